Context: an optimization exercise on an open-source flow, tuned for small area, a short achievable clock period and few clock cycles per item. The choices shown serve that exercise and are no tape-out recipe. Function was checked by simulation only, so behaviour that the tests miss may differ from the original. Order is by start time. A run may have started before the one above it ended, and the first run may already hold edits. The series may have gaps, and a smaller design here may also do less where the tests do not look. Power and IR drop assume default switching activity.

[flow/config.mk]
export PLATFORM = sky130hd
export DESIGN_NAME = sdft_core
export DESIGN_NICKNAME = sdft_core
export VERILOG_FILES = /design/flow/design.v
export SDC_FILE = /design/flow/constraint.sdc
export NUM_CORES = 4
export LEC_CHECK = 0
export CAP_MARGIN = 20
export CORE_MARGIN = 2
export CORE_UTILIZATION = 40
export SLEW_MARGIN = 20
[flow/constraint.sdc]
create_clock -name core_clock -period 25.0 [get_ports {clk}]
set_input_delay 5.0000 -clock core_clock [delete_from_list [all_inputs] [get_ports {clk}]]
set_output_delay 5.0000 -clock core_clock [all_outputs]
set_load 0.01 [all_outputs]
[flow/design.v]
module sdft_core (
    input  wire         clk,
    input  wire         rst,         
    input  wire         op_valid,
    output wire         op_ready,
    input  wire         op_clr,      
    input  wire [7:0]   op_mask,
    input  wire         op_half,     
    input  wire         op_neg,      
    input  wire [255:0] op_xn,       
    input  wire [255:0] op_xo,
    input  wire [31:0]  op_cos,      
    input  wire [31:0]  op_sin,
    output wire         idle,
    input  wire [2:0]   rd_ch,
    output wire [79:0]  rd_re,
    output wire [79:0]  rd_im,
    output wire [7:0]   wrap
);
    localparam S_IDLE = 1'b0;
    localparam S_RUN  = 1'b1;
    reg         state;
    reg [2:0]   ch;
    reg [7:0]   mask_r;
    reg         half_r, neg_r;
    reg [31:0]  xn_r [0:7];
    reg [31:0]  xo_r [0:7];
    reg [31:0]  cos_r, sin_r;
    reg [79:0]  s_re [0:7];
    reg [79:0]  s_im [0:7];
    reg [7:0]   wrap_r;
    assign op_ready = (state == S_IDLE);
    assign idle     = (state == S_IDLE);
    assign rd_re    = s_re[rd_ch];
    assign rd_im    = s_im[rd_ch];
    assign wrap     = wrap_r;
    wire signed [32:0] xn_c = {xn_r[ch][31], xn_r[ch]};
    wire signed [32:0] xo_c = {xo_r[ch][31], xo_r[ch]};
    wire signed [32:0] dval = half_r ? (xn_c + xo_c) : (xn_c - xo_c);
    wire signed [64:0] p_re = dval * $signed(cos_r);
    wire signed [64:0] p_im = dval * $signed(sin_r);
    wire signed [79:0] p_re_x = {{15{p_re[64]}}, p_re};
    wire signed [79:0] p_im_x = {{15{p_im[64]}}, p_im};
    wire [80:0] n_re = neg_r ? ({s_re[ch][79], s_re[ch]} - {p_re_x[79], p_re_x})
                             : ({s_re[ch][79], s_re[ch]} + {p_re_x[79], p_re_x});
    wire [80:0] n_im = neg_r ? ({s_im[ch][79], s_im[ch]} + {p_im_x[79], p_im_x})
                             : ({s_im[ch][79], s_im[ch]} - {p_im_x[79], p_im_x});
    wire        ovf  = (n_re[80] != n_re[79]) || (n_im[80] != n_im[79]);
    integer i;
    always @(posedge clk) begin
        if (rst) begin
            state  <= S_IDLE;
            ch     <= 3'd0;
            wrap_r <= 8'd0;
            for (i = 0; i < 8; i = i + 1) begin
                s_re[i] <= 80'd0;
                s_im[i] <= 80'd0;
            end
        end else if (state == S_IDLE) begin
            if (op_valid) begin
                if (op_clr) begin
                    for (i = 0; i < 8; i = i + 1) begin
                        if (op_mask[i]) begin
                            s_re[i]   <= 80'd0;
                            s_im[i]   <= 80'd0;
                            wrap_r[i] <= 1'b0;
                        end
                    end
                end else begin
                    state <= S_RUN;
                    ch    <= 3'd0;
                end
            end
        end else begin
            if (mask_r[ch]) begin
                s_re[ch] <= n_re[79:0];
                s_im[ch] <= n_im[79:0];
                if (ovf)
                    wrap_r[ch] <= 1'b1;
            end
            ch <= ch + 3'd1;
            if (ch == 3'd7)
                state <= S_IDLE;
        end
    end
    always @(posedge clk) begin
        if (state == S_IDLE && op_valid && !op_clr && !rst) begin
            mask_r <= op_mask;
            half_r <= op_half;
            neg_r  <= op_neg;
            cos_r  <= op_cos;
            sin_r  <= op_sin;
            for (i = 0; i < 8; i = i + 1) begin
                xn_r[i] <= op_xn[32*i +: 32];
                xo_r[i] <= op_xo[32*i +: 32];
            end
        end
    end
endmodule
[flow/run.sh]
#!/bin/bash
# synth_recipe.tcl (not shown) runs the flow's synth.tcl, then flattens the netlist and writes it again
# the make line also repeats each setting of config.mk as NAME=value (left out here)
make -C /OpenROAD-flow-scripts/flow DESIGN_CONFIG=/design/flow/config.mk WORK_HOME=/design/flow/orfs CLKGATE_MAP_FILE= SYNTH_SCRIPT=/design/flow/synth_recipe.tcl finish
==> summary.txt, run 1 <==
slowest cell delay on critical path=1080 ps; syn_area_per_cell=11.3 um2; final setup vio count=0; clock skew=107 ps; gr ovfl total=0; Least-Margin Pin Slew=1190 ps; Worst Setup Slack, final=1970 ps; gpl congestion=0.921; cell area after placement=188000 um2; setup TNS=0 ps; die width=665 um; Initial DRT Pass Iterations=8; area delta synth->final=12.0%; WL/cell=25.5 um; total track usage=0.250; Finished Cell Area=196000 um2; CP startpoint kind=register; Netlist cell types=120; Max Freq=43.4 MHz; worst skew pair latency=980 ps; non-filler cells, final=21700; unrepaired setup endpoints after global routing=false; Buffers on Ports=762; Core Region=435000 um2; Max-Cap Viols=0; Fin. Hold Viols=0; Filler Cell Count=39900; CTS Buf Count=217; status=complete, no violations; Via Count=122000; top_reg_cell synth=edfxtp_1; num ports=763; post-synthesis register bit count=1881; Ys Warns=3; Tmin final=23030 ps; number of synthesized flops with an enable pin=1866; clock sinks=1881; hold-fix buffer count after cts=0; HPWL Detailed=398000 um; Nets=19200; DIE HEIGHT=665 um; Critical Path Most Common Cell=fa_1; DRC Markers=0; placed insts=21300; row count=242; die area=442000 um2; WL final=554000 um; CTS resizes=0; Hold WC Path Type=register to register; ANT nets after route=0; vias per std cell=5.63; Worst Path Required=25840 ps; Slew Limit Headroom=0.206; share of post-route cells with drive strength above 1=0.107; crit path DAT=23870 ps; initial antenna violation count=42; first-pass GRT wire length=828000 um; crit path max fanout=71; Initial Utilization=0.402; setup bufs post-CTS=0; Mapped Area=175000 um2; vias in the first global route=126000; Slew Limit Fails=0; root buffer cell=clkbuf_16; Clock Path Buffers=4; H-tree levels=4; instance count of the mapped netlist=15500; post-synthesis sequential area ratio=0.323; pre-CTS setup slack=2360 ps; Clock Pin Slew Worst Setup and Hold Paths=60 ps; Async SR Flop Fraction=0; CTS tree=built; largest net degree at the start of global routing=164; Post-Syn Nets=18900; fin crit share=0.921; CP max-delay cell=o21ai_0; worst setup path class=register to register; starting DRC count in detailed routing=12100; CP endpoint kind=register
==> cell families (layout without fill, tap and decap cells) <==
group                      count (synthesis)  in the layout  share of synthesized area
AOI/OAI and AO/OA                       1511           1511                     0.0589
xor gates and xnor gates                 466            466                     0.0234
adders and majority gates               2801           2801                      0.296
buffers and inverters                   3101           3591                     0.0670
DFF                                     1881           1881                      0.323
muxes                                   1028           1028                      0.107
other                                      0             32                          0
and+or+nand+nor                         4677           4677                      0.125
==> synthesized netlist by cell type (12+ instances only) <==
master / n / area [um2]
fa_1: 2211 / 44300
inv_1: 2196 / 8240
edfxtp_1: 1866 / 56000
nor2_1: 1634 / 6130
nand2_1: 1376 / 5160
and2_1: 1081 / 6760
clkbuf_1: 788 / 2960
mux4_2: 640 / 14400
ha_1: 590 / 7380
a21oi_1: 446 / 2230
mux2_2: 371 / 4180
xnor2_1: 283 / 2480
o21ai_0: 199 / 996
xor2_1: 183 / 1600
a21o_1: 175 / 1310
a31oi_1: 100 / 626
buf_1: 94 / 353
nand3_1: 92 / 460
nor3_1: 77 / 385
and3_1: 70 / 438
nand4_1: 69 / 432
a222oi_1: 64 / 641
nand2b_1: 55 / 344
a221oi_1: 53 / 464
o21a_1: 52 / 390
o21bai_1: 52 / 390
nor2b_1: 45 / 282
a22o_1: 44 / 385
a211oi_1: 38 / 285
or3_1: 37 / 231
o211ai_1: 32 / 240
o31ai_1: 30 / 225
nor4_1: 27 / 169
or2_2: 27 / 169
a41oi_1: 18 / 158
mux2i_1: 17 / 170
a311oi_1: 15 / 131
dfxtp_1: 15 / 300
nor3b_1: 15 / 113
a21boi_0: 14 / 105
o2111ai_1: 14 / 123
a2111oi_0: 13 / 114
and4_1: 12 / 105
==> final timing paths <==
kind / slack (ps) / cells past startpoint / startpoint / endpoint
setup / recovery: 1970 / 69 / ch[2]$_SDFFE_PP0P_ / wrap_r[6]$_SDFFE_PP0P_
hold / removal: 510 / 2 / wrap_r[0]$_SDFFE_PP0P_ / wrap_r[0]$_SDFFE_PP0P_
setup reg to reg: 1970 / 69 / ch[2]$_SDFFE_PP0P_ / wrap_r[6]$_SDFFE_PP0P_
hold reg to reg: 510 / 2 / wrap_r[0]$_SDFFE_PP0P_ / wrap_r[0]$_SDFFE_PP0P_
==> cell type report <==
type	count	area, um2	area share
antenna	32	80.1	0.000410
clock buffer	261	5640	0.0288
clock inverter	131	1330	0.00681
inverter	2199	8250	0.0422
multi-input combinational	10500	107000	0.548
sequential	1881	56300	0.288
tap	5734	7170	0.0367
timing repair buffer	1000	9590	0.0490
==> registers in the layout, indices dropped and copies added, names as in the netlist, named ones only <==
signal,flops
ch,3
cos_r,32
half_r,1
mask_r,8
neg_r,1
s_im,640
s_re,640
sin_r,32
state,1
wrap_r,8
xn_r,256
xo_r,256
==> metrics by stage <==
stage           util  hold WS, ps
4_1_cts        0.450          495
3_3_place_gp   0.434          479
3_5_place_dp   0.434          484
6_report       0.450          512
5_1_grt        0.450          511
2_1_floorplan      -          477
==> critical path, delay by kind of cell, from the launching register on <==
family          cells  cell delay (ps)
fa+ha+maj          12             5740
compound gates     27             9220
xor+xnor            2              800
simple gates       21             4820
buf+inv             7             1390
flops               1              780
==> layout by cell type, fill, tap and decap left out, types with 53 or more instances in the layout <==
cell type | synthesis | layout
a21o_1 | 175 | 175
a21oi_1 | 446 | 446
a221oi_1 | 53 | 53
a222oi_1 | 64 | 64
a31oi_1 | 100 | 99
and2_1 | 1081 | 1079
and3_1 | 70 | 70
buf_4 | 8 | 224
clkbuf_16 | 0 | 219
clkdlybuf4s50_1 | 0 | 759
edfxtp_1 | 1866 | 1866
fa_1 | 2211 | 2209
ha_1 | 590 | 584
inv_1 | 2196 | 2196
mux2_2 | 371 | 371
mux4_2 | 640 | 640
nand2_1 | 1376 | 1361
nand2b_1 | 55 | 55
nand3_1 | 92 | 90
nand4_1 | 69 | 69
nor2_1 | 1634 | 1632
nor3_1 | 77 | 77
o21ai_0 | 199 | 197
xnor2_1 | 283 | 258
xor2_1 | 183 | 176
==> layer usage <==
metal  wire, um  GRT usage  vias up
li1           -          -    52100
met1     237000      0.360    64300
met2     254000      0.389     5138
met3      47600     0.0435      737
met4      15300     0.0680       18
met5        103          0        -
Testbench counts, summed over its fixed seeds: cycles 3,390, ops 384.
Power of run 1 is not shown: default switching activity piles up to over one toggle a cycle in this logic, so the estimate is an artifact.
==> run 2, diff against run 1 <==
==> flow/design.v (replaced) <==
module sdft_core (
    input  wire         clk,
    input  wire         rst,         
    input  wire         op_valid,
    output wire         op_ready,
    input  wire         op_clr,      
    input  wire [7:0]   op_mask,
    input  wire         op_half,     
    input  wire         op_neg,      
    input  wire [255:0] op_xn,       
    input  wire [255:0] op_xo,
    input  wire [31:0]  op_cos,      
    input  wire [31:0]  op_sin,
    output wire         idle,
    input  wire [2:0]   rd_ch,
    output wire [79:0]  rd_re,
    output wire [79:0]  rd_im,
    output wire [7:0]   wrap
);
    wire acc = op_valid & ~rst;      
    reg         p;                   
    reg         ph;                  
    reg         busy;                
    reg [3:0]   clr_r;               
    reg [54:0]  b_r [0:3];           
    reg [34:0]  cm1_r, cm3_r;        
    reg [34:0]  sm1_r, sm3_r;        
    reg [79:0]  x_re [0:3];
    reg [79:0]  x_im [0:3];
    reg [79:0]  y_re [0:3];
    reg [79:0]  y_im [0:3];
    reg [7:0]   wrap_r;
    assign op_ready = ph;
    assign idle     = ~busy & ~ph;
    wire   rd_y     = rd_ch[2] ~^ p;
    assign rd_re    = rd_y ? y_re[rd_ch[1:0]] : x_re[rd_ch[1:0]];
    assign rd_im    = rd_y ? y_im[rd_ch[1:0]] : x_im[rd_ch[1:0]];
    assign wrap     = wrap_r;
    wire        cneg = op_neg;           
    wire        sneg = ~op_neg;          
    wire [34:0] cx = {35{cneg}} ^ {{3{op_cos[31]}}, op_cos};
    wire [34:0] sx = {35{sneg}} ^ {{3{op_sin[31]}}, op_sin};
    wire [34:0] cm1, cm3, sm1, sm3;
    sdft_add35 u_c1 (.a(cx), .b(35'd0), .cin(cneg), .y(cm1));
    sdft_add35 u_s1 (.a(sx), .b(35'd0), .cin(sneg), .y(sm1));
    wire [34:0] c3, s3;              
    sdft_add35 u_c3a (.a({{3{op_cos[31]}}, op_cos}), .b({{2{op_cos[31]}}, op_cos, 1'b0}), .cin(1'b0), .y(c3));
    sdft_add35 u_s3a (.a({{3{op_sin[31]}}, op_sin}), .b({{2{op_sin[31]}}, op_sin, 1'b0}), .cin(1'b0), .y(s3));
    sdft_add35 u_c3 (.a({35{cneg}} ^ c3), .b(35'd0), .cin(cneg), .y(cm3));
    sdft_add35 u_s3 (.a({35{sneg}} ^ s3), .b(35'd0), .cin(sneg), .y(sm3));
    always @(posedge clk) begin
        if (rst) begin
            p    <= 1'b0;
            ph   <= 1'b0;
            busy <= 1'b0;
        end else begin
            p    <= ~p;
            ph   <= op_valid & ~ph;
            busy <= op_valid;
        end
        cm1_r <= cm1;
        cm3_r <= cm3;
        sm1_r <= sm1;
        sm3_r <= sm3;
    end
    genvar l;
    generate
        for (l = 0; l < 4; l = l + 1) begin : g_lane
            wire [31:0] xn0 = p ? op_xn[32*l +: 32] : op_xn[32*(l+4) +: 32];
            wire [31:0] xo0 = p ? op_xo[32*l +: 32] : op_xo[32*(l+4) +: 32];
            wire        mk  = p ? op_mask[l] : op_mask[l+4];
            wire [32:0] xn = {xn0[31], xn0};
            wire [32:0] xo = {xo0[31], xo0};
            wire [32:0] dv;
            sdft_add33 u_d (.a(xn), .b(op_half ? xo : ~xo), .cin(~op_half), .y(dv));
            wire [54:0] bv;
            sdft_benc u_enc (.d(dv), .bs(bv));
            always @(posedge clk) begin
                b_r[l]   <= (acc & ~op_clr & mk) ? bv : 55'd0;
                clr_r[l] <= acc & op_clr & mk;
            end
            wire [79:0] nre, nim;
            wire        ore, oim;
            sdft_mac u_re (.s(y_re[l]), .bs(b_r[l]), .m1(cm1_r), .m3(cm3_r), .s_new(nre), .ovf(ore));
            sdft_mac u_im (.s(y_im[l]), .bs(b_r[l]), .m1(sm1_r), .m3(sm3_r), .s_new(nim), .ovf(oim));
            wire kill = rst | clr_r[l];
            always @(posedge clk) begin
                x_re[l] <= kill ? 80'd0 : nre;
                x_im[l] <= kill ? 80'd0 : nim;
                y_re[l] <= rst ? 80'd0 : x_re[l];
                y_im[l] <= rst ? 80'd0 : x_im[l];
                if (rst | ~p)
                    wrap_r[l]   <= ~kill & (wrap_r[l] | ore | oim);
                if (rst | p)
                    wrap_r[l+4] <= ~kill & (wrap_r[l+4] | ore | oim);
            end
        end
    endgenerate
endmodule
module sdft_mac (
    input  wire [79:0] s,
    input  wire [54:0] bs,      
    input  wire [34:0] m1,
    input  wire [34:0] m3,
    output wire [79:0] s_new,
    output wire        ovf
);
    wire [34:0] m2 = {m1[33:0], 1'b0};
    wire [34:0] m4 = {m1[32:0], 2'b00};
    wire ng0 = bs[4];
    wire [34:0] r0 = ({35{bs[0]}} & m1 | {35{bs[1]}} & m2 | {35{bs[2]}} & m3 | {35{bs[3]}} & m4) ^ {35{ng0}};
    wire nr0 = ~r0[34];
    wire ng1 = bs[9];
    wire [34:0] r1 = ({35{bs[5]}} & m1 | {35{bs[6]}} & m2 | {35{bs[7]}} & m3 | {35{bs[8]}} & m4) ^ {35{ng1}};
    wire nr1 = ~r1[34];
    wire ng2 = bs[14];
    wire [34:0] r2 = ({35{bs[10]}} & m1 | {35{bs[11]}} & m2 | {35{bs[12]}} & m3 | {35{bs[13]}} & m4) ^ {35{ng2}};
    wire nr2 = ~r2[34];
    wire ng3 = bs[19];
    wire [34:0] r3 = ({35{bs[15]}} & m1 | {35{bs[16]}} & m2 | {35{bs[17]}} & m3 | {35{bs[18]}} & m4) ^ {35{ng3}};
    wire nr3 = ~r3[34];
    wire ng4 = bs[24];
    wire [34:0] r4 = ({35{bs[20]}} & m1 | {35{bs[21]}} & m2 | {35{bs[22]}} & m3 | {35{bs[23]}} & m4) ^ {35{ng4}};
    wire nr4 = ~r4[34];
    wire ng5 = bs[29];
    wire [34:0] r5 = ({35{bs[25]}} & m1 | {35{bs[26]}} & m2 | {35{bs[27]}} & m3 | {35{bs[28]}} & m4) ^ {35{ng5}};
    wire nr5 = ~r5[34];
    wire ng6 = bs[34];
    wire [34:0] r6 = ({35{bs[30]}} & m1 | {35{bs[31]}} & m2 | {35{bs[32]}} & m3 | {35{bs[33]}} & m4) ^ {35{ng6}};
    wire nr6 = ~r6[34];
    wire ng7 = bs[39];
    wire [34:0] r7 = ({35{bs[35]}} & m1 | {35{bs[36]}} & m2 | {35{bs[37]}} & m3 | {35{bs[38]}} & m4) ^ {35{ng7}};
    wire nr7 = ~r7[34];
    wire ng8 = bs[44];
    wire [34:0] r8 = ({35{bs[40]}} & m1 | {35{bs[41]}} & m2 | {35{bs[42]}} & m3 | {35{bs[43]}} & m4) ^ {35{ng8}};
    wire nr8 = ~r8[34];
    wire ng9 = bs[49];
    wire [34:0] r9 = ({35{bs[45]}} & m1 | {35{bs[46]}} & m2 | {35{bs[47]}} & m3 | {35{bs[48]}} & m4) ^ {35{ng9}};
    wire nr9 = ~r9[34];
    wire ng10 = bs[54];
    wire [34:0] r10 = ({35{bs[50]}} & m1 | {35{bs[51]}} & m2 | {35{bs[52]}} & m3 | {35{bs[53]}} & m4) ^ {35{ng10}};
    wire nr10 = ~r10[34];
    wire hs1, hc1;
    assign {hc1, hs1} = s[21] + r0[21];
    wire hs2, hc2;
    assign {hc2, hs2} = s[22] + r0[22];
    wire hs3, hc3;
    assign {hc3, hs3} = s[23] + r0[23];
    wire fs1, fc1;
    assign {fc1, fs1} = s[24] + r0[24] + r1[21];
    wire hs4, hc4;
    assign {hc4, hs4} = r2[18] + r3[15];
    wire fs2, fc2;
    assign {fc2, fs2} = s[25] + r0[25] + r1[22];
    wire hs5, hc5;
    assign {hc5, hs5} = r2[19] + r3[16];
    wire fs3, fc3;
    assign {fc3, fs3} = s[26] + r0[26] + r1[23];
    wire hs6, hc6;
    assign {hc6, hs6} = r2[20] + r3[17];
    wire fs4, fc4;
    assign {fc4, fs4} = s[27] + r0[27] + r1[24];
    wire fs5, fc5;
    assign {fc5, fs5} = r2[21] + r3[18] + r4[15];
    wire hs7, hc7;
    assign {hc7, hs7} = r5[12] + r6[9];
    wire fs6, fc6;
    assign {fc6, fs6} = s[28] + r0[28] + r1[25];
    wire fs7, fc7;
    assign {fc7, fs7} = r2[22] + r3[19] + r4[16];
    wire hs8, hc8;
    assign {hc8, hs8} = r5[13] + r6[10];
    wire fs8, fc8;
    assign {fc8, fs8} = s[29] + r0[29] + r1[26];
    wire fs9, fc9;
    assign {fc9, fs9} = r2[23] + r3[20] + r4[17];
    wire hs9, hc9;
    assign {hc9, hs9} = r5[14] + r6[11];
    wire fs10, fc10;
    assign {fc10, fs10} = s[30] + r0[30] + r1[27];
    wire fs11, fc11;
    assign {fc11, fs11} = r2[24] + r3[21] + r4[18];
    wire fs12, fc12;
    assign {fc12, fs12} = r5[15] + r6[12] + r7[9];
    wire hs10, hc10;
    assign {hc10, hs10} = r8[6] + r9[3];
    wire fs13, fc13;
    assign {fc13, fs13} = s[31] + r0[31] + r1[28];
    wire fs14, fc14;
    assign {fc14, fs14} = r2[25] + r3[22] + r4[19];
    wire fs15, fc15;
    assign {fc15, fs15} = r5[16] + r6[13] + r7[10];
    wire hs11, hc11;
    assign {hc11, hs11} = r8[7] + r9[4];
    wire fs16, fc16;
    assign {fc16, fs16} = s[32] + r0[32] + r1[29];
    wire fs17, fc17;
    assign {fc17, fs17} = r2[26] + r3[23] + r4[20];
    wire fs18, fc18;
    assign {fc18, fs18} = r5[17] + r6[14] + r7[11];
    wire hs12, hc12;
    assign {hc12, hs12} = r8[8] + r9[5];
    wire fs19, fc19;
    assign {fc19, fs19} = s[33] + r0[33] + r1[30];
    wire fs20, fc20;
    assign {fc20, fs20} = r2[27] + r3[24] + r4[21];
    wire fs21, fc21;
    assign {fc21, fs21} = r5[18] + r6[15] + r7[12];
    wire hs13, hc13;
    assign {hc13, hs13} = r8[9] + r9[6];
    wire fs22, fc22;
    assign {fc22, fs22} = s[34] + nr0 + r1[31];
    wire fs23, fc23;
    assign {fc23, fs23} = r2[28] + r3[25] + r4[22];
    wire fs24, fc24;
    assign {fc24, fs24} = r5[19] + r6[16] + r7[13];
    wire fs25, fc25;
    assign {fc25, fs25} = r8[10] + r9[7] + r10[4];
    wire fs26, fc26;
    assign {fc26, fs26} = s[35] + r1[32] + r2[29];
    wire fs27, fc27;
    assign {fc27, fs27} = r3[26] + r4[23] + r5[20];
    wire fs28, fc28;
    assign {fc28, fs28} = r6[17] + r7[14] + r8[11];
    wire hs14, hc14;
    assign {hc14, hs14} = r9[8] + r10[5];
    wire fs29, fc29;
    assign {fc29, fs29} = s[36] + r1[33] + r2[30];
    wire fs30, fc30;
    assign {fc30, fs30} = r3[27] + r4[24] + r5[21];
    wire fs31, fc31;
    assign {fc31, fs31} = r6[18] + r7[15] + r8[12];
    wire hs15, hc15;
    assign {hc15, hs15} = r9[9] + r10[6];
    wire fs32, fc32;
    assign {fc32, fs32} = s[37] + nr1 + r2[31];
    wire fs33, fc33;
    assign {fc33, fs33} = r3[28] + r4[25] + r5[22];
    wire fs34, fc34;
    assign {fc34, fs34} = r6[19] + r7[16] + r8[13];
    wire fs35, fc35;
    assign {fc35, fs35} = s[38] + r2[32] + r3[29];
    wire fs36, fc36;
    assign {fc36, fs36} = r4[26] + r5[23] + r6[20];
    wire hs16, hc16;
    assign {hc16, hs16} = r7[17] + r8[14];
    wire fs37, fc37;
    assign {fc37, fs37} = s[39] + r2[33] + r3[30];
    wire fs38, fc38;
    assign {fc38, fs38} = r4[27] + r5[24] + r6[21];
    wire hs17, hc17;
    assign {hc17, hs17} = r7[18] + r8[15];
    wire fs39, fc39;
    assign {fc39, fs39} = s[40] + nr2 + r3[31];
    wire fs40, fc40;
    assign {fc40, fs40} = r4[28] + r5[25] + r6[22];
    wire fs41, fc41;
    assign {fc41, fs41} = s[41] + r3[32] + r4[29];
    wire hs18, hc18;
    assign {hc18, hs18} = r5[26] + r6[23];
    wire fs42, fc42;
    assign {fc42, fs42} = s[42] + r3[33] + r4[30];
    wire hs19, hc19;
    assign {hc19, hs19} = r5[27] + r6[24];
    wire fs43, fc43;
    assign {fc43, fs43} = s[43] + nr3 + r4[31];
    wire hs20, hc20;
    assign {hc20, hs20} = s[44] + r4[32];
    wire hs21, hc21;
    assign {hc21, hs21} = s[45] + r4[33];
    wire hs22, hc22;
    assign {hc22, hs22} = s[12] + r0[12];
    wire hs23, hc23;
    assign {hc23, hs23} = s[13] + r0[13];
    wire hs24, hc24;
    assign {hc24, hs24} = s[14] + r0[14];
    wire fs44, fc44;
    assign {fc44, fs44} = s[15] + r0[15] + r1[12];
    wire hs25, hc25;
    assign {hc25, hs25} = r2[9] + r3[6];
    wire fs45, fc45;
    assign {fc45, fs45} = s[16] + r0[16] + r1[13];
    wire hs26, hc26;
    assign {hc26, hs26} = r2[10] + r3[7];
    wire fs46, fc46;
    assign {fc46, fs46} = s[17] + r0[17] + r1[14];
    wire hs27, hc27;
    assign {hc27, hs27} = r2[11] + r3[8];
    wire fs47, fc47;
    assign {fc47, fs47} = s[18] + r0[18] + r1[15];
    wire fs48, fc48;
    assign {fc48, fs48} = r2[12] + r3[9] + r4[6];
    wire hs28, hc28;
    assign {hc28, hs28} = r5[3] + r6[0];
    wire fs49, fc49;
    assign {fc49, fs49} = s[19] + r0[19] + r1[16];
    wire fs50, fc50;
    assign {fc50, fs50} = r2[13] + r3[10] + r4[7];
    wire hs29, hc29;
    assign {hc29, hs29} = r5[4] + r6[1];
    wire fs51, fc51;
    assign {fc51, fs51} = s[20] + r0[20] + r1[17];
    wire fs52, fc52;
    assign {fc52, fs52} = r2[14] + r3[11] + r4[8];
    wire hs30, hc30;
    assign {hc30, hs30} = r5[5] + r6[2];
    wire fs53, fc53;
    assign {fc53, fs53} = r1[18] + r2[15] + r3[12];
    wire fs54, fc54;
    assign {fc54, fs54} = r4[9] + r5[6] + r6[3];
    wire fs55, fc55;
    assign {fc55, fs55} = r7[0] + ng7 + hs1;
    wire fs56, fc56;
    assign {fc56, fs56} = r1[19] + r2[16] + r3[13];
    wire fs57, fc57;
    assign {fc57, fs57} = r4[10] + r5[7] + r6[4];
    wire fs58, fc58;
    assign {fc58, fs58} = r7[1] + hc1 + hs2;
    wire fs59, fc59;
    assign {fc59, fs59} = r1[20] + r2[17] + r3[14];
    wire fs60, fc60;
    assign {fc60, fs60} = r4[11] + r5[8] + r6[5];
    wire fs61, fc61;
    assign {fc61, fs61} = r7[2] + hc2 + hs3;
    wire fs62, fc62;
    assign {fc62, fs62} = r4[12] + r5[9] + r6[6];
    wire fs63, fc63;
    assign {fc63, fs63} = r7[3] + r8[0] + ng8;
    wire fs64, fc64;
    assign {fc64, fs64} = hc3 + fs1 + hs4;
    wire fs65, fc65;
    assign {fc65, fs65} = r4[13] + r5[10] + r6[7];
    wire fs66, fc66;
    assign {fc66, fs66} = r7[4] + r8[1] + fc1;
    wire fs67, fc67;
    assign {fc67, fs67} = hc4 + fs2 + hs5;
    wire fs68, fc68;
    assign {fc68, fs68} = r4[14] + r5[11] + r6[8];
    wire fs69, fc69;
    assign {fc69, fs69} = r7[5] + r8[2] + fc2;
    wire fs70, fc70;
    assign {fc70, fs70} = hc5 + fs3 + hs6;
    wire fs71, fc71;
    assign {fc71, fs71} = r7[6] + r8[3] + r9[0];
    wire fs72, fc72;
    assign {fc72, fs72} = ng9 + fc3 + hc6;
    wire fs73, fc73;
    assign {fc73, fs73} = fs4 + fs5 + hs7;
    wire fs74, fc74;
    assign {fc74, fs74} = r7[7] + r8[4] + r9[1];
    wire fs75, fc75;
    assign {fc75, fs75} = fc4 + fc5 + hc7;
    wire fs76, fc76;
    assign {fc76, fs76} = fs6 + fs7 + hs8;
    wire fs77, fc77;
    assign {fc77, fs77} = r7[8] + r8[5] + r9[2];
    wire fs78, fc78;
    assign {fc78, fs78} = fc6 + fc7 + hc8;
    wire fs79, fc79;
    assign {fc79, fs79} = fs8 + fs9 + hs9;
    wire fs80, fc80;
    assign {fc80, fs80} = r10[0] + ng10 + fc8;
    wire fs81, fc81;
    assign {fc81, fs81} = fc9 + hc9 + fs10;
    wire fs82, fc82;
    assign {fc82, fs82} = fs11 + fs12 + hs10;
    wire fs83, fc83;
    assign {fc83, fs83} = r10[1] + fc10 + fc11;
    wire fs84, fc84;
    assign {fc84, fs84} = fc12 + hc10 + fs13;
    wire fs85, fc85;
    assign {fc85, fs85} = fs14 + fs15 + hs11;
    wire fs86, fc86;
    assign {fc86, fs86} = r10[2] + fc13 + fc14;
    wire fs87, fc87;
    assign {fc87, fs87} = fc15 + hc11 + fs16;
    wire fs88, fc88;
    assign {fc88, fs88} = fs17 + fs18 + hs12;
    wire fs89, fc89;
    assign {fc89, fs89} = r10[3] + fc16 + fc17;
    wire fs90, fc90;
    assign {fc90, fs90} = fc18 + hc12 + fs19;
    wire fs91, fc91;
    assign {fc91, fs91} = fs20 + fs21 + hs13;
    wire fs92, fc92;
    assign {fc92, fs92} = 1'b1 + fc19 + fc20;
    wire fs93, fc93;
    assign {fc93, fs93} = fc21 + hc13 + fs22;
    wire fs94, fc94;
    assign {fc94, fs94} = fs23 + fs24 + fs25;
    wire fs95, fc95;
    assign {fc95, fs95} = 1'b1 + fc22 + fc23;
    wire fs96, fc96;
    assign {fc96, fs96} = fc24 + fc25 + fs26;
    wire fs97, fc97;
    assign {fc97, fs97} = fs27 + fs28 + hs14;
    wire fs98, fc98;
    assign {fc98, fs98} = 1'b1 + fc26 + fc27;
    wire fs99, fc99;
    assign {fc99, fs99} = fc28 + hc14 + fs29;
    wire fs100, fc100;
    assign {fc100, fs100} = fs30 + fs31 + hs15;
    wire fs101, fc101;
    assign {fc101, fs101} = r9[10] + r10[7] + fc29;
    wire fs102, fc102;
    assign {fc102, fs102} = fc30 + fc31 + hc15;
    wire fs103, fc103;
    assign {fc103, fs103} = fs32 + fs33 + fs34;
    wire fs104, fc104;
    assign {fc104, fs104} = r9[11] + r10[8] + 1'b1;
    wire fs105, fc105;
    assign {fc105, fs105} = fc32 + fc33 + fc34;
    wire fs106, fc106;
    assign {fc106, fs106} = fs35 + fs36 + hs16;
    wire fs107, fc107;
    assign {fc107, fs107} = r9[12] + r10[9] + 1'b1;
    wire fs108, fc108;
    assign {fc108, fs108} = fc35 + fc36 + hc16;
    wire fs109, fc109;
    assign {fc109, fs109} = fs37 + fs38 + hs17;
    wire fs110, fc110;
    assign {fc110, fs110} = r7[19] + r8[16] + r9[13];
    wire fs111, fc111;
    assign {fc111, fs111} = r10[10] + fc37 + fc38;
    wire fs112, fc112;
    assign {fc112, fs112} = hc17 + fs39 + fs40;
    wire fs113, fc113;
    assign {fc113, fs113} = r7[20] + r8[17] + r9[14];
    wire fs114, fc114;
    assign {fc114, fs114} = r10[11] + 1'b1 + fc39;
    wire fs115, fc115;
    assign {fc115, fs115} = fc40 + fs41 + hs18;
    wire fs116, fc116;
    assign {fc116, fs116} = r7[21] + r8[18] + r9[15];
    wire fs117, fc117;
    assign {fc117, fs117} = r10[12] + 1'b1 + fc41;
    wire fs118, fc118;
    assign {fc118, fs118} = hc18 + fs42 + hs19;
    wire fs119, fc119;
    assign {fc119, fs119} = r5[28] + r6[25] + r7[22];
    wire fs120, fc120;
    assign {fc120, fs120} = r8[19] + r9[16] + r10[13];
    wire fs121, fc121;
    assign {fc121, fs121} = fc42 + hc19 + fs43;
    wire fs122, fc122;
    assign {fc122, fs122} = r5[29] + r6[26] + r7[23];
    wire fs123, fc123;
    assign {fc123, fs123} = r8[20] + r9[17] + r10[14];
    wire fs124, fc124;
    assign {fc124, fs124} = 1'b1 + fc43 + hs20;
    wire fs125, fc125;
    assign {fc125, fs125} = r5[30] + r6[27] + r7[24];
    wire fs126, fc126;
    assign {fc126, fs126} = r8[21] + r9[18] + r10[15];
    wire fs127, fc127;
    assign {fc127, fs127} = 1'b1 + hc20 + hs21;
    wire fs128, fc128;
    assign {fc128, fs128} = s[46] + nr4 + r5[31];
    wire fs129, fc129;
    assign {fc129, fs129} = r6[28] + r7[25] + r8[22];
    wire fs130, fc130;
    assign {fc130, fs130} = r9[19] + r10[16] + hc21;
    wire fs131, fc131;
    assign {fc131, fs131} = s[47] + r5[32] + r6[29];
    wire fs132, fc132;
    assign {fc132, fs132} = r7[26] + r8[23] + r9[20];
    wire hs31, hc31;
    assign {hc31, hs31} = r10[17] + 1'b1;
    wire fs133, fc133;
    assign {fc133, fs133} = s[48] + r5[33] + r6[30];
    wire fs134, fc134;
    assign {fc134, fs134} = r7[27] + r8[24] + r9[21];
    wire hs32, hc32;
    assign {hc32, hs32} = r10[18] + 1'b1;
    wire fs135, fc135;
    assign {fc135, fs135} = s[49] + nr5 + r6[31];
    wire fs136, fc136;
    assign {fc136, fs136} = r7[28] + r8[25] + r9[22];
    wire fs137, fc137;
    assign {fc137, fs137} = s[50] + r6[32] + r7[29];
    wire hs33, hc33;
    assign {hc33, hs33} = r8[26] + r9[23];
    wire fs138, fc138;
    assign {fc138, fs138} = s[51] + r6[33] + r7[30];
    wire hs34, hc34;
    assign {hc34, hs34} = r8[27] + r9[24];
    wire fs139, fc139;
    assign {fc139, fs139} = s[52] + nr6 + r7[31];
    wire hs35, hc35;
    assign {hc35, hs35} = s[53] + r7[32];
    wire hs36, hc36;
    assign {hc36, hs36} = s[54] + r7[33];
    wire hs37, hc37;
    assign {hc37, hs37} = s[6] + r0[6];
    wire hs38, hc38;
    assign {hc38, hs38} = s[7] + r0[7];
    wire hs39, hc39;
    assign {hc39, hs39} = s[8] + r0[8];
    wire fs140, fc140;
    assign {fc140, fs140} = s[9] + r0[9] + r1[6];
    wire hs40, hc40;
    assign {hc40, hs40} = r2[3] + r3[0];
    wire fs141, fc141;
    assign {fc141, fs141} = s[10] + r0[10] + r1[7];
    wire hs41, hc41;
    assign {hc41, hs41} = r2[4] + r3[1];
    wire fs142, fc142;
    assign {fc142, fs142} = s[11] + r0[11] + r1[8];
    wire hs42, hc42;
    assign {hc42, hs42} = r2[5] + r3[2];
    wire fs143, fc143;
    assign {fc143, fs143} = r1[9] + r2[6] + r3[3];
    wire fs144, fc144;
    assign {fc144, fs144} = r4[0] + ng4 + hs22;
    wire fs145, fc145;
    assign {fc145, fs145} = r1[10] + r2[7] + r3[4];
    wire fs146, fc146;
    assign {fc146, fs146} = r4[1] + hc22 + hs23;
    wire fs147, fc147;
    assign {fc147, fs147} = r1[11] + r2[8] + r3[5];
    wire fs148, fc148;
    assign {fc148, fs148} = r4[2] + hc23 + hs24;
    wire fs149, fc149;
    assign {fc149, fs149} = r4[3] + r5[0] + ng5;
    wire fs150, fc150;
    assign {fc150, fs150} = hc24 + fs44 + hs25;
    wire fs151, fc151;
    assign {fc151, fs151} = r4[4] + r5[1] + fc44;
    wire fs152, fc152;
    assign {fc152, fs152} = hc25 + fs45 + hs26;
    wire fs153, fc153;
    assign {fc153, fs153} = r4[5] + r5[2] + fc45;
    wire fs154, fc154;
    assign {fc154, fs154} = hc26 + fs46 + hs27;
    wire fs155, fc155;
    assign {fc155, fs155} = ng6 + fc46 + hc27;
    wire fs156, fc156;
    assign {fc156, fs156} = fs47 + fs48 + hs28;
    wire fs157, fc157;
    assign {fc157, fs157} = fc47 + fc48 + hc28;
    wire fs158, fc158;
    assign {fc158, fs158} = fs49 + fs50 + hs29;
    wire fs159, fc159;
    assign {fc159, fs159} = fc49 + fc50 + hc29;
    wire fs160, fc160;
    assign {fc160, fs160} = fs51 + fs52 + hs30;
    wire fs161, fc161;
    assign {fc161, fs161} = fc51 + fc52 + hc30;
    wire fs162, fc162;
    assign {fc162, fs162} = fs53 + fs54 + fs55;
    wire fs163, fc163;
    assign {fc163, fs163} = fc53 + fc54 + fc55;
    wire fs164, fc164;
    assign {fc164, fs164} = fs56 + fs57 + fs58;
    wire fs165, fc165;
    assign {fc165, fs165} = fc56 + fc57 + fc58;
    wire fs166, fc166;
    assign {fc166, fs166} = fs59 + fs60 + fs61;
    wire fs167, fc167;
    assign {fc167, fs167} = fc59 + fc60 + fc61;
    wire fs168, fc168;
    assign {fc168, fs168} = fs62 + fs63 + fs64;
    wire fs169, fc169;
    assign {fc169, fs169} = fc62 + fc63 + fc64;
    wire fs170, fc170;
    assign {fc170, fs170} = fs65 + fs66 + fs67;
    wire fs171, fc171;
    assign {fc171, fs171} = fc65 + fc66 + fc67;
    wire fs172, fc172;
    assign {fc172, fs172} = fs68 + fs69 + fs70;
    wire fs173, fc173;
    assign {fc173, fs173} = fc68 + fc69 + fc70;
    wire fs174, fc174;
    assign {fc174, fs174} = fs71 + fs72 + fs73;
    wire fs175, fc175;
    assign {fc175, fs175} = fc71 + fc72 + fc73;
    wire fs176, fc176;
    assign {fc176, fs176} = fs74 + fs75 + fs76;
    wire fs177, fc177;
    assign {fc177, fs177} = fc74 + fc75 + fc76;
    wire fs178, fc178;
    assign {fc178, fs178} = fs77 + fs78 + fs79;
    wire fs179, fc179;
    assign {fc179, fs179} = fc77 + fc78 + fc79;
    wire fs180, fc180;
    assign {fc180, fs180} = fs80 + fs81 + fs82;
    wire fs181, fc181;
    assign {fc181, fs181} = fc80 + fc81 + fc82;
    wire fs182, fc182;
    assign {fc182, fs182} = fs83 + fs84 + fs85;
    wire fs183, fc183;
    assign {fc183, fs183} = fc83 + fc84 + fc85;
    wire fs184, fc184;
    assign {fc184, fs184} = fs86 + fs87 + fs88;
    wire fs185, fc185;
    assign {fc185, fs185} = fc86 + fc87 + fc88;
    wire fs186, fc186;
    assign {fc186, fs186} = fs89 + fs90 + fs91;
    wire fs187, fc187;
    assign {fc187, fs187} = fc89 + fc90 + fc91;
    wire fs188, fc188;
    assign {fc188, fs188} = fs92 + fs93 + fs94;
    wire fs189, fc189;
    assign {fc189, fs189} = fc92 + fc93 + fc94;
    wire fs190, fc190;
    assign {fc190, fs190} = fs95 + fs96 + fs97;
    wire fs191, fc191;
    assign {fc191, fs191} = fc95 + fc96 + fc97;
    wire fs192, fc192;
    assign {fc192, fs192} = fs98 + fs99 + fs100;
    wire fs193, fc193;
    assign {fc193, fs193} = fc98 + fc99 + fc100;
    wire fs194, fc194;
    assign {fc194, fs194} = fs101 + fs102 + fs103;
    wire fs195, fc195;
    assign {fc195, fs195} = fc101 + fc102 + fc103;
    wire fs196, fc196;
    assign {fc196, fs196} = fs104 + fs105 + fs106;
    wire fs197, fc197;
    assign {fc197, fs197} = fc104 + fc105 + fc106;
    wire fs198, fc198;
    assign {fc198, fs198} = fs107 + fs108 + fs109;
    wire fs199, fc199;
    assign {fc199, fs199} = fc107 + fc108 + fc109;
    wire fs200, fc200;
    assign {fc200, fs200} = fs110 + fs111 + fs112;
    wire fs201, fc201;
    assign {fc201, fs201} = fc110 + fc111 + fc112;
    wire fs202, fc202;
    assign {fc202, fs202} = fs113 + fs114 + fs115;
    wire fs203, fc203;
    assign {fc203, fs203} = fc113 + fc114 + fc115;
    wire fs204, fc204;
    assign {fc204, fs204} = fs116 + fs117 + fs118;
    wire fs205, fc205;
    assign {fc205, fs205} = fc116 + fc117 + fc118;
    wire fs206, fc206;
    assign {fc206, fs206} = fs119 + fs120 + fs121;
    wire fs207, fc207;
    assign {fc207, fs207} = fc119 + fc120 + fc121;
    wire fs208, fc208;
    assign {fc208, fs208} = fs122 + fs123 + fs124;
    wire fs209, fc209;
    assign {fc209, fs209} = fc122 + fc123 + fc124;
    wire fs210, fc210;
    assign {fc210, fs210} = fs125 + fs126 + fs127;
    wire fs211, fc211;
    assign {fc211, fs211} = fc125 + fc126 + fc127;
    wire fs212, fc212;
    assign {fc212, fs212} = fs128 + fs129 + fs130;
    wire fs213, fc213;
    assign {fc213, fs213} = fc128 + fc129 + fc130;
    wire fs214, fc214;
    assign {fc214, fs214} = fs131 + fs132 + hs31;
    wire fs215, fc215;
    assign {fc215, fs215} = fc131 + fc132 + hc31;
    wire fs216, fc216;
    assign {fc216, fs216} = fs133 + fs134 + hs32;
    wire fs217, fc217;
    assign {fc217, fs217} = r10[19] + fc133 + fc134;
    wire fs218, fc218;
    assign {fc218, fs218} = hc32 + fs135 + fs136;
    wire fs219, fc219;
    assign {fc219, fs219} = r10[20] + 1'b1 + fc135;
    wire fs220, fc220;
    assign {fc220, fs220} = fc136 + fs137 + hs33;
    wire fs221, fc221;
    assign {fc221, fs221} = r10[21] + 1'b1 + fc137;
    wire fs222, fc222;
    assign {fc222, fs222} = hc33 + fs138 + hs34;
    wire fs223, fc223;
    assign {fc223, fs223} = r8[28] + r9[25] + r10[22];
    wire fs224, fc224;
    assign {fc224, fs224} = fc138 + hc34 + fs139;
    wire fs225, fc225;
    assign {fc225, fs225} = r8[29] + r9[26] + r10[23];
    wire fs226, fc226;
    assign {fc226, fs226} = 1'b1 + fc139 + hs35;
    wire fs227, fc227;
    assign {fc227, fs227} = r8[30] + r9[27] + r10[24];
    wire fs228, fc228;
    assign {fc228, fs228} = 1'b1 + hc35 + hs36;
    wire fs229, fc229;
    assign {fc229, fs229} = s[55] + nr7 + r8[31];
    wire fs230, fc230;
    assign {fc230, fs230} = r9[28] + r10[25] + hc36;
    wire fs231, fc231;
    assign {fc231, fs231} = s[56] + r8[32] + r9[29];
    wire hs43, hc43;
    assign {hc43, hs43} = r10[26] + 1'b1;
    wire fs232, fc232;
    assign {fc232, fs232} = s[57] + r8[33] + r9[30];
    wire hs44, hc44;
    assign {hc44, hs44} = r10[27] + 1'b1;
    wire fs233, fc233;
    assign {fc233, fs233} = s[58] + nr8 + r9[31];
    wire hs45, hc45;
    assign {hc45, hs45} = s[59] + r9[32];
    wire hs46, hc46;
    assign {hc46, hs46} = s[60] + r9[33];
    wire hs47, hc47;
    assign {hc47, hs47} = s[3] + r0[3];
    wire hs48, hc48;
    assign {hc48, hs48} = s[4] + r0[4];
    wire hs49, hc49;
    assign {hc49, hs49} = s[5] + r0[5];
    wire fs234, fc234;
    assign {fc234, fs234} = r1[3] + r2[0] + ng2;
    wire fs235, fc235;
    assign {fc235, fs235} = r1[4] + r2[1] + hc37;
    wire fs236, fc236;
    assign {fc236, fs236} = r1[5] + r2[2] + hc38;
    wire fs237, fc237;
    assign {fc237, fs237} = ng3 + hc39 + fs140;
    wire fs238, fc238;
    assign {fc238, fs238} = fc140 + hc40 + fs141;
    wire fs239, fc239;
    assign {fc239, fs239} = fc141 + hc41 + fs142;
    wire fs240, fc240;
    assign {fc240, fs240} = fc142 + hc42 + fs143;
    wire fs241, fc241;
    assign {fc241, fs241} = fc143 + fc144 + fs145;
    wire fs242, fc242;
    assign {fc242, fs242} = fc145 + fc146 + fs147;
    wire fs243, fc243;
    assign {fc243, fs243} = fc147 + fc148 + fs149;
    wire fs244, fc244;
    assign {fc244, fs244} = fc149 + fc150 + fs151;
    wire fs245, fc245;
    assign {fc245, fs245} = fc151 + fc152 + fs153;
    wire fs246, fc246;
    assign {fc246, fs246} = fc153 + fc154 + fs155;
    wire fs247, fc247;
    assign {fc247, fs247} = fc155 + fc156 + fs157;
    wire fs248, fc248;
    assign {fc248, fs248} = fc157 + fc158 + fs159;
    wire fs249, fc249;
    assign {fc249, fs249} = fc159 + fc160 + fs161;
    wire fs250, fc250;
    assign {fc250, fs250} = fc161 + fc162 + fs163;
    wire fs251, fc251;
    assign {fc251, fs251} = fc163 + fc164 + fs165;
    wire fs252, fc252;
    assign {fc252, fs252} = fc165 + fc166 + fs167;
    wire fs253, fc253;
    assign {fc253, fs253} = fc167 + fc168 + fs169;
    wire fs254, fc254;
    assign {fc254, fs254} = fc169 + fc170 + fs171;
    wire fs255, fc255;
    assign {fc255, fs255} = fc171 + fc172 + fs173;
    wire fs256, fc256;
    assign {fc256, fs256} = fc173 + fc174 + fs175;
    wire fs257, fc257;
    assign {fc257, fs257} = fc175 + fc176 + fs177;
    wire fs258, fc258;
    assign {fc258, fs258} = fc177 + fc178 + fs179;
    wire fs259, fc259;
    assign {fc259, fs259} = fc179 + fc180 + fs181;
    wire fs260, fc260;
    assign {fc260, fs260} = fc181 + fc182 + fs183;
    wire fs261, fc261;
    assign {fc261, fs261} = fc183 + fc184 + fs185;
    wire fs262, fc262;
    assign {fc262, fs262} = fc185 + fc186 + fs187;
    wire fs263, fc263;
    assign {fc263, fs263} = fc187 + fc188 + fs189;
    wire fs264, fc264;
    assign {fc264, fs264} = fc189 + fc190 + fs191;
    wire fs265, fc265;
    assign {fc265, fs265} = fc191 + fc192 + fs193;
    wire fs266, fc266;
    assign {fc266, fs266} = fc193 + fc194 + fs195;
    wire fs267, fc267;
    assign {fc267, fs267} = fc195 + fc196 + fs197;
    wire fs268, fc268;
    assign {fc268, fs268} = fc197 + fc198 + fs199;
    wire fs269, fc269;
    assign {fc269, fs269} = fc199 + fc200 + fs201;
    wire fs270, fc270;
    assign {fc270, fs270} = fc201 + fc202 + fs203;
    wire fs271, fc271;
    assign {fc271, fs271} = fc203 + fc204 + fs205;
    wire fs272, fc272;
    assign {fc272, fs272} = fc205 + fc206 + fs207;
    wire fs273, fc273;
    assign {fc273, fs273} = fc207 + fc208 + fs209;
    wire fs274, fc274;
    assign {fc274, fs274} = fc209 + fc210 + fs211;
    wire fs275, fc275;
    assign {fc275, fs275} = fc211 + fc212 + fs213;
    wire fs276, fc276;
    assign {fc276, fs276} = fc213 + fc214 + fs215;
    wire fs277, fc277;
    assign {fc277, fs277} = fc215 + fc216 + fs217;
    wire fs278, fc278;
    assign {fc278, fs278} = fc217 + fc218 + fs219;
    wire fs279, fc279;
    assign {fc279, fs279} = fc219 + fc220 + fs221;
    wire fs280, fc280;
    assign {fc280, fs280} = fc221 + fc222 + fs223;
    wire fs281, fc281;
    assign {fc281, fs281} = fc223 + fc224 + fs225;
    wire fs282, fc282;
    assign {fc282, fs282} = fc225 + fc226 + fs227;
    wire fs283, fc283;
    assign {fc283, fs283} = fc227 + fc228 + fs229;
    wire fs284, fc284;
    assign {fc284, fs284} = fc229 + fc230 + fs231;
    wire fs285, fc285;
    assign {fc285, fs285} = fc231 + hc43 + fs232;
    wire fs286, fc286;
    assign {fc286, fs286} = r10[28] + fc232 + hc44;
    wire fs287, fc287;
    assign {fc287, fs287} = r10[29] + 1'b1 + fc233;
    wire fs288, fc288;
    assign {fc288, fs288} = r10[30] + 1'b1 + hc45;
    wire fs289, fc289;
    assign {fc289, fs289} = s[61] + nr9 + r10[31];
    wire hs50, hc50;
    assign {hc50, hs50} = s[62] + r10[32];
    wire hs51, hc51;
    assign {hc51, hs51} = s[63] + r10[33];
    wire hs52, hc52;
    assign {hc52, hs52} = s[0] + r0[0];
    wire hs53, hc53;
    assign {hc53, hs53} = s[1] + r0[1];
    wire hs54, hc54;
    assign {hc54, hs54} = s[2] + r0[2];
    wire fs290, fc290;
    assign {fc290, fs290} = r1[0] + ng1 + hs47;
    wire fs291, fc291;
    assign {fc291, fs291} = r1[1] + hc47 + hs48;
    wire fs292, fc292;
    assign {fc292, fs292} = r1[2] + hc48 + hs49;
    wire fs293, fc293;
    assign {fc293, fs293} = hs37 + hc49 + fs234;
    wire fs294, fc294;
    assign {fc294, fs294} = hs38 + fc234 + fs235;
    wire fs295, fc295;
    assign {fc295, fs295} = hs39 + fc235 + fs236;
    wire fs296, fc296;
    assign {fc296, fs296} = hs40 + fc236 + fs237;
    wire fs297, fc297;
    assign {fc297, fs297} = hs41 + fc237 + fs238;
    wire fs298, fc298;
    assign {fc298, fs298} = hs42 + fc238 + fs239;
    wire fs299, fc299;
    assign {fc299, fs299} = fs144 + fc239 + fs240;
    wire fs300, fc300;
    assign {fc300, fs300} = fs146 + fc240 + fs241;
    wire fs301, fc301;
    assign {fc301, fs301} = fs148 + fc241 + fs242;
    wire fs302, fc302;
    assign {fc302, fs302} = fs150 + fc242 + fs243;
    wire fs303, fc303;
    assign {fc303, fs303} = fs152 + fc243 + fs244;
    wire fs304, fc304;
    assign {fc304, fs304} = fs154 + fc244 + fs245;
    wire fs305, fc305;
    assign {fc305, fs305} = fs156 + fc245 + fs246;
    wire fs306, fc306;
    assign {fc306, fs306} = fs158 + fc246 + fs247;
    wire fs307, fc307;
    assign {fc307, fs307} = fs160 + fc247 + fs248;
    wire fs308, fc308;
    assign {fc308, fs308} = fs162 + fc248 + fs249;
    wire fs309, fc309;
    assign {fc309, fs309} = fs164 + fc249 + fs250;
    wire fs310, fc310;
    assign {fc310, fs310} = fs166 + fc250 + fs251;
    wire fs311, fc311;
    assign {fc311, fs311} = fs168 + fc251 + fs252;
    wire fs312, fc312;
    assign {fc312, fs312} = fs170 + fc252 + fs253;
    wire fs313, fc313;
    assign {fc313, fs313} = fs172 + fc253 + fs254;
    wire fs314, fc314;
    assign {fc314, fs314} = fs174 + fc254 + fs255;
    wire fs315, fc315;
    assign {fc315, fs315} = fs176 + fc255 + fs256;
    wire fs316, fc316;
    assign {fc316, fs316} = fs178 + fc256 + fs257;
    wire fs317, fc317;
    assign {fc317, fs317} = fs180 + fc257 + fs258;
    wire fs318, fc318;
    assign {fc318, fs318} = fs182 + fc258 + fs259;
    wire fs319, fc319;
    assign {fc319, fs319} = fs184 + fc259 + fs260;
    wire fs320, fc320;
    assign {fc320, fs320} = fs186 + fc260 + fs261;
    wire fs321, fc321;
    assign {fc321, fs321} = fs188 + fc261 + fs262;
    wire fs322, fc322;
    assign {fc322, fs322} = fs190 + fc262 + fs263;
    wire fs323, fc323;
    assign {fc323, fs323} = fs192 + fc263 + fs264;
    wire fs324, fc324;
    assign {fc324, fs324} = fs194 + fc264 + fs265;
    wire fs325, fc325;
    assign {fc325, fs325} = fs196 + fc265 + fs266;
    wire fs326, fc326;
    assign {fc326, fs326} = fs198 + fc266 + fs267;
    wire fs327, fc327;
    assign {fc327, fs327} = fs200 + fc267 + fs268;
    wire fs328, fc328;
    assign {fc328, fs328} = fs202 + fc268 + fs269;
    wire fs329, fc329;
    assign {fc329, fs329} = fs204 + fc269 + fs270;
    wire fs330, fc330;
    assign {fc330, fs330} = fs206 + fc270 + fs271;
    wire fs331, fc331;
    assign {fc331, fs331} = fs208 + fc271 + fs272;
    wire fs332, fc332;
    assign {fc332, fs332} = fs210 + fc272 + fs273;
    wire fs333, fc333;
    assign {fc333, fs333} = fs212 + fc273 + fs274;
    wire fs334, fc334;
    assign {fc334, fs334} = fs214 + fc274 + fs275;
    wire fs335, fc335;
    assign {fc335, fs335} = fs216 + fc275 + fs276;
    wire fs336, fc336;
    assign {fc336, fs336} = fs218 + fc276 + fs277;
    wire fs337, fc337;
    assign {fc337, fs337} = fs220 + fc277 + fs278;
    wire fs338, fc338;
    assign {fc338, fs338} = fs222 + fc278 + fs279;
    wire fs339, fc339;
    assign {fc339, fs339} = fs224 + fc279 + fs280;
    wire fs340, fc340;
    assign {fc340, fs340} = fs226 + fc280 + fs281;
    wire fs341, fc341;
    assign {fc341, fs341} = fs228 + fc281 + fs282;
    wire fs342, fc342;
    assign {fc342, fs342} = fs230 + fc282 + fs283;
    wire fs343, fc343;
    assign {fc343, fs343} = hs43 + fc283 + fs284;
    wire fs344, fc344;
    assign {fc344, fs344} = hs44 + fc284 + fs285;
    wire fs345, fc345;
    assign {fc345, fs345} = fs233 + fc285 + fs286;
    wire fs346, fc346;
    assign {fc346, fs346} = hs45 + fc286 + fs287;
    wire fs347, fc347;
    assign {fc347, fs347} = hs46 + fc287 + fs288;
    wire fs348, fc348;
    assign {fc348, fs348} = hc46 + fc288 + fs289;
    wire fs349, fc349;
    assign {fc349, fs349} = 1'b1 + fc289 + hs50;
    wire fs350, fc350;
    assign {fc350, fs350} = 1'b1 + hc50 + hs51;
    wire fs351, fc351;
    assign {fc351, fs351} = s[64] + nr10 + hc51;
    wire hs55, hc55;
    assign {hc55, hs55} = s[65] + 1'b1;
    wire hs56, hc56;
    assign {hc56, hs56} = s[66] + 1'b1;
    wire hs57, hc57;
    assign {hc57, hs57} = s[67] + 1'b1;
    wire hs58, hc58;
    assign {hc58, hs58} = s[68] + 1'b1;
    wire hs59, hc59;
    assign {hc59, hs59} = s[69] + 1'b1;
    wire hs60, hc60;
    assign {hc60, hs60} = s[70] + 1'b1;
    wire hs61, hc61;
    assign {hc61, hs61} = s[71] + 1'b1;
    wire hs62, hc62;
    assign {hc62, hs62} = s[72] + 1'b1;
    wire hs63, hc63;
    assign {hc63, hs63} = s[73] + 1'b1;
    wire hs64, hc64;
    assign {hc64, hs64} = s[74] + 1'b1;
    wire hs65, hc65;
    assign {hc65, hs65} = s[75] + 1'b1;
    wire hs66, hc66;
    assign {hc66, hs66} = s[76] + 1'b1;
    wire hs67, hc67;
    assign {hc67, hs67} = s[77] + 1'b1;
    wire hs68, hc68;
    assign {hc68, hs68} = s[78] + 1'b1;
    wire hs69, hc69;
    assign {hc69, hs69} = s[79] + 1'b1;
    wire hs70, hc70;
    assign {hc70, hs70} = s[79] + 1'b1;
    wire [80:0] ra = {hc69, hc68, hc67, hc66, hc65, hc64, hc63, hc62, hc61, hc60, hc59, hc58, hc57, hc56, hc55, fc351, fc350, fc349, fc348, fc347, fc346, fc345, fc344, fc343, fc342, fc341, fc340, fc339, fc338, fc337, fc336, fc335, fc334, fc333, fc332, fc331, fc330, fc329, fc328, fc327, fc326, fc325, fc324, fc323, fc322, fc321, fc320, fc319, fc318, fc317, fc316, fc315, fc314, fc313, fc312, fc311, fc310, fc309, fc308, fc307, fc306, fc305, fc304, fc303, fc302, fc301, fc300, fc299, fc298, fc297, fc296, fc295, fc294, fc293, fc292, fc291, fc290, hc54, hc53, hc52, ng0};
    wire [80:0] rb = {hs70, hs69, hs68, hs67, hs66, hs65, hs64, hs63, hs62, hs61, hs60, hs59, hs58, hs57, hs56, hs55, fs351, fs350, fs349, fs348, fs347, fs346, fs345, fs344, fs343, fs342, fs341, fs340, fs339, fs338, fs337, fs336, fs335, fs334, fs333, fs332, fs331, fs330, fs329, fs328, fs327, fs326, fs325, fs324, fs323, fs322, fs321, fs320, fs319, fs318, fs317, fs316, fs315, fs314, fs313, fs312, fs311, fs310, fs309, fs308, fs307, fs306, fs305, fs304, fs303, fs302, fs301, fs300, fs299, fs298, fs297, fs296, fs295, fs294, fs293, fs292, fs291, fs290, hs54, hs53, hs52};
    wire [80:0] y;
    sdft_cpa u_cpa (.a(ra), .b(rb), .y(y));
    assign s_new = y[79:0];
    assign ovf = y[80] ^ y[79];
endmodule
module sdft_benc (
    input  wire [32:0] d,
    output wire [54:0] bs
);
    wire t1_0 = d[1] ^ d[2];
    wire t0_0 = d[0] ^ d[2];
    wire tm_0 = 1'b0 ^ d[2];
    assign bs[0] = ~t1_0 & (t0_0 ^ tm_0);
    assign bs[1] = ~t1_0 & t0_0 & tm_0 | t1_0 & ~t0_0 & ~tm_0;
    assign bs[2] = t1_0 & (t0_0 ^ tm_0);
    assign bs[3] = t1_0 & t0_0 & tm_0;
    assign bs[4] = d[2];
    wire t1_1 = d[4] ^ d[5];
    wire t0_1 = d[3] ^ d[5];
    wire tm_1 = d[2] ^ d[5];
    assign bs[5] = ~t1_1 & (t0_1 ^ tm_1);
    assign bs[6] = ~t1_1 & t0_1 & tm_1 | t1_1 & ~t0_1 & ~tm_1;
    assign bs[7] = t1_1 & (t0_1 ^ tm_1);
    assign bs[8] = t1_1 & t0_1 & tm_1;
    assign bs[9] = d[5];
    wire t1_2 = d[7] ^ d[8];
    wire t0_2 = d[6] ^ d[8];
    wire tm_2 = d[5] ^ d[8];
    assign bs[10] = ~t1_2 & (t0_2 ^ tm_2);
    assign bs[11] = ~t1_2 & t0_2 & tm_2 | t1_2 & ~t0_2 & ~tm_2;
    assign bs[12] = t1_2 & (t0_2 ^ tm_2);
    assign bs[13] = t1_2 & t0_2 & tm_2;
    assign bs[14] = d[8];
    wire t1_3 = d[10] ^ d[11];
    wire t0_3 = d[9] ^ d[11];
    wire tm_3 = d[8] ^ d[11];
    assign bs[15] = ~t1_3 & (t0_3 ^ tm_3);
    assign bs[16] = ~t1_3 & t0_3 & tm_3 | t1_3 & ~t0_3 & ~tm_3;
    assign bs[17] = t1_3 & (t0_3 ^ tm_3);
    assign bs[18] = t1_3 & t0_3 & tm_3;
    assign bs[19] = d[11];
    wire t1_4 = d[13] ^ d[14];
    wire t0_4 = d[12] ^ d[14];
    wire tm_4 = d[11] ^ d[14];
    assign bs[20] = ~t1_4 & (t0_4 ^ tm_4);
    assign bs[21] = ~t1_4 & t0_4 & tm_4 | t1_4 & ~t0_4 & ~tm_4;
    assign bs[22] = t1_4 & (t0_4 ^ tm_4);
    assign bs[23] = t1_4 & t0_4 & tm_4;
    assign bs[24] = d[14];
    wire t1_5 = d[16] ^ d[17];
    wire t0_5 = d[15] ^ d[17];
    wire tm_5 = d[14] ^ d[17];
    assign bs[25] = ~t1_5 & (t0_5 ^ tm_5);
    assign bs[26] = ~t1_5 & t0_5 & tm_5 | t1_5 & ~t0_5 & ~tm_5;
    assign bs[27] = t1_5 & (t0_5 ^ tm_5);
    assign bs[28] = t1_5 & t0_5 & tm_5;
    assign bs[29] = d[17];
    wire t1_6 = d[19] ^ d[20];
    wire t0_6 = d[18] ^ d[20];
    wire tm_6 = d[17] ^ d[20];
    assign bs[30] = ~t1_6 & (t0_6 ^ tm_6);
    assign bs[31] = ~t1_6 & t0_6 & tm_6 | t1_6 & ~t0_6 & ~tm_6;
    assign bs[32] = t1_6 & (t0_6 ^ tm_6);
    assign bs[33] = t1_6 & t0_6 & tm_6;
    assign bs[34] = d[20];
    wire t1_7 = d[22] ^ d[23];
    wire t0_7 = d[21] ^ d[23];
    wire tm_7 = d[20] ^ d[23];
    assign bs[35] = ~t1_7 & (t0_7 ^ tm_7);
    assign bs[36] = ~t1_7 & t0_7 & tm_7 | t1_7 & ~t0_7 & ~tm_7;
    assign bs[37] = t1_7 & (t0_7 ^ tm_7);
    assign bs[38] = t1_7 & t0_7 & tm_7;
    assign bs[39] = d[23];
    wire t1_8 = d[25] ^ d[26];
    wire t0_8 = d[24] ^ d[26];
    wire tm_8 = d[23] ^ d[26];
    assign bs[40] = ~t1_8 & (t0_8 ^ tm_8);
    assign bs[41] = ~t1_8 & t0_8 & tm_8 | t1_8 & ~t0_8 & ~tm_8;
    assign bs[42] = t1_8 & (t0_8 ^ tm_8);
    assign bs[43] = t1_8 & t0_8 & tm_8;
    assign bs[44] = d[26];
    wire t1_9 = d[28] ^ d[29];
    wire t0_9 = d[27] ^ d[29];
    wire tm_9 = d[26] ^ d[29];
    assign bs[45] = ~t1_9 & (t0_9 ^ tm_9);
    assign bs[46] = ~t1_9 & t0_9 & tm_9 | t1_9 & ~t0_9 & ~tm_9;
    assign bs[47] = t1_9 & (t0_9 ^ tm_9);
    assign bs[48] = t1_9 & t0_9 & tm_9;
    assign bs[49] = d[29];
    wire t1_10 = d[31] ^ d[32];
    wire t0_10 = d[30] ^ d[32];
    wire tm_10 = d[29] ^ d[32];
    assign bs[50] = ~t1_10 & (t0_10 ^ tm_10);
    assign bs[51] = ~t1_10 & t0_10 & tm_10 | t1_10 & ~t0_10 & ~tm_10;
    assign bs[52] = t1_10 & (t0_10 ^ tm_10);
    assign bs[53] = t1_10 & t0_10 & tm_10;
    assign bs[54] = d[32];
endmodule
module sdft_cpa (
    input  wire [80:0] a,
    input  wire [80:0] b,
    output wire [80:0] y
);
    wire [80:0] p0 = a ^ b;
    wire [80:0] g0 = a & b;
    wire gn1 = g0[1] | (p0[1] & g0[0]);
    wire pn1 = p0[1] & p0[0];
    wire gn2 = g0[3] | (p0[3] & g0[2]);
    wire pn2 = p0[3] & p0[2];
    wire gn3 = g0[5] | (p0[5] & g0[4]);
    wire pn3 = p0[5] & p0[4];
    wire gn4 = g0[7] | (p0[7] & g0[6]);
    wire pn4 = p0[7] & p0[6];
    wire gn5 = g0[9] | (p0[9] & g0[8]);
    wire pn5 = p0[9] & p0[8];
    wire gn6 = g0[11] | (p0[11] & g0[10]);
    wire pn6 = p0[11] & p0[10];
    wire gn7 = g0[13] | (p0[13] & g0[12]);
    wire pn7 = p0[13] & p0[12];
    wire gn8 = g0[15] | (p0[15] & g0[14]);
    wire pn8 = p0[15] & p0[14];
    wire gn9 = g0[17] | (p0[17] & g0[16]);
    wire pn9 = p0[17] & p0[16];
    wire gn10 = g0[19] | (p0[19] & g0[18]);
    wire pn10 = p0[19] & p0[18];
    wire gn11 = g0[21] | (p0[21] & g0[20]);
    wire pn11 = p0[21] & p0[20];
    wire gn12 = g0[23] | (p0[23] & g0[22]);
    wire pn12 = p0[23] & p0[22];
    wire gn13 = g0[25] | (p0[25] & g0[24]);
    wire pn13 = p0[25] & p0[24];
    wire gn14 = g0[27] | (p0[27] & g0[26]);
    wire pn14 = p0[27] & p0[26];
    wire gn15 = g0[29] | (p0[29] & g0[28]);
    wire pn15 = p0[29] & p0[28];
    wire gn16 = g0[31] | (p0[31] & g0[30]);
    wire pn16 = p0[31] & p0[30];
    wire gn17 = g0[33] | (p0[33] & g0[32]);
    wire pn17 = p0[33] & p0[32];
    wire gn18 = g0[35] | (p0[35] & g0[34]);
    wire pn18 = p0[35] & p0[34];
    wire gn19 = g0[37] | (p0[37] & g0[36]);
    wire pn19 = p0[37] & p0[36];
    wire gn20 = g0[39] | (p0[39] & g0[38]);
    wire pn20 = p0[39] & p0[38];
    wire gn21 = g0[41] | (p0[41] & g0[40]);
    wire pn21 = p0[41] & p0[40];
    wire gn22 = g0[43] | (p0[43] & g0[42]);
    wire pn22 = p0[43] & p0[42];
    wire gn23 = g0[45] | (p0[45] & g0[44]);
    wire pn23 = p0[45] & p0[44];
    wire gn24 = g0[47] | (p0[47] & g0[46]);
    wire pn24 = p0[47] & p0[46];
    wire gn25 = g0[49] | (p0[49] & g0[48]);
    wire pn25 = p0[49] & p0[48];
    wire gn26 = g0[51] | (p0[51] & g0[50]);
    wire pn26 = p0[51] & p0[50];
    wire gn27 = g0[53] | (p0[53] & g0[52]);
    wire pn27 = p0[53] & p0[52];
    wire gn28 = g0[55] | (p0[55] & g0[54]);
    wire pn28 = p0[55] & p0[54];
    wire gn29 = g0[57] | (p0[57] & g0[56]);
    wire pn29 = p0[57] & p0[56];
    wire gn30 = g0[59] | (p0[59] & g0[58]);
    wire pn30 = p0[59] & p0[58];
    wire gn31 = g0[61] | (p0[61] & g0[60]);
    wire pn31 = p0[61] & p0[60];
    wire gn32 = g0[63] | (p0[63] & g0[62]);
    wire pn32 = p0[63] & p0[62];
    wire gn33 = g0[65] | (p0[65] & g0[64]);
    wire pn33 = p0[65] & p0[64];
    wire gn34 = g0[67] | (p0[67] & g0[66]);
    wire pn34 = p0[67] & p0[66];
    wire gn35 = g0[69] | (p0[69] & g0[68]);
    wire pn35 = p0[69] & p0[68];
    wire gn36 = g0[71] | (p0[71] & g0[70]);
    wire pn36 = p0[71] & p0[70];
    wire gn37 = g0[73] | (p0[73] & g0[72]);
    wire pn37 = p0[73] & p0[72];
    wire gn38 = g0[75] | (p0[75] & g0[74]);
    wire pn38 = p0[75] & p0[74];
    wire gn39 = g0[77] | (p0[77] & g0[76]);
    wire pn39 = p0[77] & p0[76];
    wire gn40 = g0[79] | (p0[79] & g0[78]);
    wire pn40 = p0[79] & p0[78];
    wire gn41 = gn2 | (pn2 & gn1);
    wire pn41 = pn2 & pn1;
    wire gn42 = gn4 | (pn4 & gn3);
    wire pn42 = pn4 & pn3;
    wire gn43 = gn6 | (pn6 & gn5);
    wire pn43 = pn6 & pn5;
    wire gn44 = gn8 | (pn8 & gn7);
    wire pn44 = pn8 & pn7;
    wire gn45 = gn10 | (pn10 & gn9);
    wire pn45 = pn10 & pn9;
    wire gn46 = gn12 | (pn12 & gn11);
    wire pn46 = pn12 & pn11;
    wire gn47 = gn14 | (pn14 & gn13);
    wire pn47 = pn14 & pn13;
    wire gn48 = gn16 | (pn16 & gn15);
    wire pn48 = pn16 & pn15;
    wire gn49 = gn18 | (pn18 & gn17);
    wire pn49 = pn18 & pn17;
    wire gn50 = gn20 | (pn20 & gn19);
    wire pn50 = pn20 & pn19;
    wire gn51 = gn22 | (pn22 & gn21);
    wire pn51 = pn22 & pn21;
    wire gn52 = gn24 | (pn24 & gn23);
    wire pn52 = pn24 & pn23;
    wire gn53 = gn26 | (pn26 & gn25);
    wire pn53 = pn26 & pn25;
    wire gn54 = gn28 | (pn28 & gn27);
    wire pn54 = pn28 & pn27;
    wire gn55 = gn30 | (pn30 & gn29);
    wire pn55 = pn30 & pn29;
    wire gn56 = gn32 | (pn32 & gn31);
    wire pn56 = pn32 & pn31;
    wire gn57 = gn34 | (pn34 & gn33);
    wire pn57 = pn34 & pn33;
    wire gn58 = gn36 | (pn36 & gn35);
    wire pn58 = pn36 & pn35;
    wire gn59 = gn38 | (pn38 & gn37);
    wire pn59 = pn38 & pn37;
    wire gn60 = gn40 | (pn40 & gn39);
    wire pn60 = pn40 & pn39;
    wire gn61 = gn42 | (pn42 & gn41);
    wire pn61 = pn42 & pn41;
    wire gn62 = gn44 | (pn44 & gn43);
    wire pn62 = pn44 & pn43;
    wire gn63 = gn46 | (pn46 & gn45);
    wire pn63 = pn46 & pn45;
    wire gn64 = gn48 | (pn48 & gn47);
    wire pn64 = pn48 & pn47;
    wire gn65 = gn50 | (pn50 & gn49);
    wire pn65 = pn50 & pn49;
    wire gn66 = gn52 | (pn52 & gn51);
    wire pn66 = pn52 & pn51;
    wire gn67 = gn54 | (pn54 & gn53);
    wire pn67 = pn54 & pn53;
    wire gn68 = gn56 | (pn56 & gn55);
    wire pn68 = pn56 & pn55;
    wire gn69 = gn58 | (pn58 & gn57);
    wire pn69 = pn58 & pn57;
    wire gn70 = gn60 | (pn60 & gn59);
    wire pn70 = pn60 & pn59;
    wire gn71 = gn62 | (pn62 & gn61);
    wire pn71 = pn62 & pn61;
    wire gn72 = gn64 | (pn64 & gn63);
    wire pn72 = pn64 & pn63;
    wire gn73 = gn66 | (pn66 & gn65);
    wire pn73 = pn66 & pn65;
    wire gn74 = gn68 | (pn68 & gn67);
    wire pn74 = pn68 & pn67;
    wire gn75 = gn70 | (pn70 & gn69);
    wire pn75 = pn70 & pn69;
    wire gn76 = gn72 | (pn72 & gn71);
    wire pn76 = pn72 & pn71;
    wire gn77 = gn74 | (pn74 & gn73);
    wire pn77 = pn74 & pn73;
    wire gn78 = gn77 | (pn77 & gn76);
    wire pn78 = pn77 & pn76;
    wire gn79 = gn73 | (pn73 & gn76);
    wire pn79 = pn73 & pn76;
    wire gn80 = gn75 | (pn75 & gn78);
    wire pn80 = pn75 & pn78;
    wire gn81 = gn63 | (pn63 & gn71);
    wire pn81 = pn63 & pn71;
    wire gn82 = gn65 | (pn65 & gn76);
    wire pn82 = pn65 & pn76;
    wire gn83 = gn67 | (pn67 & gn79);
    wire pn83 = pn67 & pn79;
    wire gn84 = gn69 | (pn69 & gn78);
    wire pn84 = pn69 & pn78;
    wire gn85 = gn43 | (pn43 & gn61);
    wire pn85 = pn43 & pn61;
    wire gn86 = gn45 | (pn45 & gn71);
    wire pn86 = pn45 & pn71;
    wire gn87 = gn47 | (pn47 & gn81);
    wire pn87 = pn47 & pn81;
    wire gn88 = gn49 | (pn49 & gn76);
    wire pn88 = pn49 & pn76;
    wire gn89 = gn51 | (pn51 & gn82);
    wire pn89 = pn51 & pn82;
    wire gn90 = gn53 | (pn53 & gn79);
    wire pn90 = pn53 & pn79;
    wire gn91 = gn55 | (pn55 & gn83);
    wire pn91 = pn55 & pn83;
    wire gn92 = gn57 | (pn57 & gn78);
    wire pn92 = pn57 & pn78;
    wire gn93 = gn59 | (pn59 & gn84);
    wire pn93 = pn59 & pn84;
    wire gn94 = gn3 | (pn3 & gn41);
    wire pn94 = pn3 & pn41;
    wire gn95 = gn5 | (pn5 & gn61);
    wire pn95 = pn5 & pn61;
    wire gn96 = gn7 | (pn7 & gn85);
    wire pn96 = pn7 & pn85;
    wire gn97 = gn9 | (pn9 & gn71);
    wire pn97 = pn9 & pn71;
    wire gn98 = gn11 | (pn11 & gn86);
    wire pn98 = pn11 & pn86;
    wire gn99 = gn13 | (pn13 & gn81);
    wire pn99 = pn13 & pn81;
    wire gn100 = gn15 | (pn15 & gn87);
    wire pn100 = pn15 & pn87;
    wire gn101 = gn17 | (pn17 & gn76);
    wire pn101 = pn17 & pn76;
    wire gn102 = gn19 | (pn19 & gn88);
    wire pn102 = pn19 & pn88;
    wire gn103 = gn21 | (pn21 & gn82);
    wire pn103 = pn21 & pn82;
    wire gn104 = gn23 | (pn23 & gn89);
    wire pn104 = pn23 & pn89;
    wire gn105 = gn25 | (pn25 & gn79);
    wire pn105 = pn25 & pn79;
    wire gn106 = gn27 | (pn27 & gn90);
    wire pn106 = pn27 & pn90;
    wire gn107 = gn29 | (pn29 & gn83);
    wire pn107 = pn29 & pn83;
    wire gn108 = gn31 | (pn31 & gn91);
    wire pn108 = pn31 & pn91;
    wire gn109 = gn33 | (pn33 & gn78);
    wire pn109 = pn33 & pn78;
    wire gn110 = gn35 | (pn35 & gn92);
    wire pn110 = pn35 & pn92;
    wire gn111 = gn37 | (pn37 & gn84);
    wire pn111 = pn37 & pn84;
    wire gn112 = gn39 | (pn39 & gn93);
    wire pn112 = pn39 & pn93;
    wire gn113 = g0[2] | (p0[2] & gn1);
    wire pn113 = p0[2] & pn1;
    wire gn114 = g0[4] | (p0[4] & gn41);
    wire pn114 = p0[4] & pn41;
    wire gn115 = g0[6] | (p0[6] & gn94);
    wire pn115 = p0[6] & pn94;
    wire gn116 = g0[8] | (p0[8] & gn61);
    wire pn116 = p0[8] & pn61;
    wire gn117 = g0[10] | (p0[10] & gn95);
    wire pn117 = p0[10] & pn95;
    wire gn118 = g0[12] | (p0[12] & gn85);
    wire pn118 = p0[12] & pn85;
    wire gn119 = g0[14] | (p0[14] & gn96);
    wire pn119 = p0[14] & pn96;
    wire gn120 = g0[16] | (p0[16] & gn71);
    wire pn120 = p0[16] & pn71;
    wire gn121 = g0[18] | (p0[18] & gn97);
    wire pn121 = p0[18] & pn97;
    wire gn122 = g0[20] | (p0[20] & gn86);
    wire pn122 = p0[20] & pn86;
    wire gn123 = g0[22] | (p0[22] & gn98);
    wire pn123 = p0[22] & pn98;
    wire gn124 = g0[24] | (p0[24] & gn81);
    wire pn124 = p0[24] & pn81;
    wire gn125 = g0[26] | (p0[26] & gn99);
    wire pn125 = p0[26] & pn99;
    wire gn126 = g0[28] | (p0[28] & gn87);
    wire pn126 = p0[28] & pn87;
    wire gn127 = g0[30] | (p0[30] & gn100);
    wire pn127 = p0[30] & pn100;
    wire gn128 = g0[32] | (p0[32] & gn76);
    wire pn128 = p0[32] & pn76;
    wire gn129 = g0[34] | (p0[34] & gn101);
    wire pn129 = p0[34] & pn101;
    wire gn130 = g0[36] | (p0[36] & gn88);
    wire pn130 = p0[36] & pn88;
    wire gn131 = g0[38] | (p0[38] & gn102);
    wire pn131 = p0[38] & pn102;
    wire gn132 = g0[40] | (p0[40] & gn82);
    wire pn132 = p0[40] & pn82;
    wire gn133 = g0[42] | (p0[42] & gn103);
    wire pn133 = p0[42] & pn103;
    wire gn134 = g0[44] | (p0[44] & gn89);
    wire pn134 = p0[44] & pn89;
    wire gn135 = g0[46] | (p0[46] & gn104);
    wire pn135 = p0[46] & pn104;
    wire gn136 = g0[48] | (p0[48] & gn79);
    wire pn136 = p0[48] & pn79;
    wire gn137 = g0[50] | (p0[50] & gn105);
    wire pn137 = p0[50] & pn105;
    wire gn138 = g0[52] | (p0[52] & gn90);
    wire pn138 = p0[52] & pn90;
    wire gn139 = g0[54] | (p0[54] & gn106);
    wire pn139 = p0[54] & pn106;
    wire gn140 = g0[56] | (p0[56] & gn83);
    wire pn140 = p0[56] & pn83;
    wire gn141 = g0[58] | (p0[58] & gn107);
    wire pn141 = p0[58] & pn107;
    wire gn142 = g0[60] | (p0[60] & gn91);
    wire pn142 = p0[60] & pn91;
    wire gn143 = g0[62] | (p0[62] & gn108);
    wire pn143 = p0[62] & pn108;
    wire gn144 = g0[64] | (p0[64] & gn78);
    wire pn144 = p0[64] & pn78;
    wire gn145 = g0[66] | (p0[66] & gn109);
    wire pn145 = p0[66] & pn109;
    wire gn146 = g0[68] | (p0[68] & gn92);
    wire pn146 = p0[68] & pn92;
    wire gn147 = g0[70] | (p0[70] & gn110);
    wire pn147 = p0[70] & pn110;
    wire gn148 = g0[72] | (p0[72] & gn84);
    wire pn148 = p0[72] & pn84;
    wire gn149 = g0[74] | (p0[74] & gn111);
    wire pn149 = p0[74] & pn111;
    wire gn150 = g0[76] | (p0[76] & gn93);
    wire pn150 = p0[76] & pn93;
    wire gn151 = g0[78] | (p0[78] & gn112);
    wire pn151 = p0[78] & pn112;
    wire gn152 = g0[80] | (p0[80] & gn80);
    wire pn152 = p0[80] & pn80;
    assign y[0] = p0[0] ^ 1'b0;
    assign y[1] = p0[1] ^ g0[0];
    assign y[2] = p0[2] ^ gn1;
    assign y[3] = p0[3] ^ gn113;
    assign y[4] = p0[4] ^ gn41;
    assign y[5] = p0[5] ^ gn114;
    assign y[6] = p0[6] ^ gn94;
    assign y[7] = p0[7] ^ gn115;
    assign y[8] = p0[8] ^ gn61;
    assign y[9] = p0[9] ^ gn116;
    assign y[10] = p0[10] ^ gn95;
    assign y[11] = p0[11] ^ gn117;
    assign y[12] = p0[12] ^ gn85;
    assign y[13] = p0[13] ^ gn118;
    assign y[14] = p0[14] ^ gn96;
    assign y[15] = p0[15] ^ gn119;
    assign y[16] = p0[16] ^ gn71;
    assign y[17] = p0[17] ^ gn120;
    assign y[18] = p0[18] ^ gn97;
    assign y[19] = p0[19] ^ gn121;
    assign y[20] = p0[20] ^ gn86;
    assign y[21] = p0[21] ^ gn122;
    assign y[22] = p0[22] ^ gn98;
    assign y[23] = p0[23] ^ gn123;
    assign y[24] = p0[24] ^ gn81;
    assign y[25] = p0[25] ^ gn124;
    assign y[26] = p0[26] ^ gn99;
    assign y[27] = p0[27] ^ gn125;
    assign y[28] = p0[28] ^ gn87;
    assign y[29] = p0[29] ^ gn126;
    assign y[30] = p0[30] ^ gn100;
    assign y[31] = p0[31] ^ gn127;
    assign y[32] = p0[32] ^ gn76;
    assign y[33] = p0[33] ^ gn128;
    assign y[34] = p0[34] ^ gn101;
    assign y[35] = p0[35] ^ gn129;
    assign y[36] = p0[36] ^ gn88;
    assign y[37] = p0[37] ^ gn130;
    assign y[38] = p0[38] ^ gn102;
    assign y[39] = p0[39] ^ gn131;
    assign y[40] = p0[40] ^ gn82;
    assign y[41] = p0[41] ^ gn132;
    assign y[42] = p0[42] ^ gn103;
    assign y[43] = p0[43] ^ gn133;
    assign y[44] = p0[44] ^ gn89;
    assign y[45] = p0[45] ^ gn134;
    assign y[46] = p0[46] ^ gn104;
    assign y[47] = p0[47] ^ gn135;
    assign y[48] = p0[48] ^ gn79;
    assign y[49] = p0[49] ^ gn136;
    assign y[50] = p0[50] ^ gn105;
    assign y[51] = p0[51] ^ gn137;
    assign y[52] = p0[52] ^ gn90;
    assign y[53] = p0[53] ^ gn138;
    assign y[54] = p0[54] ^ gn106;
    assign y[55] = p0[55] ^ gn139;
    assign y[56] = p0[56] ^ gn83;
    assign y[57] = p0[57] ^ gn140;
    assign y[58] = p0[58] ^ gn107;
    assign y[59] = p0[59] ^ gn141;
    assign y[60] = p0[60] ^ gn91;
    assign y[61] = p0[61] ^ gn142;
    assign y[62] = p0[62] ^ gn108;
    assign y[63] = p0[63] ^ gn143;
    assign y[64] = p0[64] ^ gn78;
    assign y[65] = p0[65] ^ gn144;
    assign y[66] = p0[66] ^ gn109;
    assign y[67] = p0[67] ^ gn145;
    assign y[68] = p0[68] ^ gn92;
    assign y[69] = p0[69] ^ gn146;
    assign y[70] = p0[70] ^ gn110;
    assign y[71] = p0[71] ^ gn147;
    assign y[72] = p0[72] ^ gn84;
    assign y[73] = p0[73] ^ gn148;
    assign y[74] = p0[74] ^ gn111;
    assign y[75] = p0[75] ^ gn149;
    assign y[76] = p0[76] ^ gn93;
    assign y[77] = p0[77] ^ gn150;
    assign y[78] = p0[78] ^ gn112;
    assign y[79] = p0[79] ^ gn151;
    assign y[80] = p0[80] ^ gn80;
endmodule
module sdft_add33 (
    input  wire [32:0] a,
    input  wire [32:0] b,
    input  wire       cin,
    output wire [32:0] y
);
    wire [32:0] p0 = a ^ b;
    wire [32:0] g0 = a & b;
    wire gc0 = g0[0] | (p0[0] & cin);
    wire gn1 = g0[1] | (p0[1] & gc0);
    wire pn1 = p0[1] & p0[0];
    wire gn2 = g0[3] | (p0[3] & g0[2]);
    wire pn2 = p0[3] & p0[2];
    wire gn3 = g0[5] | (p0[5] & g0[4]);
    wire pn3 = p0[5] & p0[4];
    wire gn4 = g0[7] | (p0[7] & g0[6]);
    wire pn4 = p0[7] & p0[6];
    wire gn5 = g0[9] | (p0[9] & g0[8]);
    wire pn5 = p0[9] & p0[8];
    wire gn6 = g0[11] | (p0[11] & g0[10]);
    wire pn6 = p0[11] & p0[10];
    wire gn7 = g0[13] | (p0[13] & g0[12]);
    wire pn7 = p0[13] & p0[12];
    wire gn8 = g0[15] | (p0[15] & g0[14]);
    wire pn8 = p0[15] & p0[14];
    wire gn9 = g0[17] | (p0[17] & g0[16]);
    wire pn9 = p0[17] & p0[16];
    wire gn10 = g0[19] | (p0[19] & g0[18]);
    wire pn10 = p0[19] & p0[18];
    wire gn11 = g0[21] | (p0[21] & g0[20]);
    wire pn11 = p0[21] & p0[20];
    wire gn12 = g0[23] | (p0[23] & g0[22]);
    wire pn12 = p0[23] & p0[22];
    wire gn13 = g0[25] | (p0[25] & g0[24]);
    wire pn13 = p0[25] & p0[24];
    wire gn14 = g0[27] | (p0[27] & g0[26]);
    wire pn14 = p0[27] & p0[26];
    wire gn15 = g0[29] | (p0[29] & g0[28]);
    wire pn15 = p0[29] & p0[28];
    wire gn16 = g0[31] | (p0[31] & g0[30]);
    wire pn16 = p0[31] & p0[30];
    wire gn17 = gn2 | (pn2 & gn1);
    wire pn17 = pn2 & pn1;
    wire gn18 = gn4 | (pn4 & gn3);
    wire pn18 = pn4 & pn3;
    wire gn19 = gn6 | (pn6 & gn5);
    wire pn19 = pn6 & pn5;
    wire gn20 = gn8 | (pn8 & gn7);
    wire pn20 = pn8 & pn7;
    wire gn21 = gn10 | (pn10 & gn9);
    wire pn21 = pn10 & pn9;
    wire gn22 = gn12 | (pn12 & gn11);
    wire pn22 = pn12 & pn11;
    wire gn23 = gn14 | (pn14 & gn13);
    wire pn23 = pn14 & pn13;
    wire gn24 = gn16 | (pn16 & gn15);
    wire pn24 = pn16 & pn15;
    wire gn25 = gn18 | (pn18 & gn17);
    wire pn25 = pn18 & pn17;
    wire gn26 = gn20 | (pn20 & gn19);
    wire pn26 = pn20 & pn19;
    wire gn27 = gn22 | (pn22 & gn21);
    wire pn27 = pn22 & pn21;
    wire gn28 = gn24 | (pn24 & gn23);
    wire pn28 = pn24 & pn23;
    wire gn29 = gn26 | (pn26 & gn25);
    wire pn29 = pn26 & pn25;
    wire gn30 = gn28 | (pn28 & gn27);
    wire pn30 = pn28 & pn27;
    wire gn31 = gn30 | (pn30 & gn29);
    wire pn31 = pn30 & pn29;
    wire gn32 = gn27 | (pn27 & gn29);
    wire pn32 = pn27 & pn29;
    wire gn33 = gn19 | (pn19 & gn25);
    wire pn33 = pn19 & pn25;
    wire gn34 = gn21 | (pn21 & gn29);
    wire pn34 = pn21 & pn29;
    wire gn35 = gn23 | (pn23 & gn32);
    wire pn35 = pn23 & pn32;
    wire gn36 = gn3 | (pn3 & gn17);
    wire pn36 = pn3 & pn17;
    wire gn37 = gn5 | (pn5 & gn25);
    wire pn37 = pn5 & pn25;
    wire gn38 = gn7 | (pn7 & gn33);
    wire pn38 = pn7 & pn33;
    wire gn39 = gn9 | (pn9 & gn29);
    wire pn39 = pn9 & pn29;
    wire gn40 = gn11 | (pn11 & gn34);
    wire pn40 = pn11 & pn34;
    wire gn41 = gn13 | (pn13 & gn32);
    wire pn41 = pn13 & pn32;
    wire gn42 = gn15 | (pn15 & gn35);
    wire pn42 = pn15 & pn35;
    wire gn43 = g0[2] | (p0[2] & gn1);
    wire pn43 = p0[2] & pn1;
    wire gn44 = g0[4] | (p0[4] & gn17);
    wire pn44 = p0[4] & pn17;
    wire gn45 = g0[6] | (p0[6] & gn36);
    wire pn45 = p0[6] & pn36;
    wire gn46 = g0[8] | (p0[8] & gn25);
    wire pn46 = p0[8] & pn25;
    wire gn47 = g0[10] | (p0[10] & gn37);
    wire pn47 = p0[10] & pn37;
    wire gn48 = g0[12] | (p0[12] & gn33);
    wire pn48 = p0[12] & pn33;
    wire gn49 = g0[14] | (p0[14] & gn38);
    wire pn49 = p0[14] & pn38;
    wire gn50 = g0[16] | (p0[16] & gn29);
    wire pn50 = p0[16] & pn29;
    wire gn51 = g0[18] | (p0[18] & gn39);
    wire pn51 = p0[18] & pn39;
    wire gn52 = g0[20] | (p0[20] & gn34);
    wire pn52 = p0[20] & pn34;
    wire gn53 = g0[22] | (p0[22] & gn40);
    wire pn53 = p0[22] & pn40;
    wire gn54 = g0[24] | (p0[24] & gn32);
    wire pn54 = p0[24] & pn32;
    wire gn55 = g0[26] | (p0[26] & gn41);
    wire pn55 = p0[26] & pn41;
    wire gn56 = g0[28] | (p0[28] & gn35);
    wire pn56 = p0[28] & pn35;
    wire gn57 = g0[30] | (p0[30] & gn42);
    wire pn57 = p0[30] & pn42;
    wire gn58 = g0[32] | (p0[32] & gn31);
    wire pn58 = p0[32] & pn31;
    assign y[0] = p0[0] ^ cin;
    assign y[1] = p0[1] ^ gc0;
    assign y[2] = p0[2] ^ gn1;
    assign y[3] = p0[3] ^ gn43;
    assign y[4] = p0[4] ^ gn17;
    assign y[5] = p0[5] ^ gn44;
    assign y[6] = p0[6] ^ gn36;
    assign y[7] = p0[7] ^ gn45;
    assign y[8] = p0[8] ^ gn25;
    assign y[9] = p0[9] ^ gn46;
    assign y[10] = p0[10] ^ gn37;
    assign y[11] = p0[11] ^ gn47;
    assign y[12] = p0[12] ^ gn33;
    assign y[13] = p0[13] ^ gn48;
    assign y[14] = p0[14] ^ gn38;
    assign y[15] = p0[15] ^ gn49;
    assign y[16] = p0[16] ^ gn29;
    assign y[17] = p0[17] ^ gn50;
    assign y[18] = p0[18] ^ gn39;
    assign y[19] = p0[19] ^ gn51;
    assign y[20] = p0[20] ^ gn34;
    assign y[21] = p0[21] ^ gn52;
    assign y[22] = p0[22] ^ gn40;
    assign y[23] = p0[23] ^ gn53;
    assign y[24] = p0[24] ^ gn32;
    assign y[25] = p0[25] ^ gn54;
    assign y[26] = p0[26] ^ gn41;
    assign y[27] = p0[27] ^ gn55;
    assign y[28] = p0[28] ^ gn35;
    assign y[29] = p0[29] ^ gn56;
    assign y[30] = p0[30] ^ gn42;
    assign y[31] = p0[31] ^ gn57;
    assign y[32] = p0[32] ^ gn31;
endmodule
module sdft_add35 (
    input  wire [34:0] a,
    input  wire [34:0] b,
    input  wire       cin,
    output wire [34:0] y
);
    wire [34:0] p0 = a ^ b;
    wire [34:0] g0 = a & b;
    wire gc0 = g0[0] | (p0[0] & cin);
    wire gn1 = g0[1] | (p0[1] & gc0);
    wire pn1 = p0[1] & p0[0];
    wire gn2 = g0[3] | (p0[3] & g0[2]);
    wire pn2 = p0[3] & p0[2];
    wire gn3 = g0[5] | (p0[5] & g0[4]);
    wire pn3 = p0[5] & p0[4];
    wire gn4 = g0[7] | (p0[7] & g0[6]);
    wire pn4 = p0[7] & p0[6];
    wire gn5 = g0[9] | (p0[9] & g0[8]);
    wire pn5 = p0[9] & p0[8];
    wire gn6 = g0[11] | (p0[11] & g0[10]);
    wire pn6 = p0[11] & p0[10];
    wire gn7 = g0[13] | (p0[13] & g0[12]);
    wire pn7 = p0[13] & p0[12];
    wire gn8 = g0[15] | (p0[15] & g0[14]);
    wire pn8 = p0[15] & p0[14];
    wire gn9 = g0[17] | (p0[17] & g0[16]);
    wire pn9 = p0[17] & p0[16];
    wire gn10 = g0[19] | (p0[19] & g0[18]);
    wire pn10 = p0[19] & p0[18];
    wire gn11 = g0[21] | (p0[21] & g0[20]);
    wire pn11 = p0[21] & p0[20];
    wire gn12 = g0[23] | (p0[23] & g0[22]);
    wire pn12 = p0[23] & p0[22];
    wire gn13 = g0[25] | (p0[25] & g0[24]);
    wire pn13 = p0[25] & p0[24];
    wire gn14 = g0[27] | (p0[27] & g0[26]);
    wire pn14 = p0[27] & p0[26];
    wire gn15 = g0[29] | (p0[29] & g0[28]);
    wire pn15 = p0[29] & p0[28];
    wire gn16 = g0[31] | (p0[31] & g0[30]);
    wire pn16 = p0[31] & p0[30];
    wire gn17 = g0[33] | (p0[33] & g0[32]);
    wire pn17 = p0[33] & p0[32];
    wire gn18 = gn2 | (pn2 & gn1);
    wire pn18 = pn2 & pn1;
    wire gn19 = gn4 | (pn4 & gn3);
    wire pn19 = pn4 & pn3;
    wire gn20 = gn6 | (pn6 & gn5);
    wire pn20 = pn6 & pn5;
    wire gn21 = gn8 | (pn8 & gn7);
    wire pn21 = pn8 & pn7;
    wire gn22 = gn10 | (pn10 & gn9);
    wire pn22 = pn10 & pn9;
    wire gn23 = gn12 | (pn12 & gn11);
    wire pn23 = pn12 & pn11;
    wire gn24 = gn14 | (pn14 & gn13);
    wire pn24 = pn14 & pn13;
    wire gn25 = gn16 | (pn16 & gn15);
    wire pn25 = pn16 & pn15;
    wire gn26 = gn19 | (pn19 & gn18);
    wire pn26 = pn19 & pn18;
    wire gn27 = gn21 | (pn21 & gn20);
    wire pn27 = pn21 & pn20;
    wire gn28 = gn23 | (pn23 & gn22);
    wire pn28 = pn23 & pn22;
    wire gn29 = gn25 | (pn25 & gn24);
    wire pn29 = pn25 & pn24;
    wire gn30 = gn27 | (pn27 & gn26);
    wire pn30 = pn27 & pn26;
    wire gn31 = gn29 | (pn29 & gn28);
    wire pn31 = pn29 & pn28;
    wire gn32 = gn31 | (pn31 & gn30);
    wire pn32 = pn31 & pn30;
    wire gn33 = gn28 | (pn28 & gn30);
    wire pn33 = pn28 & pn30;
    wire gn34 = gn20 | (pn20 & gn26);
    wire pn34 = pn20 & pn26;
    wire gn35 = gn22 | (pn22 & gn30);
    wire pn35 = pn22 & pn30;
    wire gn36 = gn24 | (pn24 & gn33);
    wire pn36 = pn24 & pn33;
    wire gn37 = gn3 | (pn3 & gn18);
    wire pn37 = pn3 & pn18;
    wire gn38 = gn5 | (pn5 & gn26);
    wire pn38 = pn5 & pn26;
    wire gn39 = gn7 | (pn7 & gn34);
    wire pn39 = pn7 & pn34;
    wire gn40 = gn9 | (pn9 & gn30);
    wire pn40 = pn9 & pn30;
    wire gn41 = gn11 | (pn11 & gn35);
    wire pn41 = pn11 & pn35;
    wire gn42 = gn13 | (pn13 & gn33);
    wire pn42 = pn13 & pn33;
    wire gn43 = gn15 | (pn15 & gn36);
    wire pn43 = pn15 & pn36;
    wire gn44 = gn17 | (pn17 & gn32);
    wire pn44 = pn17 & pn32;
    wire gn45 = g0[2] | (p0[2] & gn1);
    wire pn45 = p0[2] & pn1;
    wire gn46 = g0[4] | (p0[4] & gn18);
    wire pn46 = p0[4] & pn18;
    wire gn47 = g0[6] | (p0[6] & gn37);
    wire pn47 = p0[6] & pn37;
    wire gn48 = g0[8] | (p0[8] & gn26);
    wire pn48 = p0[8] & pn26;
    wire gn49 = g0[10] | (p0[10] & gn38);
    wire pn49 = p0[10] & pn38;
    wire gn50 = g0[12] | (p0[12] & gn34);
    wire pn50 = p0[12] & pn34;
    wire gn51 = g0[14] | (p0[14] & gn39);
    wire pn51 = p0[14] & pn39;
    wire gn52 = g0[16] | (p0[16] & gn30);
    wire pn52 = p0[16] & pn30;
    wire gn53 = g0[18] | (p0[18] & gn40);
    wire pn53 = p0[18] & pn40;
    wire gn54 = g0[20] | (p0[20] & gn35);
    wire pn54 = p0[20] & pn35;
    wire gn55 = g0[22] | (p0[22] & gn41);
    wire pn55 = p0[22] & pn41;
    wire gn56 = g0[24] | (p0[24] & gn33);
    wire pn56 = p0[24] & pn33;
    wire gn57 = g0[26] | (p0[26] & gn42);
    wire pn57 = p0[26] & pn42;
    wire gn58 = g0[28] | (p0[28] & gn36);
    wire pn58 = p0[28] & pn36;
    wire gn59 = g0[30] | (p0[30] & gn43);
    wire pn59 = p0[30] & pn43;
    wire gn60 = g0[32] | (p0[32] & gn32);
    wire pn60 = p0[32] & pn32;
    wire gn61 = g0[34] | (p0[34] & gn44);
    wire pn61 = p0[34] & pn44;
    assign y[0] = p0[0] ^ cin;
    assign y[1] = p0[1] ^ gc0;
    assign y[2] = p0[2] ^ gn1;
    assign y[3] = p0[3] ^ gn45;
    assign y[4] = p0[4] ^ gn18;
    assign y[5] = p0[5] ^ gn46;
    assign y[6] = p0[6] ^ gn37;
    assign y[7] = p0[7] ^ gn47;
    assign y[8] = p0[8] ^ gn26;
    assign y[9] = p0[9] ^ gn48;
    assign y[10] = p0[10] ^ gn38;
    assign y[11] = p0[11] ^ gn49;
    assign y[12] = p0[12] ^ gn34;
    assign y[13] = p0[13] ^ gn50;
    assign y[14] = p0[14] ^ gn39;
    assign y[15] = p0[15] ^ gn51;
    assign y[16] = p0[16] ^ gn30;
    assign y[17] = p0[17] ^ gn52;
    assign y[18] = p0[18] ^ gn40;
    assign y[19] = p0[19] ^ gn53;
    assign y[20] = p0[20] ^ gn35;
    assign y[21] = p0[21] ^ gn54;
    assign y[22] = p0[22] ^ gn41;
    assign y[23] = p0[23] ^ gn55;
    assign y[24] = p0[24] ^ gn33;
    assign y[25] = p0[25] ^ gn56;
    assign y[26] = p0[26] ^ gn42;
    assign y[27] = p0[27] ^ gn57;
    assign y[28] = p0[28] ^ gn36;
    assign y[29] = p0[29] ^ gn58;
    assign y[30] = p0[30] ^ gn43;
    assign y[31] = p0[31] ^ gn59;
    assign y[32] = p0[32] ^ gn32;
    assign y[33] = p0[33] ^ gn60;
    assign y[34] = p0[34] ^ gn44;
endmodule
==> flow/flow/run.sh (new file) <==
#!/bin/bash
# The standard layout, with two changes to how it is made:
#  - timing repair aims at SETUP_SLACK_MARGIN ns of setup slack, i.e. at a
#    shorter period than the clock's (the clock period and constraints are
#    the design's, unchanged), repairing the worst 5% of endpoints;
#  - global routing holds back more of met1/met2 (flow/fastroute.tcl).
set -euo pipefail
here=$(pwd)
bash standard.sh SETUP_SLACK_MARGIN=13 TNS_END_PERCENT=5 \
    FASTROUTE_TCL="$here/flow/fastroute.tcl" finish > standard_flow.log 2>&1
==> flow/flow/fastroute.tcl (new file) <==
# Global routing layers as the platform's fastroute.tcl sets them, with more
# of met1 and met2 held back for pin access, so that global routing leaves
# less to the detailed router on the crowded lower layers.
set_global_routing_layer_adjustment $::env(MIN_ROUTING_LAYER)-$::env(MAX_ROUTING_LAYER) 0.2
set_global_routing_layer_adjustment met1 0.55
set_global_routing_layer_adjustment met2 0.35

set_routing_layers -clock $::env(MIN_CLK_ROUTING_LAYER)-$::env(MAX_ROUTING_LAYER)
set_routing_layers -signal $::env(MIN_ROUTING_LAYER)-$::env(MAX_ROUTING_LAYER)
==> flow/standard.sh (new file) <==
#!/bin/bash
# synth_recipe.tcl (not shown) runs the flow's synth.tcl, then flattens the netlist and writes it again
# the make line also repeats each setting of config.mk as NAME=value (left out here)
make -C /OpenROAD-flow-scripts/flow DESIGN_CONFIG=/design/flow/config.mk WORK_HOME=/design/flow/orfs CLKGATE_MAP_FILE= SYNTH_SCRIPT=/design/flow/synth_recipe.tcl "${@:-finish}"
--- a/flow/config.mk
+++ b/flow/config.mk
@@ -6,6 +6,9 @@
 export NUM_CORES = 4
 export LEC_CHECK = 0
 export CAP_MARGIN = 20
+export CELL_PAD_IN_SITES_DETAIL_PLACEMENT = 1
+export CELL_PAD_IN_SITES_GLOBAL_PLACEMENT = 1
 export CORE_MARGIN = 2
 export CORE_UTILIZATION = 40
+export PLACE_DENSITY = 0.5
 export SLEW_MARGIN = 20
removed: flow/run.sh
==> summary.txt, run 2 <==
Clock Pin Slew Worst Setup and Hold Paths=70 ps; Ys Warns=11; WHS=435 ps; commonest cells after routing, fill and taps aside=fa_1 (3029), a221oi_1 (2819), a22o_1 (2816); gr ovfl total=0; root buffer cell=clkbuf_16; Yosys top cell area share=0.239; Max-Cap Viols=1; Mapped Area=254000 um2; fin crit share=0.490; Tmin final=12250 ps; Via Count=244000; CTS tree=built; Worst Setup Slack, final=12750 ps; commonest non-fill, non-tap cell in the layout=fa_1; Worst Path Required=20000 ps; vias per std cell=7.14; Post-Syn Nets=31600; CP endpoint kind=output pin; Initial Utilization=0.402; post-synthesis sequential area ratio=0.130; worst setup path class=primary input to output pin; Core Region=632000 um2; Fin. Hold Viols=0; Hold WC Path Type=register to register; number of synthesized flops with an enable pin=8; area delta synth->final=9.87%; worst skew pair latency=1110 ps; Finished Cell Area=279000 um2; cell area after placement=268000 um2; total track usage=0.655; Nets=30200; Netlist cell types=88; starting DRC count in detailed routing=17000; crit path DAT=7250 ps; Blocking Checks=capacitance limit, slew limit; largest net degree at the start of global routing=136; Synth top cells by count=fa_1 (3030), clkbuf_1 (2834), a221oi_1 (2819), a22o_1 (2816), inv_1 (2634); leakage power=104 nW; setup TNS=0 ps; num ports=763; CTS Buf Count=219; Buffers on Ports=762; final setup vio count=0; H-tree levels=4; Final Util=0.441; gpl congestion=1.12; first-pass GRT wire length=2290000 um; Slew Limit Fails=3; die area=641000 um2; Initial DRT Pass Iterations=10; pre-CTS setup slack=10490 ps; PwrDens=130 nW/um2; post-synthesis register bit count=1651; row count=292; unrepaired setup endpoints after global routing=true; Clock Path Buffers=4; ranking of synthesized cells by area=fa_1 (24%), dfxtp_1 (13%), a221oi_1 (9.7%), a22o_1 (9.7%), xnor2_1 (7.4%); Slew Limit Headroom=-0.0645; clock sinks=1651; crit path max fanout=9; clock skew=109 ps; share of post-route cells with drive strength above 1=0.0949; ANT nets after route=0; initial antenna violation count=291; CP startpoint kind=primary input; Async SR Flop Fraction=0; top_reg_cell synth=dfxtp_1; DRC Markers=0; status=complete, but fails checks; syn_area_per_cell=9.56 um2; instance count of the mapped netlist=26600; HPWL Detailed=1170000 um; most common cell in the netlist=fa_1; Least-Margin Pin Slew=1590 ps; die width=801 um; WL final=1680000 um; WL/cell=49.2 um; vias in the first global route=273000; Yosys top cell by area=fa_1; peak supply drop=0.000143 V; DIE HEIGHT=801 um; Max Freq=81.6 MHz
run 2: per-stage QoR:
step	total power, mW	std cells
finish	36.2	34200
global placement	31.1	33200
CTS	35.1	33700
global route	38.6	34100
floorplan	20.9	26600
detailed placement	31.3	33200
run 2: logic make-up after synthesis:
group,share of synthesized area
buffers and inverters,0.0888
AO/OA/AOI/OAI,0.236
adder cells (fa/ha/maj),0.309
multiplexers,0.0480
XOR/XNOR,0.134
AND/OR/NAND/NOR,0.0537
flip-flops,0.130
run 2: path summary, 6_finish.rpt:
path / startpoint / to / slack [ps] / cells past startpoint
worst max-delay path: rd_ch[2] / rd_re[56] / 12750 / 8
worst min-delay path: x_im[0][37]$_SDFF_PN0_ / y_im[0][37]$_SDFF_PP0_ / 430 / 1
worst max register to register: sm1_r[16]$_DFF_P_ / x_im[3][63]$_SDFF_PN0_ / 13520 / 27
worst min register to register: x_im[0][37]$_SDFF_PN0_ / y_im[0][37]$_SDFF_PP0_ / 430 / 1
run 2: area by class of cell:
type / instances / area, um2
Clock buffer: 286 / 6110
Sequential cell: 1651 / 34400
Fill cell: 69800 / 353000
Inverter: 2648 / 9960
Clock inverter: 121 / 1600
Tap cell: 8379 / 10500
Timing Repair Buffer: 1705 / 16600
Multi-Input combinational cell: 18900 / 199000
Antenna cell: 465 / 1160
run 2: worst max-delay path, cell delays in order:
cell and delay [ps]:
buf_4 160, xor2_4 180, buf_12 190, buf_6 200
buf_16 220, buf_16 220, mux2_2 510, clkdlybuf4s50_1 540
run 2: repair_timing:
item                       in CTS  in global routing
hold buffers                    0                  0
gates resized for setup       141                  7
setup buffers                  39                  2
cloned                         30                  0
setup endpoints to repair     160                135
pin swaps                       2                  0
run 2: power by group:
group | total (mW) | leakage [nW] | switching, mW | internal [mW]
combinational | 27.4 | 86.2 | 17.2 | 10.2
clock | 3.55 | 3.77 | 1.55 | 2.00
sequential | 5.28 | 13.8 | 1.84 | 3.44
total | 36.2 | 104 | 20.5 | 15.7
run 2: layer usage:
| layer | wire length, um | global-route usage |
|---|---|---|
| met5 | 22200 | 0.351 |
| met4 | 213000 | 0.562 |
| met3 | 359000 | 0.586 |
| met2 | 576000 | 0.733 |
| met1 | 512000 | 0.754 |
Testbench counts for the RTL of run 2, summed over its fixed seeds: cycles 780, ops 384.
==> run 3, diff against run 2 <==
--- a/flow/config.mk
+++ b/flow/config.mk
@@ -5,10 +5,10 @@
 export SDC_FILE = /design/flow/constraint.sdc
 export NUM_CORES = 4
 export LEC_CHECK = 0
-export CAP_MARGIN = 20
+export CAP_MARGIN = 35
 export CELL_PAD_IN_SITES_DETAIL_PLACEMENT = 1
 export CELL_PAD_IN_SITES_GLOBAL_PLACEMENT = 1
 export CORE_MARGIN = 2
 export CORE_UTILIZATION = 40
 export PLACE_DENSITY = 0.5
-export SLEW_MARGIN = 20
+export SLEW_MARGIN = 35
==> summary.txt, run 3 <==
status=complete, but fails checks; Blocking Checks=capacitance limit, slew limit; Fin. Hold Viols=0; top_reg_cell synth=dfxtp_1; CP top delay family=buffers and inverters; Post-Syn Nets=31600; clock skew=127 ps; CTS tree=built; stages on the worst setup path=7; crit path capture=rd_re[52]; DIE HEIGHT=801 um; Slew Limit Headroom=-0.0293; CP max-delay cell=mux4_2; starting DRC count in detailed routing=16800; share of post-route cells with drive strength above 1=0.0978; WL/cell=49.2 um; first-pass GRT wire length=2290000 um; Tmin final=12240 ps; Initial Utilization=0.402; unrepaired setup endpoints after global routing=true; Buf+Inv Stages, Crit Path=5; number of synthesized flops with an enable pin=8; num ports=763; die area=641000 um2; cell area after placement=268000 um2; Max Freq=81.7 MHz; commonest cells after routing, fill and taps aside=fa_1 (3027), a221oi_1 (2819), a22o_1 (2816); Initial DRT Pass Iterations=9; H-tree levels=4; root buffer cell=clkbuf_16; slowest cell delay on critical path=550 ps; Synth top cells by count=fa_1 (3030), clkbuf_1 (2834), a221oi_1 (2819), a22o_1 (2816), inv_1 (2634); ANT nets after route=0; hold-fix buffer count after cts=0; initial antenna violation count=292; Netlist cell types=88; Hold WC Path Type=register to register; setup TNS=0 ps; final setup vio count=0; syn_area_per_cell=9.56 um2; gpl congestion=1.12; Worst R2R Setup Slack=13660 ps; total track usage=0.653; Yosys top cell by area=fa_1; vias per std cell=7.15; Critical Path Source=rd_ch[0]; Async SR Flop Fraction=0; Buffers on Ports=762; Yosys top cell area share=0.239; worst flop-to-flop path startpoint=sm1_r[16]$_DFF_P_; Max-Cap Viols=1; CP endpoint kind=output pin; worst r2r dst=wrap_r[7]$_DFFE_PP_; Finished Cell Area=280000 um2; Mapped Area=254000 um2; post-synthesis sequential area ratio=0.130; crit path max fanout=15; WL final=1680000 um; peak supply drop=0.000151 V; leakage power=104 nW; Worst Path Required=20000 ps; instance count of the mapped netlist=26600; R2R depth=28; CTS Buf Count=220; most common cell in the netlist=fa_1; clock sinks=1651; die width=801 um; ranking of synthesized cells by area=fa_1 (24%), dfxtp_1 (13%), a221oi_1 (9.7%), a22o_1 (9.7%), xnor2_1 (7.4%); Slew Limit Fails=3; crit path cell chain=buf_16 > buf_16 > buf_4 > buf_12 > mux4_2 > mux2_2 > clkdlybuf4s50_1; Filler Cell Count=69500; gr ovfl total=0; commonest non-fill, non-tap cell in the layout=fa_1; worst skew pair latency=1100 ps; crit path DAT=7240 ps; PwrDens=129 nW/um2; DRC Markers=0; Clock Pin Slew Worst Setup and Hold Paths=60 ps; Clock Path Buffers=4; area delta synth->final=10.3%; vias in the first global route=273000; CP startpoint kind=primary input; Ys Warns=11; HPWL Detailed=1170000 um; Nets=30200; Least-Margin Pin Slew=1540 ps; post-synthesis register bit count=1651; largest net degree at the start of global routing=136; row count=292; Core Region=632000 um2; Critical Path Most Common Cell=buf_16; worst setup path class=primary input to output pin; fin crit share=0.490; Via Count=244000
==> run 3: cell counts after synthesis <==
No cell type changed its count.
==> run 3: what timing repair did <==
action / CTS / global route
setup endpoints to repair: 160 / 152
setup buffers: 39 / 6
resized for setup: 147 / 11
pin swaps: 1 / 0
cloned: 28 / 3
==> run 3: worst reg2reg max path: cells and delay by family (launching register included) <==
family	cells	cell delay [ps]
XOR/XNOR	2	540
adder cells (fa/ha/maj)	7	3440
buffers and inverters	6	2780
flip-flops	1	530
AND/OR/NAND/NOR	3	1350
AO/OA/AOI/OAI	10	2460
==> run 3: cells by family after synthesis <==
kind of cell,Yosys count,synth area share
AO/OA/AOI/OAI,7217,0.236
buffers and inverters,6000,0.0888
adder cells (fa/ha/maj),4450,0.309
XOR/XNOR,3883,0.134
AND/OR/NAND/NOR,2580,0.0537
flip-flops,1651,0.130
multiplexers,788,0.0480
==> run 3: through the flow <==
| step | std cells | utilization | power (mW) | setup slack (ps) | hold slack (ps) |
|---|---|---|---|---|---|
| detailed placement | 33200 | 0.424 | 31.4 | 10500 | 436 |
| global route | 34000 | 0.442 | 38.6 | 12770 | 435 |
| finish | 34200 | 0.443 | 36.2 | 12760 | 418 |
| floorplan | 26600 | - | 20.9 | 13120 | 432 |
| global placement | 33200 | 0.424 | 31.1 | 10570 | 428 |
| CTS | 33700 | 0.439 | 35.1 | 12810 | 418 |
==> run 3: layout make-up <==
type                    instances  area [um2]  share of cell area
clock buffers                 293        6250              0.0223
diodes                        431        1080             0.00385
repair buffers               1752       17600              0.0628
clock inverters               114        1280             0.00458
well taps                    8379       10500              0.0374
inverters                    2648        9960              0.0356
multi-input cells           18900      199000               0.711
flip-flops and latches       1651       34400               0.123
==> run 3: power breakdown <==
group | internal (mW) | total [mW] | switching (mW)
registers | 3.44 | 5.23 | 1.79
logic | 10.3 | 27.5 | 17.3
clock network | 1.91 | 3.46 | 1.55
total | 15.6 | 36.2 | 20.6
==> run 3: worst min path at each step <==
stage / depth (start not counted) / slack [ps] / end / start
floorplan: 1 / 430 / y_im[1][10]$_SDFF_PP0_ / x_im[1][10]$_SDFF_PN0_
global placement: 1 / 430 / ph$_SDFF_PP0_ / ph$_SDFF_PP0_
detailed placement: 1 / 440 / ph$_SDFF_PP0_ / ph$_SDFF_PP0_
CTS: 1 / 420 / y_im[1][16]$_SDFF_PP0_ / x_im[1][16]$_SDFF_PN0_
global route: 1 / 430 / y_im[1][16]$_SDFF_PP0_ / x_im[1][16]$_SDFF_PN0_
finish: 1 / 420 / y_im[1][16]$_SDFF_PP0_ / x_im[1][16]$_SDFF_PN0_
==> run 3: routing by layer <==
layer / up-vias / global-route usage / wire length (um)
met4: 509 / 0.554 / 208000
li1: 92100 / - / -
met1: 119000 / 0.757 / 515000
met3: 8064 / 0.588 / 360000
met5: - / 0.294 / 19900
met2: 25100 / 0.735 / 579000
==> run 4, diff against run 3 <==
--- a/flow/config.mk
+++ b/flow/config.mk
@@ -5,10 +5,10 @@
 export SDC_FILE = /design/flow/constraint.sdc
 export NUM_CORES = 4
 export LEC_CHECK = 0
-export CAP_MARGIN = 35
+export CAP_MARGIN = 60
 export CELL_PAD_IN_SITES_DETAIL_PLACEMENT = 1
 export CELL_PAD_IN_SITES_GLOBAL_PLACEMENT = 1
 export CORE_MARGIN = 2
 export CORE_UTILIZATION = 40
 export PLACE_DENSITY = 0.5
-export SLEW_MARGIN = 35
+export SLEW_MARGIN = 60
==> summary.txt, run 4 <==
share of post-route cells with drive strength above 1=0.119; ranking of synthesized cells by area=fa_1 (24%), dfxtp_1 (13%), a221oi_1 (9.7%), a22o_1 (9.7%), xnor2_1 (7.4%); hold-fix buffer count after cts=0; gr busiest metal=met1; top_reg_cell synth=dfxtp_1; Filler Cell Count=68600; unrepaired setup endpoints after global routing=true; root buffer cell=clkbuf_16; DRC Markers=0; total track usage=0.657; area delta synth->final=14.7%; PwrDens=127 nW/um2; CP startpoint kind=primary input; number of synthesized flops with an enable pin=8; Critical Path Most Common Cell=buf_16; final setup vio count=0; slowest cell delay on critical path=560 ps; CTS Buf Count=218; Worst Setup Slack, final=12690 ps; row count=292; Ys Warns=11; crit path DAT=7310 ps; Slew Limit Fails=0; grt met1 use=0.758; Mapped Area=254000 um2; GRT met3 Usage=0.589; Post-Syn Nets=31600; Clock Pin Slew Worst Setup and Hold Paths=80 ps; met2 Resource Use GR=0.737; worst skew pair latency=1090 ps; gpl congestion=1.12; Buffers on Ports=762; Tmin final=12310 ps; Buf+Inv Stages, Crit Path=7; Yosys top cell area share=0.239; Synth top cells by count=fa_1 (3030), clkbuf_1 (2834), a221oi_1 (2819), a22o_1 (2816), inv_1 (2634); Max-Cap Viols=0; CTS tree=built; crit path max fanout=7; WL final=1690000 um; fin crit share=0.492; Via Count=245000; WL/cell=48.9 um; post-synthesis register bit count=1651; Core Region=632000 um2; non-filler cells, final=34600; syn_area_per_cell=9.56 um2; R2R depth=31; DIE HEIGHT=801 um; clock sinks=1651; peak supply drop=0.000137 V; multi-input logic area=200000 um2; starting DRC count in detailed routing=17500; pre-CTS setup slack=11200 ps; CP max-delay cell=mux4_2; leakage power=109 nW; FF/Latch Area=34400 um2; Least-Margin Pin Slew=943 ps; die width=801 um; Async SR Flop Fraction=0; Hold WC Path Type=register to register; ANT nets after route=0; Yosys top cell by area=fa_1; HPWL Detailed=1210000 um; CP endpoint kind=output pin; commonest cells after routing, fill and taps aside=fa_1 (3022), a22o_1 (2816), a221oi_1 (2814); commonest non-fill, non-tap cell in the layout=fa_1; crit path cell chain=buf_16 > buf_16 > buf_16 > buf_16 > buf_12 > buf_16 > mux4_2 > o21ai_4 > dlygate4sd2_1; clock skew=121 ps; instance count of the mapped netlist=26600; Clock Path Buffers=4; gr ovfl total=0; Initial DRT Pass Iterations=8; worst setup path class=primary input to output pin; stages on the worst setup path=9; H-tree levels=4; Fin. Hold Viols=0; Nets=30700; largest net degree at the start of global routing=86; status=complete, no violations; post-synthesis sequential area ratio=0.130; setup TNS=0 ps; vias per std cell=7.10; die area=641000 um2; Netlist cell types=88; Max Freq=81.3 MHz; initial antenna violation count=291; CP top delay family=buffers and inverters; placed insts=33500; Worst Path Required=20000 ps; Slew Limit Headroom=0.371; num ports=763; first-pass GRT wire length=2300000 um; vias in the first global route=275000; Initial Utilization=0.402; hold path depth=1; most common cell in the netlist=fa_1
[run 4: cell counts after synthesis]
Identical to the previous run, type by type.
[run 4: layout make-up]
| type | instances | area share |
|---|---|---|
| multi-input combinational | 18900 | 0.687 |
| sequential | 1651 | 0.118 |
| timing repair buffer | 2193 | 0.0951 |
| tap | 8379 | 0.0360 |
| inverter | 2648 | 0.0343 |
| clock buffer | 278 | 0.0209 |
| clock inverter | 125 | 0.00583 |
| antenna | 373 | 0.00320 |
[run 4: what timing repair did]
action,in CTS,in global routing
resized for setup,183,11
hold endpoints to repair,0,0
endpoints found under the setup margin,160,145
setup buffers,51,10
pin swaps,2,0
gates cloned,29,1
[run 4: metrics by stage]
step / instance area [um2] / util / hold slack, ps / power [mW]
floorplan: 254000 / - / 432 / 20.9
global placement: 268000 / 0.424 / 428 / 31.1
detailed placement: 277000 / 0.437 / 435 / 31.8
CTS: 286000 / 0.453 / 448 / 35.6
global route: 291000 / 0.460 / 464 / 39.3
finish: 291000 / 0.461 / 445 / 37.0
[run 4: logic make-up (layout without fill, tap and decap cells)]
| kind of cell | Yosys count | in the layout | synth area share |
|---|---|---|---|
| DFF | 1651 | 1651 | 0.130 |
| adders and majority gates | 4450 | 4450 | 0.309 |
| AOI/OAI and AO/OA | 7217 | 7217 | 0.236 |
| buffers and inverters | 6000 | 5244 | 0.0888 |
| and+or+nand+nor | 2580 | 2580 | 0.0537 |
| muxes | 788 | 788 | 0.0480 |
| xor gates and xnor gates | 3883 | 3883 | 0.134 |
| other | 0 | 373 | 0 |
[run 4: path summary, 6_finish.rpt]
kind / slack, ps / end / from
setup / recovery: 12690 / rd_im[46] / rd_ch[0]
hold / removal: 450 / y_im[0][55]$_SDFF_PP0_ / x_im[0][55]$_SDFF_PN0_
setup reg to reg: 14280 / wrap_r[7]$_DFFE_PP_ / sm1_r[20]$_DFF_P_
hold reg to reg: 450 / y_im[0][55]$_SDFF_PP0_ / x_im[0][55]$_SDFF_PN0_
[run 4: power by group]
| part | internal [mW] | switching [mW] |
|---|---|---|
| Sequential | 3.45 | 1.48 |
| Combinational | 10.7 | 17.8 |
| Clock | 2.03 | 1.54 |
| Total | 16.1 | 20.8 |
[run 4: worst register-to-register path: cells and delay by family, from the launching register on]
| kind | cells | cell delay [ps] |
|---|---|---|
| xor gates and xnor gates | 2 | 380 |
| and+or+nand+nor | 5 | 1780 |
| AOI/OAI and AO/OA | 10 | 1750 |
| adders and majority gates | 7 | 3290 |
| DFF | 1 | 640 |
| buffers and inverters | 7 | 2590 |
[run 4: layer usage]
layer | up-vias | part of all wire
li1 | 92900 | -
met1 | 118000 | 0.30
met2 | 25300 | 0.34
met3 | 8663 | 0.22
met4 | 597 | 0.13
met5 | - | 0.014
==> run 5, diff against run 4 <==
--- a/flow/config.mk
+++ b/flow/config.mk
@@ -5,6 +5,7 @@
 export SDC_FILE = /design/flow/constraint.sdc
 export NUM_CORES = 4
 export LEC_CHECK = 0
+export ABC_AREA = 1
 export CAP_MARGIN = 60
 export CELL_PAD_IN_SITES_DETAIL_PLACEMENT = 1
 export CELL_PAD_IN_SITES_GLOBAL_PLACEMENT = 1
==> summary.txt, run 5 <==
Async SR Flop Fraction=0; pre-CTS setup slack=10870 ps; first-pass GRT wire length=2730000 um; H-tree levels=4; Clock Path Buffers=4; HPWL Detailed=1320000 um; top_reg_cell synth=dfxtp_1; vias in the first global route=319000; instance count of the mapped netlist=29800; Netlist cell types=55; number of synthesized flops with an enable pin=8; Fail Step=5_1_grt; most common cell in the netlist=inv_1; Ys Warns=11; status=aborted with a tool error; DIE HEIGHT=792 um; syn_area_per_cell=8.33 um2; Buffers on Ports=762; CTS Buf Count=217; Post-Syn Nets=34900; ranking of synthesized cells by area=fa_1 (24%), dfxtp_1 (13%), xor2_1 (12%), a221oi_1 (10%), o22ai_1 (7.7%); total track usage=0.791; Initial Utilization=0.401; hold-fix buffer count after cts=0; post-synthesis register bit count=1651; Yosys top cell by area=fa_1; Synth top cells by count=inv_1 (4174), xor2_1 (3503), o22ai_1 (3044), fa_1 (3030), a221oi_1 (2975); largest net degree at the start of global routing=98; die width=792 um; row count=289; gr ovfl total=525; post-synthesis sequential area ratio=0.133; root buffer cell=clkbuf_16; gpl congestion=1.15; Yosys top cell area share=0.244; Mapped Area=248000 um2; First Err=[ERROR GRT-0116] Global routing finished with congestion. Check the congestion regions in the DRC Viewer.; num ports=763; clock sinks=1651
[run 5: cell count changes after synthesis, moves of 355 or more]
cell      before   now
nand2_1      228  2248
clkbuf_1    2834  2479
nor2_1       813  1746
inv_1       2634  4174
nor2b_1      706     0
xnor2_1     2153   367
a22o_1      2816    96
xor2_1      1729  3503
o22ai_1        6  3044
[run 5: through the flow]
stage               std cells  instance area [um2]  utilization
detailed placement      36700               269000        0.435
CTS                     37200               279000        0.451
global placement        36600               263000        0.425
floorplan               29800               248000            -
[run 5: layer usage]
layer,GRT overflow,track usage
met1,70,0.820
met2,163,0.890
met3,133,0.724
met4,142,0.738
met5,17,0.567
[run 5: logic make-up after synthesis]
family                     Yosys count  synth area share
buffers and inverters             7555             0.115
and+or+nand+nor                   4545            0.0733
xor gates and xnor gates          3879             0.137
muxes                               23          0.000927
AOI/OAI and AO/OA                 7713             0.224
DFF                               1651             0.133
adders and majority gates         4450             0.316
[run 5: repair_timing]
action,CTS
pin swaps,38
gates resized for setup,284
gates cloned,42
setup buffers,45
setup endpoints to repair,160
[run 5: worst max path at each step]
stage | startpoint | endpoint | cells after the start
2_1_floorplan | rd_ch[1] | rd_im[30] | 6
3_3_place_gp | rd_ch[0] | rd_re[11] | 8
3_5_place_dp | rd_ch[2] | rd_im[13] | 9
4_1_cts | rd_ch[1] | rd_re[54] | 11

[port drivers added, routing unchanged]
Ports are ideal in the flow. The routed layouts listed here were re-timed in OpenROAD.
Step 1: set_driving_cell puts a clkbuf_16 on clk and a buf_2 on each other input, an assumption about the parent block.
Step 2 times the ports against the registers' clock, not the clock port: input delays grow and output delays shrink by t, the midpoint of the rising clock arrivals with the driver on.
Slacks: ideal / step 1 / step 2; pairs: ideal / step 1.
run	t, ns	slack for setup (ns)	worst data-port slew with drivers (ns)	cell pins on the clock port's net
run 1	1.040	1.966 / 1.966 / 1.966	0.22	1
run 2	1.213	12.750 / 12.240 / 12.240	0.63	1
run 3	1.205	12.763 / 12.298 / 12.298	0.56	1
run 4	1.192	12.693 / 12.531 / 12.531	0.25	1
For run 2, which loses most, drivers alone change the setup slack by -0.510 ns; drivers and shift together by -0.510 ns.
